What follows belongs to an exercise in optimizing a design on an open flow for small area and a short achievable clock period; a production flow would make more cautious choices.
At most, simulation tests tie the RTL to the original design; equivalence was not proved.
Order is by start time. A run may have started before the one above it ended, and the first run may already hold edits.
The series may have gaps, and a smaller design here may also do less where the tests do not look.
Function not checked in runs 2 to 7: the RTL went through the layout flow alone.

--- config.mk ---
export PLATFORM = sky130hd
export DESIGN_NAME = lmcol
export DESIGN_NICKNAME = lmcol
export VERILOG_FILES = /design/flow/design.v
export SDC_FILE = /design/flow/constraint.sdc
export NUM_CORES = 4
export LEC_CHECK = 0
export CAP_MARGIN = 20
export CORE_MARGIN = 2
export CORE_UTILIZATION = 40
export PLACE_DENSITY = 0.6
export SLEW_MARGIN = 20
--- constraint.sdc ---
create_clock -name core_clock -period 30.0 [get_ports {clk}]
set_input_delay 6.0000 -clock core_clock [delete_from_list [all_inputs] [get_ports {clk}]]
set_output_delay 6.0000 -clock core_clock [all_outputs]
set_load 0.01 [all_outputs]
--- design.v ---
module lmcol_cell (
    input  wire [7:0]  a,
    input  wire [7:0]  b,
    output reg         nr,
    output reg         z,
    output reg         s,
    output reg  [5:0]  n,
    output reg  [11:0] sig
);
    wire       a_nar  = (a == 8'h80);
    wire       b_nar  = (b == 8'h80);
    wire       a_zero = (a == 8'h00);
    wire       b_zero = (b == 8'h00);
    wire signed [8:0] q = $signed({2'b00, a[6:0]}) + $signed({2'b00, b[6:0]}) - 9'sd128;
    always @* begin
        nr  = 1'b0;
        z   = 1'b0;
        s   = 1'b0;
        n   = 6'd0;
        sig = 12'd0;
        if (a_nar || b_nar) begin
            nr = 1'b1;
        end else if (a_zero || b_zero) begin
            z = 1'b1;
        end else begin
            s = a[7] ^ b[7];
            n = q[7:2];                  
            case (q[1:0])                
                2'd0: sig = 12'd2048;
                2'd1: sig = 12'd2435;
                2'd2: sig = 12'd2896;
                default: sig = 12'd3444;
            endcase
        end
    end
endmodule
module lmcol_group (
    input  wire [15:0]     p_nr,
    input  wire [15:0]     p_z,
    input  wire [15:0]     p_s,
    input  wire [95:0]     p_n,      
    input  wire [191:0]    p_sig,    
    input  wire [1:0]      gsel,
    output reg             g_nr,
    output reg signed [5:0] g_eg,
    output reg signed [39:0] g_sum
);
    integer i;
    reg [15:0]        lane_on;
    reg [15:0]        live;
    reg [4:0]         base;          
    reg               mx_live [0:30];
    reg signed [5:0]  mx_n    [0:30];
    reg signed [39:0] sum     [0:30];
    reg signed [5:0]  ni;
    reg [6:0]         d;
    reg signed [39:0] v;
    always @* begin
        case (gsel)
            2'd0:    begin lane_on = 16'h000F; base = 5'd25; end
            2'd1:    begin lane_on = 16'h00FF; base = 5'd24; end
            default: begin lane_on = 16'hFFFF; base = 5'd23; end
        endcase
        g_nr = |(p_nr & lane_on);
        live = lane_on & ~p_z & ~p_nr;
        for (i = 0; i < 16; i = i + 1) begin
            mx_live[i] = live[i];
            mx_n[i]    = $signed(p_n[6*i +: 6]);
        end
        for (i = 0; i < 15; i = i + 1) begin
            if (!mx_live[2*i] || (mx_live[2*i+1] && mx_n[2*i+1] > mx_n[2*i]))
                mx_n[16+i] = mx_n[2*i+1];
            else
                mx_n[16+i] = mx_n[2*i];
            mx_live[16+i] = mx_live[2*i] | mx_live[2*i+1];
        end
        g_eg = mx_live[30] ? mx_n[30] : 6'sd0;
        for (i = 0; i < 16; i = i + 1) begin
            ni = $signed(p_n[6*i +: 6]);
            v  = $signed({28'd0, p_sig[12*i +: 12]});
            if (p_s[i])
                v = -v;
            v = v <<< base;
            d = {g_eg[5], g_eg} - {ni[5], ni};
            sum[i] = live[i] ? (v >>> d) : 40'sd0;
        end
        for (i = 0; i < 15; i = i + 1)
            sum[16+i] = sum[2*i] + sum[2*i+1];
        g_sum = sum[30];
    end
endmodule
module lmcol_tally (
    input  wire               t_nr,
    input  wire               t_satf,
    input  wire [7:0]         t_x,
    input  wire signed [39:0] t_m,
    input  wire               g_nr,
    input  wire signed [9:0]  g_e,       
    input  wire [2:0]         g_lg,      
    input  wire signed [39:0] g_sum,     
    output reg                n_nr,
    output reg                n_satf,
    output reg  [7:0]         n_x,
    output reg  signed [39:0] n_m
);
    wire signed [11:0] ut = $signed({4'd0, t_x}) - 12'sd166;
    wire signed [11:0] ug = {{2{g_e[9]}}, g_e} - 12'sd38 + $signed({9'd0, g_lg});
    reg signed [39:0]  opa, opb;         
    reg signed [11:0]  unit_hi;
    reg        [11:0]  d;                
    reg        [11:0]  rsh;
    reg signed [89:0]  a_al, b_al, b_fl;
    reg                sticky;
    reg signed [89:0]  s;                
    reg signed [89:0]  s_sh;
    reg        [89:0]  mag;
    reg        [6:0]   p;
    integer            i;
    reg signed [11:0]  top, xnew, sh;
    always @* begin
        n_nr   = t_nr;
        n_satf = t_satf;
        n_x    = t_x;
        n_m    = t_m;
        opa = 40'sd0; opb = 40'sd0; unit_hi = 12'sd0; d = 12'd0; rsh = 12'd0;
        s_sh = 90'sd0; a_al = 90'sd0; b_al = 90'sd0; b_fl = 90'sd0; sticky = 1'b0; s = 90'sd0;
        mag = 90'd0; p = 7'd0; top = 12'sd0; xnew = 12'sd0; sh = 12'sd0;
        if (t_nr || g_nr) begin
            n_nr = 1'b1;                          
        end else if (t_satf) begin
        end else if (t_m == 40'sd0 && g_sum == 40'sd0) begin
            n_x = 8'd0;
            n_m = 40'sd0;
        end else begin
            if (g_sum == 40'sd0 || (t_m != 40'sd0 && ut >= ug)) begin
                opa = t_m;   unit_hi = ut;
                opb = g_sum; d = ut - ug;
            end else begin
                opa = g_sum; unit_hi = ug;
                opb = t_m;   d = ug - ut;
            end
            if (opb == 40'sd0)
                d = 12'd0;
            a_al = {{50{opa[39]}}, opa};
            a_al = a_al <<< 42;
            b_al = {{50{opb[39]}}, opb};
            if (d <= 12'd41) begin
                b_fl   = b_al <<< (12'd41 - d);
                sticky = 1'b0;
            end else begin
                rsh    = d - 12'd41;
                if (rsh > 12'd60)
                    rsh = 12'd60;
                b_fl   = b_al >>> rsh;
                sticky = ((b_fl <<< rsh) != b_al);
            end
            s = a_al + {b_fl[88:0], sticky};
            mag = s[89] ? -s : s;
            for (i = 0; i < 90; i = i + 1)
                if (mag[i])
                    p = i[6:0];
            top = unit_hi - 12'sd42 + $signed({5'd0, p});          
            if (top >= 12'sd128) begin
                n_satf = 1'b1;
                n_x    = 8'd255;
                n_m    = s[89] ? {20'h80000, 20'h00000} : {20'h7FFFF, 20'h00000};
            end else begin
                xnew = top + 12'sd128;
                if (xnew < 12'sd0)
                    xnew = 12'sd0;                 
                sh = (xnew - 12'sd166) - (unit_hi - 12'sd42);
                if (sh >= 12'sd0) begin
                    if (sh > 12'sd95)
                        sh = 12'sd95;
                    s_sh = s >>> sh;
                    n_m  = s_sh[39:0];
                end else begin
                    s_sh = s <<< (-sh);
                    n_m  = s_sh[39:0];
                end
                n_x = xnew[7:0];
            end
        end
    end
endmodule
module lmcol (
    input  wire         clk,
    input  wire         rst,           
    input  wire         in_valid,
    input  wire         in_first,      
    input  wire [1:0]   in_gsel,       
    input  wire [127:0] in_a,          
    input  wire [127:0] in_b,          
    input  wire [7:0]   in_oa,         
    input  wire [7:0]   in_ob,         
    output wire         out_valid,
    output wire [49:0]  out_tally
);
    wire [15:0]  c_nr, c_z, c_s;
    wire [95:0]  c_n;
    wire [191:0] c_sig;
    genvar gi;
    generate
        for (gi = 0; gi < 16; gi = gi + 1) begin : g_cell
            lmcol_cell u_cell (
                .a   (in_a[8*gi +: 8]),
                .b   (in_b[8*gi +: 8]),
                .nr  (c_nr[gi]),
                .z   (c_z[gi]),
                .s   (c_s[gi]),
                .n   (c_n[6*gi +: 6]),
                .sig (c_sig[12*gi +: 12])
            );
        end
    endgenerate
    reg         s1_valid, s1_first;
    reg [1:0]   s1_gsel;
    reg [8:0]   s1_o;
    reg [15:0]  s1_nr, s1_z, s1_s;
    reg [95:0]  s1_n;
    reg [191:0] s1_sig;
    always @(posedge clk) begin
        if (rst) begin
            s1_valid <= 1'b0;
        end else begin
            s1_valid <= in_valid;
        end
        if (in_valid) begin
            s1_first <= in_first;
            s1_gsel  <= in_gsel;
            s1_o     <= {in_oa[7], in_oa} + {in_ob[7], in_ob};
            s1_nr    <= c_nr;
            s1_z     <= c_z;
            s1_s     <= c_s;
            s1_n     <= c_n;
            s1_sig   <= c_sig;
        end
    end
    wire               grp_nr;
    wire signed [5:0]  grp_eg;
    wire signed [39:0] grp_sum;
    lmcol_group u_group (
        .p_nr  (s1_nr),
        .p_z   (s1_z),
        .p_s   (s1_s),
        .p_n   (s1_n),
        .p_sig (s1_sig),
        .gsel  (s1_gsel),
        .g_nr  (grp_nr),
        .g_eg  (grp_eg),
        .g_sum (grp_sum)
    );
    reg               s2_valid, s2_first, s2_nr;
    reg signed [9:0]  s2_e;
    reg [2:0]         s2_lg;
    reg signed [39:0] s2_sum;
    always @(posedge clk) begin
        if (rst) begin
            s2_valid <= 1'b0;
        end else begin
            s2_valid <= s1_valid;
        end
        if (s1_valid) begin
            s2_first <= s1_first;
            s2_nr    <= grp_nr;
            s2_e     <= {{4{grp_eg[5]}}, grp_eg} + {s1_o[8], s1_o};
            s2_lg    <= (s1_gsel == 2'd0) ? 3'd2 : (s1_gsel == 2'd1) ? 3'd3 : 3'd4;
            s2_sum   <= grp_sum;
        end
    end
    reg               t_nr, t_satf;
    reg [7:0]         t_x;
    reg signed [39:0] t_m;
    wire               n_nr, n_satf;
    wire [7:0]         n_x;
    wire signed [39:0] n_m;
    lmcol_tally u_tally (
        .t_nr   (s2_first ? 1'b0  : t_nr),
        .t_satf (s2_first ? 1'b0  : t_satf),
        .t_x    (s2_first ? 8'd0  : t_x),
        .t_m    (s2_first ? 40'sd0 : t_m),
        .g_nr   (s2_nr),
        .g_e    (s2_e),
        .g_lg   (s2_lg),
        .g_sum  (s2_sum),
        .n_nr   (n_nr),
        .n_satf (n_satf),
        .n_x    (n_x),
        .n_m    (n_m)
    );
    reg s3_valid;
    always @(posedge clk) begin
        if (rst) begin
            s3_valid <= 1'b0;
            t_nr     <= 1'b0;
            t_satf   <= 1'b0;
            t_x      <= 8'd0;
            t_m      <= 40'sd0;
        end else begin
            s3_valid <= s2_valid;
            if (s2_valid) begin
                t_nr   <= n_nr;
                t_satf <= n_satf;
                t_x    <= n_x;
                t_m    <= n_m;
            end
        end
    end
    assign out_valid = s3_valid;
    assign out_tally = {t_nr, t_satf, t_x, t_m};
endmodule
--- run.sh ---
#!/bin/bash
# synth_recipe.tcl (not shown) runs the flow's synth.tcl, then flattens the netlist and writes it again
# the make line also repeats each setting of config.mk as NAME=value (left out here)
make -C /OpenROAD-flow-scripts/flow DESIGN_CONFIG=/design/flow/config.mk WORK_HOME=/design/flow/orfs CLKGATE_MAP_FILE= SYNTH_SCRIPT=/design/flow/synth_recipe.tcl finish
==> summary.md, run 1 <==
| Metric | Value |
|---|---|
| Status | timing/DRC/antenna clean |
| End of the worst register-to-register path | t_m[19] |
| Achievable Freq | 35.7 MHz |
| Final ANT Viol Nets | 0 |
| Post-CTS Resized | 0 |
| Mapped cell area | 102000 sq um |
| 1st-iter DRT viols | 15300 |
| Drt drc | 0 |
| Relative slew slack | 0.127 |
| Tcrit/Tclk final | 0.934 |
| Worst Path Buf+Inv | 5 |
| Clock root cell | clkbuf_16 |
| Async SR Flop Fraction | 0 |
| Worst Path Required | 30.70 ns |
| Mean area per synthesized cell | 6.81 sq um |
| R2R Path Start | s2_e[1] |
| Hpwl dp | 411000 microns |
| Sink Count | 360 |
| Synth top area share | 0.113 |
| Critical path arrival | 28.71 ns |
| Slew @ Worst Pin | 1.30 ns |
| Fin Setup TNS | 0 ns |
| Final Hold Fails | 0 |
| Tmin final | 28.01 ns |
| Num CTS Buffers | 48 |
| Overflow after GRT | 0 |
| CTS max path bufs | 3 |
| Max-slew violation count | 0 |
| Starting density of the core | 0.402 |
| Worst path top cell family by delay | compound AO/OA/AOI/OAI gates |
| Number of core rows | 185 |
| Total setup buffers inserted after CTS | 0 |
| Ratio of cells with drive above 1 in the final layout | 0.0629 |
| Post-Syn Nets | 16300 |
| Layout Nets | 16200 |
| Setup crit end kind | flip-flop |
| Flops & latches, synth | 360 |
| Worst R2R Path Depth | 84 |
| Vias after detailed routing | 116000 |
| Final WL | 518000 microns |
| Total track usage | 0.385 |
| Io pins | 329 |
| Reg2reg setup slack | 1.99 ns |
| Detailed Routing Iterations Pass 1 | 7 |
| Crit path max fanout | 45 |
| Die Wd | 509 microns |
| Clock Skews | 0.145 ns |
| Hold-critical path depth | 0 |
| Vias per std cell | 6.39 |
| Post-Syn Instances | 15000 |
| Number of global-route vias before repair | 108000 |
| H-tree depth | 2 |
| Hold-fix buffers, CTS | 0 |
| Worst hold endpoint | s2_first |
| Global-route wire length before repair | 744000 microns |
| Die Y | 509 microns |
| Crit start category | flip-flop |
| Register area share after synthesis | 0.101 |
| Dominant cells by area after synthesis | fa_1, edfxtp_1, o21ai_0, a21oi_1, nor2_1 |
| Yosys cell types | 127 |
| FF+latch area | 10300 sq um |
| Worst setup path class | reg -> reg |
| Worst-Skew Late Latency | 0.83 ns |
| Die area | 259000 sq um |
| Area Overhead vs Synth | 9.12% |
| Primary FF master, synth | edfxtp_1 |
| FILL cells | 27000 |
| Placer Congestion | 1.15 |
| Hold_sp | s1_first |
| I/O Buffers | 328 |
| Worst min-delay path category | reg -> reg |
| Synth area leader | fa_1 |
| Area of the multi-input gates | 85400 sq um |
| Slowest stage delay, CP | 0.90 ns |
| CORE AREA | 254000 sq um |
| CTS tree | done |
| Worst-path clk slew | 0.07 ns |
| Setup-failing EPs final | 0 |
| CP dominant cell by count | ha_1 |
| Initial antenna violation count | 38 |
| Post-synth EDFFs | 307 |
| Crit-path slowest cell | a22oi_1 |
| Largest net degree at the start of global routing | 159 |
| Max_cap viols | 0 |
| Unrepaired setup endpoints after global routing | no |
| Yosys Warn Count | 7 |
| Layout Utilization | 0.438 |
| DR WL/cell | 28.4 microns |
[layout make-up]
cell class	count	area share
diodes	17	0.000382
clock buffers	51	0.0109
multi-input cells	12800	0.767
inverters	876	0.0296
well taps	3366	0.0378
repair buffers	749	0.0581
flip-flops and latches	360	0.0923
clock inverters	37	0.00357
[through the flow]
step	std cells	hold WS, ns	cell area (sq um)	worst slack [ns]
after global routing	18200	0.504	111000	0.562
final	18200	0.494	111000	1.99
after CTS	18200	0.512	111000	3.16
after detailed placement	18100	0.497	110000	3.15
after global placement	18100	0.496	110000	3.35
after floorplan	15000	0.400	102000	6.41
[state kept, by name (all words and copies together), names as in the netlist, 10 cells and up]
name	flops
s1_nr	16
s2_e	10
s2_sum	40
s1_n	96
s1_z	16
s1_s	16
s1_sig	96
t_m	40
[worst register-to-register path, delay by kind of cell, from the launching register on]
kind	cells	cell delay, ns
AO/OA/AOI/OAI	35	11.64
XOR/XNOR	2	0.54
adder cells (fa/ha/maj)	10	3.25
buffers and inverters	5	1.45
flip-flops	1	0.49
multiplexers	2	0.31
AND/OR/NAND/NOR	30	10.35
[synth_stat cells, types with 52 or more instances]
cell	count
nor2b_1	170
o221ai_1	52
edfxtp_1	307
a221oi_1	76
clkbuf_1	829
buf_1	111
fa_1	575
nor4_1	107
nand2b_1	71
nor2_1	1952
o21ai_0	1708
nand4_1	60
xnor2_1	353
dfxtp_1	53
nand2_1	1832
mux2i_1	577
a21oi_1	1501
a211oi_1	234
or3_1	55
a21o_1	270
and2_1	98
o21a_1	122
o22ai_1	91
o31ai_1	114
ha_1	504
a31oi_1	184
inv_1	862
nor3_1	349
o211ai_1	161
o21bai_1	57
and3_1	88
mux2_2	133
a22oi_1	67
xor2_1	196
nand3_1	253
[cell families after synthesis]
kind of cell             count (synthesis)  share of synthesized area
AND/OR/NAND/NOR                       5230                      0.224
AO/OA/AOI/OAI                         5179                      0.308
buffers and inverters                 1865                     0.0699
adder cells (fa/ha/maj)               1079                      0.175
multiplexers                           724                     0.0742
XOR/XNOR                               555                     0.0481
flip-flops                             360                      0.101
[worst max path at each step]
stage                     startpoint       to  cells after the start
after global placement       s2_e[1]  t_m[22]                     95
after CTS                    s2_e[1]  t_m[17]                     87
final                        s2_e[1]  t_m[19]                     84
after floorplan             s2_first   t_m[7]                    117
after detailed placement     s2_e[1]  t_m[17]                     87
after global routing         s2_e[1]  t_m[36]                     96
[cells in the final DEF, fill, tap and decap left out, types with 341 or more instances in the layout]
| master | n |
|---|---|
| mux2i_1 | 573 |
| a21oi_1 | 1484 |
| nor2_1 | 1936 |
| o21ai_0 | 1686 |
| nand2_1 | 1827 |
| fa_1 | 575 |
| inv_1 | 860 |
| nor3_1 | 341 |
| ha_1 | 504 |
| buf_4 | 416 |
[routing by layer]
layer	wire length (microns)	track usage
met5	221	0.00296
met2	223000	0.594
met3	52100	0.0998
met1	194000	0.459
met4	48400	0.291
Power of run 1 is left out: the tool's default activity adds up to more than one toggle a clock period on the data nets, which glitch-free logic cannot reach.
==> inputs of run 2 (changes only) <==
==> design.v (replaced) <==
module lmcol_cell (
    input  wire [7:0] a,
    input  wire [7:0] b,
    input  wire       on,
    output wire       live,
    output wire       nr,
    output wire       s,
    output wire [7:0] q
);
    wire a_nz = |a[6:0];                  
    wire b_nz = |b[6:0];
    assign nr   = on & ((a[7] & ~a_nz) | (b[7] & ~b_nz));
    assign live = on & a_nz & b_nz;
    assign s    = a[7] ^ b[7];
    assign q    = {1'b0, a[6:0]} + {1'b0, b[6:0]};
endmodule
module lmcol_max16 (
    input  wire [111:0] key,            
    output wire [5:0]   mx
);
    reg [6:0] t [0:30];
    integer i;
    always @* begin
        for (i = 0; i < 16; i = i + 1)
            t[i] = key[7*i +: 7];
        for (i = 0; i < 15; i = i + 1)
            t[16+i] = (t[2*i] > t[2*i+1]) ? t[2*i] : t[2*i+1];
    end
    assign mx = t[30][5:0];
endmodule
module lmcol_term (
    input  wire       live,
    input  wire       s,
    input  wire [1:0] k,
    input  wire [6:0] sh,
    output wire [37:0] t
);
    reg [11:0] d;
    always @* begin
        case (k)
            2'd0:    d = 12'd2048;
            2'd1:    d = 12'd2435;
            2'd2:    d = 12'd2896;
            default: d = 12'd3444;
        endcase
    end
    wire signed [12:0] v  = s ? -$signed({1'b0, d}) : $signed({1'b0, d});
    wire signed [37:0] w  = {v, 25'd0};
    wire signed [37:0] al = w >>> sh;
    wire        [37:0] tv = live ? al : 38'd0;
    assign t = {~tv[37], tv[36:0]};
endmodule
module lmcol_csa16 (
    input  wire [607:0] in,             
    output wire [39:0]  x,
    output wire [39:0]  y
);
    function [79:0] fa;                 
        input [39:0] a, b, c;
        begin
            fa[39:0]  = a ^ b ^ c;
            fa[79:40] = {((a & b) | (a & c) | (b & c)), 1'b0};
        end
    endfunction
    wire [39:0] o [0:15];
    genvar gi;
    generate
        for (gi = 0; gi < 16; gi = gi + 1) begin : g_in
            assign o[gi] = {2'b00, in[38*gi +: 38]};
        end
    endgenerate
    wire [79:0] a0 = fa(o[0], o[1], o[2]);
    wire [79:0] a1 = fa(o[3], o[4], o[5]);
    wire [79:0] a2 = fa(o[6], o[7], o[8]);
    wire [79:0] a3 = fa(o[9], o[10], o[11]);
    wire [79:0] a4 = fa(o[12], o[13], o[14]);
    wire [79:0] b0 = fa(a0[39:0], a0[79:40], a1[39:0]);
    wire [79:0] b1 = fa(a1[79:40], a2[39:0], a2[79:40]);
    wire [79:0] b2 = fa(a3[39:0], a3[79:40], a4[39:0]);
    wire [79:0] c0 = fa(b0[39:0], b0[79:40], b1[39:0]);
    wire [79:0] c1 = fa(b1[79:40], b2[39:0], b2[79:40]);
    wire [79:0] d0 = fa(c0[39:0], c0[79:40], c1[39:0]);
    wire [79:0] d1 = fa(c1[79:40], a4[79:40], o[15]);
    wire [79:0] e0 = fa(d0[39:0], d0[79:40], d1[39:0]);
    wire [79:0] f0 = fa(e0[39:0], e0[79:40], d1[79:40]);
    assign x = f0[39:0];
    assign y = f0[79:40];
endmodule
module lmcol_gnorm (
    input  wire [39:0] g,
    output wire [39:0] gn,
    output wire [5:0]  lz,
    output wire        gz
);
    wire [38:0] v = g[39:1] ^ g[38:0];     
    wire [6:0]  c;
    lmcol_lzc64 u_lzc (.x({v, 25'd1}), .n(c));    
    assign lz = c[5:0];
    assign gn = g << c[5:0];
    assign gz = (g == 40'd0);
endmodule
module lmcol_lzc64 (
    input  wire [63:0] x,
    output wire [6:0]  n
);
    wire [63:0]  z0 = ~x;
    wire [31:0]  z1;  wire [31:0]  c1;         
    wire [15:0]  z2;  wire [31:0]  c2;         
    wire [7:0]   z3;  wire [23:0]  c3;         
    wire [3:0]   z4;  wire [15:0]  c4;         
    wire [1:0]   z5;  wire [9:0]   c5;         
    wire         z6;  wire [5:0]   c6;
    genvar i;
    generate
        for (i = 0; i < 32; i = i + 1) begin : l1
            assign z1[i] = z0[2*i+1] & z0[2*i];
            assign c1[i] = z0[2*i+1];
        end
        for (i = 0; i < 16; i = i + 1) begin : l2
            assign z2[i] = z1[2*i+1] & z1[2*i];
            assign c2[2*i +: 2] = z1[2*i+1] ? {1'b1, c1[2*i]} : {1'b0, c1[2*i+1]};
        end
        for (i = 0; i < 8; i = i + 1) begin : l3
            assign z3[i] = z2[2*i+1] & z2[2*i];
            assign c3[3*i +: 3] = z2[2*i+1] ? {1'b1, c2[2*(2*i) +: 2]} : {1'b0, c2[2*(2*i+1) +: 2]};
        end
        for (i = 0; i < 4; i = i + 1) begin : l4
            assign z4[i] = z3[2*i+1] & z3[2*i];
            assign c4[4*i +: 4] = z3[2*i+1] ? {1'b1, c3[3*(2*i) +: 3]} : {1'b0, c3[3*(2*i+1) +: 3]};
        end
        for (i = 0; i < 2; i = i + 1) begin : l5
            assign z5[i] = z4[2*i+1] & z4[2*i];
            assign c5[5*i +: 5] = z4[2*i+1] ? {1'b1, c4[4*(2*i) +: 4]} : {1'b0, c4[4*(2*i+1) +: 4]};
        end
    endgenerate
    assign z6 = z5[1] & z5[0];
    assign c6 = z5[1] ? {1'b1, c5[4:0]} : {1'b0, c5[9:5]};
    assign n  = z6 ? 7'd64 : {1'b0, c6};
endmodule
module lmcol_tally (
    input  wire              t_nr,
    input  wire              t_satf,
    input  wire [7:0]        t_x,
    input  wire [39:0]       t_m,
    input  wire              t_z,       
    input  wire              g_nr,
    input  wire [39:0]       g_n,
    input  wire signed [10:0] g_t,      
    input  wire [7:0]        g_z86,     
    output reg               n_nr,
    output reg               n_satf,
    output reg  [7:0]        n_x,
    output reg  [39:0]       n_m,
    output reg               n_z
);
    wire [7:0]         t_xe = t_z ? 8'd0 : t_x;
    wire signed [11:0] tx2 = {4'd0, t_xe} + 12'sd2;
    wire signed [11:0] du  = tx2 - {g_t[10], g_t};
    wire signed [11:0] ndu = {g_t[10], g_t} - tx2;
    wire               swp = du[11];             
    wire [11:0]        dda = swp ? ndu : du;
    wire [5:0]         dd  = (|dda[11:6]) ? 6'd63 : dda[5:0];
    wire [39:0]        opa = swp ? g_n : t_m;
    wire [39:0]        opb = swp ? t_m : g_n;
    wire signed [11:0] tmax = swp ? {g_t[10], g_t} : tx2;    
    reg [41:0] bs;
    reg        stk;
    always @* begin
        bs  = {opb[39], opb, 1'b0};
        stk = 1'b0;
        if (dd[5]) begin stk = stk | (|bs[31:0]); bs = {{32{bs[41]}}, bs[41:32]}; end
        if (dd[4]) begin stk = stk | (|bs[15:0]); bs = {{16{bs[41]}}, bs[41:16]}; end
        if (dd[3]) begin stk = stk | (|bs[7:0]);  bs = {{8{bs[41]}},  bs[41:8]};  end
        if (dd[2]) begin stk = stk | (|bs[3:0]);  bs = {{4{bs[41]}},  bs[41:4]};  end
        if (dd[1]) begin stk = stk | (|bs[1:0]);  bs = {{2{bs[41]}},  bs[41:2]};  end
        if (dd[0]) begin stk = stk | bs[0];       bs = {bs[41],       bs[41:1]};  end
    end
    wire [42:0] s = {opa[39], opa, 2'b00} + {bs, stk};
    wire [41:0] v = s[42:1] ^ s[41:0];
    wire [63:0] mk = (tmax > 12'sd42) ? 64'd0 : (64'd1 << (12'sd42 - tmax));   
    wire [63:0] lzin = {v | mk[41:0], 22'd0};
    wire [6:0]  lzc;
    lmcol_lzc64 u_lzc (.x(lzin), .n(lzc));
    wire [5:0]  t  = (lzc > 7'd42) ? 6'd43 : (lzc[5:0] + 6'd1);    
    wire [43:0] sl = {s[42], s} << t;
    wire [39:0] mm = sl[43:4];
    wire signed [11:0] xx = tmax - $signed({6'd0, t});            
    wire [41:0] mono = ~s[41:0] | s[42:1];
    wire        negp = s[42] & (&mono);
    wire        fix  = negp & ~mm[38];
    wire signed [11:0] xf = xx + {11'd0, fix};
    wire [39:0] mf = fix ? {2'b11, 38'd0} : mm;
    wire        sz = (s == 43'd0);
    wire        sat = (xf > 12'sd255);
    always @* begin
        n_nr   = t_nr;
        n_satf = t_satf;
        n_x    = t_x;
        n_m    = t_m;
        n_z    = t_z;
        if (t_nr || g_nr) begin
            n_nr = 1'b1;
        end else if (t_satf) begin
        end else if (sz) begin
            n_x = (t_xe > 8'd80 && (t_xe - 8'd80) > g_z86) ? (t_xe - 8'd80) : g_z86;
            n_m = 40'd0;
            n_z = 1'b1;
        end else if (sat) begin
            n_satf = 1'b1;
            n_z    = 1'b0;
            n_x    = 8'd255;
            n_m    = s[42] ? {20'h80000, 20'h00000} : {20'h7FFFF, 20'h00000};
        end else begin
            n_x = xf[7:0];
            n_m = mf;
            n_z = 1'b0;
        end
    end
endmodule
module lmcol (
    input  wire         clk,
    input  wire         rst,           
    input  wire         in_valid,
    input  wire         in_first,      
    input  wire [1:0]   in_gsel,       
    input  wire [127:0] in_a,          
    input  wire [127:0] in_b,          
    input  wire [7:0]   in_oa,         
    input  wire [7:0]   in_ob,         
    output wire         out_valid,
    output wire [49:0]  out_tally
);
    genvar gi;
    wire [15:0]  lane_on = (in_gsel == 2'd0) ? 16'h000F : (in_gsel == 2'd1) ? 16'h00FF : 16'hFFFF;
    wire [15:0]  c_live, c_nr, c_s;
    wire [127:0] c_q;
    generate
        for (gi = 0; gi < 16; gi = gi + 1) begin : g_cell
            lmcol_cell u_cell (
                .a(in_a[8*gi +: 8]), .b(in_b[8*gi +: 8]), .on(lane_on[gi]),
                .live(c_live[gi]), .nr(c_nr[gi]), .s(c_s[gi]), .q(c_q[8*gi +: 8]));
        end
    endgenerate
    reg         p1_v, p1_f, p1_nr;
    reg [1:0]   p1_gs;
    reg [8:0]   p1_o;
    reg [15:0]  p1_live, p1_s;
    reg [127:0] p1_q;
    always @(posedge clk) begin
        p1_v    <= in_valid & ~rst;
        p1_f    <= in_first;
        p1_nr   <= |c_nr;
        p1_gs   <= in_gsel;
        p1_o    <= {in_oa[7], in_oa} + {in_ob[7], in_ob};
        p1_live <= c_live;
        p1_s    <= c_s;
        p1_q    <= c_q;
    end
    wire [111:0] key;
    generate
        for (gi = 0; gi < 16; gi = gi + 1) begin : g_key
            assign key[7*gi +: 7] = p1_live[gi] ? {1'b1, p1_q[8*gi+2 +: 6]} : 7'd0;
        end
    endgenerate
    wire [5:0] egu;
    lmcol_max16 u_max (.key(key), .mx(egu));
    wire [111:0] c_sh;
    generate
        for (gi = 0; gi < 16; gi = gi + 1) begin : g_sh
            assign c_sh[7*gi +: 7] = {1'b0, egu} - {1'b0, p1_q[8*gi+2 +: 6]} + {5'd0, p1_gs};
        end
    endgenerate
    reg         p2_v, p2_f, p2_nr;
    reg [9:0]   p2_ug;             
    reg [15:0]  p2_live, p2_s;
    reg [31:0]  p2_k;
    reg [111:0] p2_sh;
    always @(posedge clk) begin
        p2_v    <= p1_v & ~rst;
        p2_f    <= p1_f;
        p2_nr   <= p1_nr;
        p2_ug   <= {4'd0, egu} + {p1_o[8], p1_o} + {8'd0, p1_gs};
        p2_live <= p1_live;
        p2_s    <= p1_s;
        p2_sh   <= c_sh;
    end
    generate
        for (gi = 0; gi < 16; gi = gi + 1) begin : g_k
            always @(posedge clk) p2_k[2*gi +: 2] <= p1_q[8*gi +: 2];
        end
    endgenerate
    wire [607:0] terms;
    generate
        for (gi = 0; gi < 16; gi = gi + 1) begin : g_term
            lmcol_term u_term (.live(p2_live[gi]), .s(p2_s[gi]), .k(p2_k[2*gi +: 2]),
                               .sh(p2_sh[7*gi +: 7]), .t(terms[38*gi +: 38]));
        end
    endgenerate
    wire [39:0] cs_x, cs_y;
    lmcol_csa16 u_csa (.in(terms), .x(cs_x), .y(cs_y));
    reg         p3_v, p3_f, p3_nr;
    reg [9:0]   p3_ug;
    reg [39:0]  p3_x, p3_y;
    always @(posedge clk) begin
        p3_v  <= p2_v & ~rst;
        p3_f  <= p2_f;
        p3_nr <= p2_nr;
        p3_ug <= p2_ug;
        p3_x  <= cs_x;
        p3_y  <= cs_y;
    end
    wire [39:0] gsum = p3_x + p3_y;
    wire [39:0] gn;
    wire [5:0]  glz;
    wire        gz;
    lmcol_gnorm u_gnorm (.g(gsum), .gn(gn), .lz(glz), .gz(gz));
    reg         p4_v, p4_f, p4_nr;
    reg [39:0]  p4_gn;
    reg [10:0]  p4_gt;
    reg [7:0]   p4_z86;
    wire [9:0]  ug86 = p3_ug + 10'd18;
    always @(posedge clk) begin
        p4_v  <= p3_v & ~rst;
        p4_f  <= p3_f;
        p4_nr <= p3_nr;
        p4_gn <= gn;
        p4_z86 <= (gz | ug86[9]) ? 8'd0 : ug86[7:0];
        p4_gt <= gz ? 11'h400 : ({p3_ug[9], p3_ug} + 11'sd100 - {5'd0, glz});
    end
    reg         t_nr, t_satf, t_z;
    reg [7:0]   t_x;
    reg [39:0]  t_m;
    wire        n_nr, n_satf, n_z;
    wire [7:0]  n_x;
    wire [39:0] n_m;
    lmcol_tally u_tally (
        .t_nr   (t_nr   & ~p4_f),
        .t_satf (t_satf & ~p4_f),
        .t_x    (t_x    & {8{~p4_f}}),
        .t_m    (t_m    & {40{~p4_f}}),
        .t_z    (t_z    | p4_f),
        .g_nr   (p4_nr),
        .g_n    (p4_gn),
        .g_t    (p4_gt),
        .g_z86  (p4_z86),
        .n_nr   (n_nr),
        .n_satf (n_satf),
        .n_x    (n_x),
        .n_m    (n_m),
        .n_z    (n_z)
    );
    reg o_v;
    always @(posedge clk) begin
        if (rst) begin
            o_v    <= 1'b0;
            t_nr   <= 1'b0;
            t_satf <= 1'b0;
            t_x    <= 8'd0;
            t_m    <= 40'd0;
            t_z    <= 1'b1;
        end else begin
            o_v <= p4_v;
            if (p4_v) begin
                t_nr   <= n_nr;
                t_satf <= n_satf;
                t_x    <= n_x;
                t_m    <= n_m;
                t_z    <= n_z;
            end
        end
    end
    assign out_valid = o_v;
    assign out_tally = {t_nr, t_satf, t_x, t_m};
endmodule
==> run 2 against run 1 <==
Net effect: still clean on timing, DRC and antenna; synthesized cell count fell by 25%; sequential share of layout area rose by 3.2 points; die area fell by 18%; fmax rose by 29%; non-clock buffer count fell by 287; clock skew fell by 0.10 ns; global-route usage fell by 7.1 points; first-iteration DRC count fell by 48%; worst setup slack improved by 6.3 ns.
==> summary.md, run 2 <==
| Metric | Value |
|---|---|
| Status | timing/DRC/antenna clean |
| DR WL/cell | 24.6 microns |
| Worst R2R Path Depth | 74 |
| Number of global-route vias before repair | 79400 |
| Total setup buffers inserted after CTS | 0 |
| R2R Path Start | p4_f |
| Clock Skews | 0.0428 ns |
| Die area | 212000 sq um |
| Worst setup path class | reg -> reg |
| Mapped cell area | 83400 sq um |
| Yosys Warn Count | 6 |
| Most common cell after layout, fill and taps aside | nand2_1 |
| Largest net degree at the start of global routing | 90 |
| Final WL | 344000 microns |
| Starting density of the core | 0.403 |
| Largest regs | p1_q x128, p2_sh x112 |
| Largest Register | p1_q |
| Worst-Skew Late Latency | 0.74 ns |
| Vias after detailed routing | 82600 |
| Initial antenna violation count | 8 |
| Overflow after GRT | 0 |
| Hold_sp | p1_q[25] |
| Ratio of cells with drive above 1 in the final layout | 0.0463 |
| Hold-fix buffers, CTS | 0 |
| Hold-critical path depth | 0 |
| Most frequent cells in the layout | nand2_1, a21oi_1, inv_1 |
| Die Y | 461 microns |
| Crit path max fanout | 74 |
| Flops & latches, synth | 568 |
| Number of core rows | 167 |
| Total track usage | 0.315 |
| Worst-path clk slew | 0.06 ns |
| Layout Nets | 12700 |
| Fin Setup TNS | 0 ns |
| Slew @ Worst Pin | 1.18 ns |
| Final Hold Fails | 0 |
| Dominant cells by area after synthesis | fa_1, dfxtp_1, ha_1, a21oi_1, o21ai_0 |
| Final ANT Viol Nets | 0 |
| Area Overhead vs Synth | 9.71% |
| Top-count cell post-synth | nand2_1 |
| Vias per std cell | 5.90 |
| Async SR Flop Fraction | 0 |
| Critical path arrival | 22.38 ns |
| Mean area per synthesized cell | 7.41 sq um |
| Largest register FFs | 128 |
| Crit-path slowest cell | or4_1 |
| Post-Syn Instances | 11300 |
| Achievable Freq | 46.1 MHz |
| Worst hold endpoint | p2_k[7] |
| Max-slew violation count | 0 |
| I/O Buffers | 328 |
| Layout Utilization | 0.442 |
| Slowest stage delay, CP | 0.75 ns |
| End of the worst register-to-register path | t_m[4] |
| Unrepaired setup endpoints after global routing | no |
| Setup-failing EPs final | 0 |
| Io pins | 329 |
| CP dominant cell by count | a21oi_1 |
| Commonest cells post-synth | nand2_1, a21oi_1, inv_1 |
| Placer Congestion | 1.08 |
| H-tree depth | 3 |
| Max_cap viols | 0 |
| Drt drc | 0 |
| Tcrit/Tclk final | 0.723 |
| Sink Count | 568 |
| Worst Path Required | 30.68 ns |
| CTS tree | done |
| Primary FF master, synth | dfxtp_1 |
| Register area share after synthesis | 0.136 |
| CTS max path bufs | 3 |
| 1st-iter DRT viols | 8031 |
| Hpwl dp | 285000 microns |
| Yosys cell types | 114 |
| Crit start category | flip-flop |
| Synth area leader | fa_1 |
| Relative slew slack | 0.207 |
| Global-route wire length before repair | 505000 microns |
| FILL cells | 21000 |
| Post-Syn Nets | 12800 |
| Die Wd | 461 microns |
| Reg2reg setup slack | 8.30 ns |
| Post-CTS Resized | 0 |
| Worst min-delay path category | reg -> reg |
| Clock root cell | clkbuf_16 |
| CORE AREA | 207000 sq um |
| Detailed Routing Iterations Pass 1 | 9 |
| Tmin final | 21.70 ns |
| Setup crit end kind | flip-flop |
| Post-synth EDFFs | 0 |
| Synth top area share | 0.140 |
| Num CTS Buffers | 75 |
run 2: area by class of cell:
cell class | count | area [sq um] | area share
clock buffer | 90 | 2000 | 0.0219
sequential | 568 | 11400 | 0.124
timing repair buffer | 462 | 4290 | 0.0469
clock inverter | 44 | 608 | 0.00665
inverter | 1078 | 4050 | 0.0442
antenna | 8 | 20.0 | 0.000219
tap | 2788 | 3490 | 0.0381
multi-input combinational | 8957 | 65700 | 0.718
run 2: critical path, delay by kind of cell (launching register included):
kind	cells	cell delay, ns
compound gates	26	6.51
simple gates	25	7.77
buf+inv	10	2.53
flops	1	0.29
xor+xnor	3	1.00
fa+ha+maj	9	2.94
mux	1	0.40
run 2: cells by family (layout without fill, tap and decap cells):
group | Yosys count | in the layout | synth area share
multiplexers | 528 | 528 | 0.0658
AND/OR/NAND/NOR | 3349 | 3349 | 0.181
flip-flops | 568 | 568 | 0.136
AO/OA/AOI/OAI | 3444 | 3444 | 0.255
XOR/XNOR | 352 | 352 | 0.0380
adder cells (fa/ha/maj) | 1284 | 1284 | 0.245
other | 0 | 8 | 0
buffers and inverters | 1735 | 1674 | 0.0795
run 2: worst max path at each step:
stage	slack, ns	startpoint	depth (start not counted)	to
3_5_place_dp	8.74	p4_f	74	t_m[4]
2_1_floorplan	12.87	p4_f	84	t_m[4]
6_report	8.30	p4_f	74	t_m[4]
3_3_place_gp	8.80	p4_f	75	t_m[5]
4_1_cts	8.65	p4_f	75	t_m[34]
5_1_grt	6.95	p4_f	76	t_m[34]
run 2: through the flow:
stage	instances	setup WS (ns)	instance area (sq um)	hold slack, ns
finish	14000	8.30	91500	0.318
floorplan	11300	12.87	83400	0.310
CTS	14000	8.65	91400	0.322
global route	14000	6.95	91500	0.328
detailed placement	13900	8.74	88800	0.312
global placement	13900	8.80	88800	0.310
run 2: layer usage:
layer,routed length (microns),GRT usage,vias to the layer above
met2,158000,0.519,3402
met5,27,0,-
met1,136000,0.379,39300
met4,28000,0.220,4
met3,21800,0.0429,801
li1,-,-,39100
Power of run 2 is left out for the same reason.
==> inputs of run 3 (changes only) <==
==> design.v (replaced) <==
module lmcol_cell (
    input  wire [7:0] a,
    input  wire [7:0] b,
    input  wire       on,
    output wire       live,
    output wire       nr,
    output wire       s,
    output wire [7:0] q
);
    wire a_nz = |a[6:0];                  
    wire b_nz = |b[6:0];
    assign nr   = on & ((a[7] & ~a_nz) | (b[7] & ~b_nz));
    assign live = on & a_nz & b_nz;
    assign s    = a[7] ^ b[7];
    assign q    = {1'b0, a[6:0]} + {1'b0, b[6:0]};
endmodule
module lmcol_max16 (
    input  wire [15:0] live,
    input  wire [95:0] n,               
    output wire [5:0]  mx
);
    function [2:0] enc8;                
        input [7:0] x;
        begin
            enc8[2] = |x[7:4];
            enc8[1] = x[7] | x[6] | (~x[5] & ~x[4] & (x[3] | x[2]));
            enc8[0] = x[7] | (~x[6] & x[5]) | (~x[6] & ~x[4] & x[3]) | (~x[6] & ~x[4] & ~x[2] & x[1]);
        end
    endfunction
    reg [7:0] hor, lor;
    reg [2:0] hm;
    integer i;
    always @* begin
        hor = 8'd0;
        for (i = 0; i < 16; i = i + 1)
            hor = hor | ({7'd0, live[i]} << n[6*i+3 +: 3]);
        hm  = enc8(hor);
        lor = 8'd0;
        for (i = 0; i < 16; i = i + 1)
            lor = lor | ({7'd0, live[i] & (n[6*i+3 +: 3] == hm)} << n[6*i +: 3]);
    end
    assign mx = {hm, enc8(lor)};
endmodule
module lmcol_term (
    input  wire       live,
    input  wire       s,
    input  wire [1:0] k,
    input  wire [5:0] d,
    input  wire [1:0] gl,
    output wire [37:0] t
);
    reg [11:0] dk;
    always @* begin
        case (k)
            2'd0:    dk = 12'd2048;
            2'd1:    dk = 12'd2435;
            2'd2:    dk = 12'd2896;
            default: dk = 12'd3444;
        endcase
    end
    wire signed [12:0] v  = s ? -$signed({1'b0, dk}) : $signed({1'b0, dk});
    wire signed [37:0] w  = {v, 25'd0};
    wire signed [37:0] al = w >>> d;
    wire        [37:0] tv = live ? {al[37:2], al[1] & ~gl[1], al[0] & ~gl[1] & ~gl[0]} : 38'd0;
    assign t = {~tv[37], tv[36:0]};
endmodule
module lmcol_csa16 (
    input  wire [607:0] in,             
    output wire [41:0]  x,
    output wire [41:0]  y
);
    function [83:0] fa;                 
        input [41:0] a, b, c;
        begin
            fa[41:0]  = a ^ b ^ c;
            fa[83:42] = {((a & b) | (a & c) | (b & c)), 1'b0};
        end
    endfunction
    wire [41:0] o [0:15];
    genvar gi;
    generate
        for (gi = 0; gi < 16; gi = gi + 1) begin : g_in
            assign o[gi] = {4'b0000, in[38*gi +: 38]};
        end
    endgenerate
    wire [83:0] a0 = fa(o[0], o[1], o[2]);
    wire [83:0] a1 = fa(o[3], o[4], o[5]);
    wire [83:0] a2 = fa(o[6], o[7], o[8]);
    wire [83:0] a3 = fa(o[9], o[10], o[11]);
    wire [83:0] a4 = fa(o[12], o[13], o[14]);
    wire [83:0] b0 = fa(a0[41:0], a0[83:42], a1[41:0]);
    wire [83:0] b1 = fa(a1[83:42], a2[41:0], a2[83:42]);
    wire [83:0] b2 = fa(a3[41:0], a3[83:42], a4[41:0]);
    wire [83:0] c0 = fa(b0[41:0], b0[83:42], b1[41:0]);
    wire [83:0] c1 = fa(b1[83:42], b2[41:0], b2[83:42]);
    wire [83:0] d0 = fa(c0[41:0], c0[83:42], c1[41:0]);
    wire [83:0] d1 = fa(c1[83:42], a4[83:42], o[15]);
    wire [83:0] e0 = fa(d0[41:0], d0[83:42], d1[41:0]);
    wire [83:0] f0 = fa(e0[41:0], e0[83:42], d1[83:42]);
    assign x = f0[41:0];
    assign y = f0[83:42];
endmodule
module lmcol_gnorm (
    input  wire [41:0] g,
    output wire [39:0] gn,
    output wire [5:0]  lz,
    output wire        gz
);
    wire [40:0] v = g[41:1] ^ g[40:0];     
    wire [6:0]  c;
    lmcol_lzc64 u_lzc (.x({v, 23'd1}), .n(c));    
    wire [41:0] sh = g << c[5:0];
    assign lz = c[5:0];
    assign gn = sh[41:2];
    assign gz = (g == 42'd0);
endmodule
module lmcol_lzc64 (
    input  wire [63:0] x,
    output wire [6:0]  n
);
    wire [63:0]  z0 = ~x;
    wire [31:0]  z1;  wire [31:0]  c1;
    wire [15:0]  z2;  wire [31:0]  c2;
    wire [7:0]   z3;  wire [23:0]  c3;
    wire [3:0]   z4;  wire [15:0]  c4;
    wire [1:0]   z5;  wire [9:0]   c5;
    wire         z6;  wire [5:0]   c6;
    genvar i;
    generate
        for (i = 0; i < 32; i = i + 1) begin : l1
            assign z1[i] = z0[2*i+1] & z0[2*i];
            assign c1[i] = z0[2*i+1];
        end
        for (i = 0; i < 16; i = i + 1) begin : l2
            assign z2[i] = z1[2*i+1] & z1[2*i];
            assign c2[2*i +: 2] = z1[2*i+1] ? {1'b1, c1[2*i]} : {1'b0, c1[2*i+1]};
        end
        for (i = 0; i < 8; i = i + 1) begin : l3
            assign z3[i] = z2[2*i+1] & z2[2*i];
            assign c3[3*i +: 3] = z2[2*i+1] ? {1'b1, c2[2*(2*i) +: 2]} : {1'b0, c2[2*(2*i+1) +: 2]};
        end
        for (i = 0; i < 4; i = i + 1) begin : l4
            assign z4[i] = z3[2*i+1] & z3[2*i];
            assign c4[4*i +: 4] = z3[2*i+1] ? {1'b1, c3[3*(2*i) +: 3]} : {1'b0, c3[3*(2*i+1) +: 3]};
        end
        for (i = 0; i < 2; i = i + 1) begin : l5
            assign z5[i] = z4[2*i+1] & z4[2*i];
            assign c5[5*i +: 5] = z4[2*i+1] ? {1'b1, c4[4*(2*i) +: 4]} : {1'b0, c4[4*(2*i+1) +: 4]};
        end
    endgenerate
    assign z6 = z5[1] & z5[0];
    assign c6 = z5[1] ? {1'b1, c5[4:0]} : {1'b0, c5[9:5]};
    assign n  = z6 ? 7'd64 : {1'b0, c6};
endmodule
module lmcol_tally (
    input  wire               t_nr,
    input  wire               t_satf,
    input  wire [7:0]         t_x,
    input  wire [39:0]        t_m,
    input  wire               t_z,       
    input  wire               g_nr,
    input  wire [39:0]        g_n,
    input  wire signed [10:0] g_t,       
    input  wire [7:0]         g_z86,     
    input  wire signed [12:0] g_c,       
    input  wire signed [12:0] g_m,       
    input  wire [7:0]         t_xe,      
    output reg                n_nr,
    output reg                n_satf,
    output reg  [7:0]         n_x,
    output reg  [39:0]        n_m,
    output reg                n_z
);
    wire signed [12:0] tx2  = {5'd0, t_xe} + 13'sd2;
    wire signed [12:0] gt   = {{2{g_t[10]}}, g_t};
    wire signed [12:0] du   = g_c + {5'd0, t_xe};    
    wire signed [12:0] ndu  = g_m - {5'd0, t_xe};
    wire               swp  = du[12];                
    wire signed [12:0] tmax = swp ? gt : tx2;        
    wire               nz0  = (du == 13'sd0);
    wire               np1  = (du == 13'sd1);
    wire               nm1  = (du == -13'sd1);
    wire               near = nz0 | np1 | nm1;
    wire [42:0] ms4 = {t_m[39], t_m, 2'b00};
    wire [42:0] gs4 = {g_n[39], g_n, 2'b00};
    wire [42:0] ms2 = {{2{t_m[39]}}, t_m, 1'b0};
    wire [42:0] gs2 = {{2{g_n[39]}}, g_n, 1'b0};
    wire [42:0] sn0 = ms4 + gs4;
    wire [42:0] sn1 = ms4 + gs2;
    wire [42:0] sn2 = gs4 + ms2;
    wire [42:0] sn  = nz0 ? sn0 : np1 ? sn1 : sn2;
    wire [41:0] vn   = sn[42:1] ^ sn[41:0];
    wire [63:0] mk   = (tmax > 13'sd42) ? 64'd0 : (64'd1 << (13'sd42 - tmax));    
    wire [6:0]  lzc;
    lmcol_lzc64 u_lzc (.x({vn | mk[41:0], 22'd0}), .n(lzc));
    wire [5:0]  tn   = (lzc > 7'd42) ? 6'd43 : (lzc[5:0] + 6'd1);              
    wire [43:0] sln  = {sn[42], sn} << tn;
    wire [39:0] mmn  = sln[43:4];
    wire signed [12:0] xn0 = tmax - $signed({7'd0, tn});
    wire signed [12:0] xn1 = tmax + 13'sd1 - $signed({7'd0, tn});
    wire        negn = sn[42] & (&(~sn[41:0] | sn[42:1]));     
    wire        fixn = negn & ~mmn[38];
    wire [12:0] dda = swp ? ndu : du;
    wire [5:0]  dd  = (|dda[12:6]) ? 6'd63 : dda[5:0];
    wire [39:0] opa = swp ? g_n : t_m;
    wire [39:0] opb = swp ? t_m : g_n;
    reg [41:0] bs;
    reg        stk;
    always @* begin
        bs  = {opb[39], opb, 1'b0};
        stk = 1'b0;
        if (dd[0]) begin stk = stk | bs[0];       bs = {bs[41],       bs[41:1]};  end
        if (dd[1]) begin stk = stk | (|bs[1:0]);  bs = {{2{bs[41]}},  bs[41:2]};  end
        if (dd[2]) begin stk = stk | (|bs[3:0]);  bs = {{4{bs[41]}},  bs[41:4]};  end
        if (dd[3]) begin stk = stk | (|bs[7:0]);  bs = {{8{bs[41]}},  bs[41:8]};  end
        if (dd[4]) begin stk = stk | (|bs[15:0]); bs = {{16{bs[41]}}, bs[41:16]}; end
        if (dd[5]) begin stk = stk | (|bs[31:0]); bs = {{32{bs[41]}}, bs[41:32]}; end
    end
    wire [42:0] sf = {opa[39], opa, 2'b00} + {bs, stk};
    wire        f1  = sf[42] ^ sf[41];
    wire        f2  = ~f1 & ((sf[41] ^ sf[40]) | (tmax == 13'sd2));
    wire [39:0] mmf = f1 ? sf[42:3] : f2 ? sf[41:2] : sf[40:1];
    wire        negf = sf[42] & (&(~sf[41:0] | sf[42:1]));
    wire        fixf = negf & ~(f1 ? sf[41] : f2 ? sf[40] : sf[39]);
    wire signed [12:0] xc0 = tmax;
    wire signed [12:0] xc1 = tmax - 13'sd1;
    wire signed [12:0] xc2 = tmax - 13'sd2;
    wire signed [12:0] xc3 = tmax - 13'sd3;
    wire [1:0]  jf  = f1 ? (fixf ? 2'd0 : 2'd1) : f2 ? (fixf ? 2'd1 : 2'd2) : (fixf ? 2'd2 : 2'd3);
    wire signed [12:0] xfar = (jf == 2'd0) ? xc0 : (jf == 2'd1) ? xc1 : (jf == 2'd2) ? xc2 : xc3;
    wire        satf = (jf == 2'd0) ? (xc0 > 13'sd255) : (jf == 2'd1) ? (xc1 > 13'sd255) :
                       (jf == 2'd2) ? (xc2 > 13'sd255) : (xc3 > 13'sd255);
    wire        sneg = near ? sn[42] : sf[42];
    wire        sz   = near ? (sn == 43'd0) : (sf == 43'd0);
    wire [39:0] mm   = near ? mmn : mmf;
    wire        fix  = near ? fixn : fixf;
    wire signed [12:0] xs = near ? (fixn ? xn1 : xn0) : xfar;
    wire        sat  = near ? (fixn ? (xn1 > 13'sd255) : (xn0 > 13'sd255)) : satf;
    wire [39:0] ms   = fix ? {2'b11, 38'd0} : mm;
    wire hold = t_nr | g_nr | t_satf;
    always @* begin
        n_nr   = t_nr | g_nr;
        n_satf = t_satf;
        n_x    = t_x;
        n_m    = t_m;
        n_z    = t_z;
        if (!hold) begin
            if (sz) begin
                n_x = (t_xe > 8'd80 && (t_xe - 8'd80) > g_z86) ? (t_xe - 8'd80) : g_z86;
                n_m = 40'd0;
                n_z = 1'b1;
            end else if (sat) begin
                n_satf = 1'b1;
                n_x    = 8'd255;
                n_m    = sneg ? {20'h80000, 20'h00000} : {20'h7FFFF, 20'h00000};
                n_z    = 1'b0;
            end else begin
                n_x = xs[7:0];
                n_m = ms;
                n_z = 1'b0;
            end
        end
    end
endmodule
module lmcol (
    input  wire         clk,
    input  wire         rst,           
    input  wire         in_valid,
    input  wire         in_first,      
    input  wire [1:0]   in_gsel,       
    input  wire [127:0] in_a,          
    input  wire [127:0] in_b,          
    input  wire [7:0]   in_oa,         
    input  wire [7:0]   in_ob,         
    output wire         out_valid,
    output wire [49:0]  out_tally
);
    genvar gi;
    wire [15:0]  lane_on = (in_gsel == 2'd0) ? 16'h000F : (in_gsel == 2'd1) ? 16'h00FF : 16'hFFFF;
    wire [15:0]  c_live, c_nr, c_s;
    wire [127:0] c_q;
    generate
        for (gi = 0; gi < 16; gi = gi + 1) begin : g_cell
            lmcol_cell u_cell (
                .a(in_a[8*gi +: 8]), .b(in_b[8*gi +: 8]), .on(lane_on[gi]),
                .live(c_live[gi]), .nr(c_nr[gi]), .s(c_s[gi]), .q(c_q[8*gi +: 8]));
        end
    endgenerate
    reg         p1_v, p1_f, p1_nr;
    reg [1:0]   p1_gl;
    reg [8:0]   p1_o;
    reg [15:0]  p1_live, p1_s;
    reg [127:0] p1_q;
    always @(posedge clk) begin
        p1_v    <= in_valid & ~rst;
        p1_f    <= in_first;
        p1_nr   <= |c_nr;
        p1_gl   <= in_gsel;
        p1_o    <= {in_oa[7], in_oa} + {in_ob[7], in_ob};
        p1_live <= c_live;
        p1_s    <= c_s;
        p1_q    <= c_q;
    end
    wire [95:0] p1_n;
    generate
        for (gi = 0; gi < 16; gi = gi + 1) begin : g_n
            assign p1_n[6*gi +: 6] = p1_q[8*gi+2 +: 6];
        end
    endgenerate
    wire [5:0] egu;
    lmcol_max16 u_max (.live(p1_live), .n(p1_n), .mx(egu));
    reg         p2_v, p2_f, p2_nr;
    reg [1:0]   p2_gl;
    reg [8:0]   p2_o;
    reg [5:0]   p2_eg;
    reg [15:0]  p2_live, p2_s;
    reg [127:0] p2_q;
    always @(posedge clk) begin
        p2_v    <= p1_v & ~rst;
        p2_f    <= p1_f;
        p2_nr   <= p1_nr;
        p2_gl   <= p1_gl;
        p2_o    <= p1_o;
        p2_eg   <= egu;
        p2_live <= p1_live;
        p2_s    <= p1_s;
        p2_q    <= p1_q;
    end
    wire [607:0] terms;
    generate
        for (gi = 0; gi < 16; gi = gi + 1) begin : g_term
            wire [5:0] d = p2_eg - p2_q[8*gi+2 +: 6];
            lmcol_term u_term (.live(p2_live[gi]), .s(p2_s[gi]), .k(p2_q[8*gi +: 2]),
                               .d(d), .gl(p2_gl), .t(terms[38*gi +: 38]));
        end
    endgenerate
    wire [41:0] cs_x, cs_y;
    lmcol_csa16 u_csa (.in(terms), .x(cs_x), .y(cs_y));
    reg         p3_v, p3_f, p3_nr;
    reg [1:0]   p3_gl;
    reg [9:0]   p3_e;              
    reg [41:0]  p3_x, p3_y;
    always @(posedge clk) begin
        p3_v  <= p2_v & ~rst;
        p3_f  <= p2_f;
        p3_nr <= p2_nr;
        p3_gl <= p2_gl;
        p3_e  <= {4'd0, p2_eg} + {p2_o[8], p2_o};
        p3_x  <= cs_x;
        p3_y  <= cs_y;
    end
    wire [41:0] gsum = (p3_x + p3_y) ^ {1'b1, 41'd0};
    wire [39:0] gn;
    wire [5:0]  glz;
    wire        gz;
    lmcol_gnorm u_gnorm (.g(gsum), .gn(gn), .lz(glz), .gz(gz));
    wire [9:0]  ug86 = p3_e + {8'd0, p3_gl} + 10'd18;     
    reg         p4_v, p4_f, p4_nr;
    reg [39:0]  p4_gn;
    reg [10:0]  p4_gt;
    reg [7:0]   p4_z86;
    reg [12:0]  p4_c, p4_m;
    wire [10:0] gt4 = gz ? 11'h400 : ({p3_e[9], p3_e} + 11'sd102 - {5'd0, glz});
    always @(posedge clk) begin
        p4_v   <= p3_v & ~rst;
        p4_f   <= p3_f;
        p4_nr  <= p3_nr;
        p4_gn  <= gn;
        p4_gt  <= gt4;
        p4_c   <= 13'sd2 - {{2{gt4[10]}}, gt4};
        p4_m   <= {{2{gt4[10]}}, gt4} - 13'sd2;
        p4_z86 <= (gz | ug86[9]) ? 8'd0 : ug86[7:0];
    end
    reg         t_nr, t_satf, t_z;
    reg [7:0]   t_x, t_xe;
    reg [39:0]  t_m;
    wire        n_nr, n_satf, n_z;
    wire [7:0]  n_x;
    wire [39:0] n_m;
    lmcol_tally u_tally (
        .t_nr   (t_nr   & ~p4_f),
        .t_satf (t_satf & ~p4_f),
        .t_x    (t_x    & {8{~p4_f}}),
        .t_m    (t_m    & {40{~p4_f}}),
        .t_z    (t_z    | p4_f),
        .g_nr   (p4_nr),
        .g_n    (p4_gn),
        .g_t    (p4_gt),
        .g_z86  (p4_z86),
        .g_c    (p4_c),
        .g_m    (p4_m),
        .t_xe   (t_xe   & {8{~p4_f}}),
        .n_nr   (n_nr),
        .n_satf (n_satf),
        .n_x    (n_x),
        .n_m    (n_m),
        .n_z    (n_z)
    );
    reg o_v;
    always @(posedge clk) begin
        if (rst) begin
            o_v    <= 1'b0;
            t_nr   <= 1'b0;
            t_satf <= 1'b0;
            t_x    <= 8'd0;
            t_m    <= 40'd0;
            t_z    <= 1'b1;
            t_xe   <= 8'd0;
        end else begin
            o_v <= p4_v;
            if (p4_v) begin
                t_nr   <= n_nr;
                t_satf <= n_satf;
                t_x    <= n_x;
                t_m    <= n_m;
                t_z    <= n_z;
                t_xe   <= n_x & {8{~n_z}};
            end
        end
    end
    assign out_valid = o_v;
    assign out_tally = {t_nr, t_satf, t_x, t_m};
endmodule
--- a/config.mk
+++ b/config.mk
@@ -5,6 +5,7 @@
 export SDC_FILE = /design/flow/constraint.sdc
 export NUM_CORES = 4
 export LEC_CHECK = 0
+export ABC_AREA = 1
 export CAP_MARGIN = 20
 export CORE_MARGIN = 2
 export CORE_UTILIZATION = 40
==> run 3 against run 2 <==
Net effect: synthesized area is 7.5% higher; worst hold slack better by 0.0021 ns; critical path depth is 22 lower; flip-flop and latch count is 26 higher; register-to-register slack better by 6.4 ns; cell count is 24% higher; critical endpoint is now t_m[28]; count of clock-buffer cells in the layout stayed put; synthesized cell count is 27% higher; still clean.
==> summary.md, run 3 <==
| Metric | Value |
|---|---|
| Starting density of the core | 0.403 |
| Worst Path Required | 30.67 ns |
| Relative slew slack | 0.180 |
| Global routing usage on met1 | 0.407 |
| Largest regs | p1_q x128, p2_q x128, p3_x x41 |
| Primary FF master, synth | dfxtp_1 |
| Worst R2R Path Depth | 52 |
| Clock root cell | clkbuf_16 |
| Dominant cells by area after synthesis | nand2_1, dfxtp_1, fa_1, o21ai_0, ha_1 |
| Worst hold slack | 0.320 ns |
| Setup-failing EPs final | 0 |
| Tcrit/Tclk final | 0.509 |
| Crit path max fanout | 87 |
| WP depth | 52 |
| Status | timing/DRC/antenna clean |
| Max-slew violation count | 0 |
| Layout Nets | 15800 |
| CORE AREA | 223000 sq um |
| Detailed Routing Iterations Pass 1 | 7 |
| Slowest stage delay, CP | 0.90 ns |
| Vias after detailed routing | 96000 |
| Async SR Flop Fraction | 0 |
| 1st-iter DRT viols | 10200 |
| Slew @ Worst Pin | 1.21 ns |
| Area of the multi-input gates | 68000 sq um |
| Drt drc | 0 |
| Register area share after synthesis | 0.133 |
| I/O Buffers | 328 |
| Met2 Resource Use GR | 0.528 |
| Worst Path Buf+Inv | 14 |
| Reg2reg setup slack | 14.74 ns |
| Mapped cell area | 89600 sq um |
| Top-count cell post-synth | nand2_1 |
| Most frequent cells in the layout | nand2_1, inv_1, o21ai_0 |
| Post-Syn Nets | 15800 |
| Max_cap viols | 0 |
| Io pins | 329 |
| Mean area per synthesized cell | 6.26 sq um |
| Die area | 228000 sq um |
| Final WL | 388000 microns |
| Ratio of cells with drive above 1 in the final layout | 0.0387 |
| Placer Congestion | 1.07 |
| Sink Count | 594 |
| Post-CTS Resized | 0 |
| Post-Syn Instances | 14300 |
| CTS tree | done |
| Overflow after GRT | 0 |
| Most common cell after layout, fill and taps aside | nand2_1 |
| M3 GR Usage | 0.0409 |
| DR WL/cell | 22.4 microns |
| Synth area leader | nand2_1 |
| Crit-path slowest cell | nand3_1 |
| Number of core rows | 173 |
| FILL cells | 24400 |
| Worst-Skew Late Latency | 0.76 ns |
| Worst min-delay path category | reg -> reg |
| Vias per std cell | 5.53 |
| CTS max path bufs | 3 |
| Flops & latches, synth | 594 |
| Largest net degree at the start of global routing | 88 |
| Global-route wire length before repair | 568000 microns |
| Number of global-route vias before repair | 89600 |
| Area Overhead vs Synth | 9.84% |
| Crit start category | flip-flop |
| Final ANT Viol Nets | 0 |
| Post-synth EDFFs | 0 |
| Achievable Freq | 65.5 MHz |
| Fin Setup TNS | 0 ns |
| Synth top area share | 0.140 |
| Tmin final | 15.26 ns |
| Yosys cell types | 82 |
| Initial antenna violation count | 8 |
| CP dominant cell by count | buf_4 |
| Num CTS Buffers | 76 |
| Clock Skews | 0.0490 ns |
| Worst-path clk slew | 0.06 ns |
| Total setup buffers inserted after CTS | 0 |
| Hold_sp | p1_q[48] |
| Worst setup path class | reg -> reg |
| Critical path arrival | 15.93 ns |
| H-tree depth | 3 |
| Setup crit end kind | flip-flop |
| Worst path top cell family by delay | buffers and inverters |
| Die Y | 477 microns |
| Total track usage | 0.328 |
| Hold-fix buffers, CTS | 0 |
| Die Wd | 477 microns |
| FF+latch area | 11900 sq um |
| Unrepaired setup endpoints after global routing | no |
| Commonest cells post-synth | nand2_1, inv_1, o21ai_0 |
| Yosys Warn Count | 5 |
| Final Hold Fails | 0 |
| R2R Path Start | p4_f |
| Hold-critical path depth | 0 |
| Top Usage Layer GRT | met2 |
| Hpwl dp | 327000 microns |
| Worst hold endpoint | p2_q[48] |
| End of the worst register-to-register path | t_m[28] |
run 3: worst max path at each step:
stage,endpoint,start
after global routing,t_m[32],p4_f
after global placement,t_m[33],p4_f
after detailed placement,t_m[31],p4_f
final,t_m[28],p4_f
after floorplan,t_xe[7],p4_f
after CTS,t_m[31],p4_f
run 3: logic make-up (layout without fill, tap and decap cells):
family / count (synthesis) / in the layout / share of synthesized area
adder cells (fa/ha/maj): 1210 / 1210 / 0.217
XOR/XNOR: 431 / 431 / 0.0424
buffers and inverters: 2621 / 2670 / 0.112
AND/OR/NAND/NOR: 6092 / 6092 / 0.287
flip-flops: 594 / 594 / 0.133
multiplexers: 47 / 47 / 0.00525
other: 0 / 5 / 0
AO/OA/AOI/OAI: 3335 / 3335 / 0.204
run 3: layer usage:
metal	share of wire	wire, microns
met5	0.000033	13
met4	0.084	32600
met1	0.40	156000
met2	0.44	173000
met3	0.069	27000
run 3: per-stage QoR:
stage | setup slack [ns] | utilization | cell area (sq um) | std cells
6_report | 14.74 | 0.443 | 98500 | 17400
5_1_grt | 13.52 | 0.442 | 98500 | 17400
4_1_cts | 15.05 | 0.442 | 98400 | 17400
3_5_place_dp | 15.11 | 0.430 | 95700 | 17200
3_3_place_gp | 15.19 | 0.430 | 95700 | 17200
2_1_floorplan | 20.60 | - | 89600 | 14300
run 3: layout make-up:
| cell class | count | area share |
|---|---|---|
| Clock inverter | 48 | 0.00657 |
| Antenna cell | 5 | 0.000127 |
| Sequential cell | 594 | 0.121 |
| Timing Repair Buffer | 482 | 0.0451 |
| Multi-Input combinational cell | 11100 | 0.690 |
| Clock buffer | 90 | 0.0210 |
| Inverter | 2050 | 0.0782 |
| Tap cell | 2975 | 0.0378 |
Power of run 3 is left out for the same reason.
==> inputs of run 4 (changes only) <==
==> flow/run.sh (new file) <==
#!/bin/bash
# Standard layout, with repair_timing asked for a setup margin so that it
# shortens the longest paths below the 30 ns period (the SDC is unchanged).
set -euo pipefail
export SETUP_SLACK_MARGIN=19
export TNS_END_PERCENT=10
bash standard.sh > standard_make.log 2>&1
==> standard.sh (new file) <==
#!/bin/bash
# synth_recipe.tcl (not shown) runs the flow's synth.tcl, then flattens the netlist and writes it again
# the make line also repeats each setting of config.mk as NAME=value (left out here)
make -C /OpenROAD-flow-scripts/flow DESIGN_CONFIG=/design/flow/config.mk WORK_HOME=/design/flow/orfs CLKGATE_MAP_FILE= SYNTH_SCRIPT=/design/flow/synth_recipe.tcl "${@:-finish}"
removed: run.sh
==> run 4 against run 3 <==
Net effect: still clean on timing, DRC and antenna; first-iteration DRC count shrank 0.83%; clock skew shrank 0.0058 ns; worst hold slack gained 0.00063 ns; count of clock-buffer cells in the layout is the same; largest cell class unchanged.
==> summary.md, run 4 <==
| Metric | Value |
|---|---|
| Ratio of cells with drive above 1 in the final layout | 0.0462 |
| Post-Syn Instances | 14300 |
| Worst-Skew Late Latency | 0.75 ns |
| Largest net degree at the start of global routing | 82 |
| CTS max path bufs | 3 |
| Slowest stage delay, CP | 0.60 ns |
| Detailed Routing Iterations Pass 1 | 10 |
| FILL cells | 24300 |
| Area of the multi-input gates | 68400 sq um |
| Crit path max fanout | 40 |
| Setup-failing EPs final | 0 |
| I/O Buffers | 328 |
| Mean area per synthesized cell | 6.26 sq um |
| Tcrit/Tclk final | 0.347 |
| Post-Syn Nets | 15800 |
| Placer Congestion | 1.07 |
| WL met2 | 173000 microns |
| Final ANT Viol Nets | 0 |
| Num CTS Buffers | 76 |
| DP Cell Count | 17200 |
| WL met3 | 27600 microns |
| Vias per std cell | 5.53 |
| Status | timing/DRC/antenna clean |
| Hpwl dp | 327000 microns |
| Max_cap viols | 0 |
| Clock root cell | clkbuf_16 |
| Overflow after GRT | 0 |
| Final WL | 391000 microns |
| Worst-path clk slew | 0.06 ns |
| Worst hold slack | 0.320 ns |
| Achievable Freq | 96.0 MHz |
| Mapped cell area | 89600 sq um |
| Unrepaired setup endpoints after global routing | yes |
| Critical path arrival | 11.08 ns |
| FF+latch area | 11900 sq um |
| Global-route wire length before repair | 571000 microns |
| Synth area leader | nand2_1 |
| Slew @ Worst Pin | 1.26 ns |
| Crit-path slowest cell | fa_1 |
| CTS tree | done |
| CP dominant cell by count | nand2_1 |
| Total track usage | 0.330 |
| Yosys cell types | 82 |
| 1st-iter DRT viols | 10100 |
| Drt drc | 0 |
| Largest regs | p1_q x128, p2_q x128, p3_x x41 |
| Top-count cell post-synth | nand2_1 |
| Flops & latches, synth | 594 |
| Most common cell after layout, fill and taps aside | nand2_1 |
| Wire length on met1 | 156000 microns |
| Die Y | 477 microns |
| Sink Count | 594 |
| Die Wd | 477 microns |
| Initial antenna violation count | 11 |
| Final Hold Fails | 0 |
| H-tree depth | 3 |
| Max-slew violation count | 0 |
| Die area | 228000 sq um |
| Synth top area share | 0.140 |
| CORE AREA | 223000 sq um |
| Layout Nets | 15800 |
| Commonest cells post-synth | nand2_1, inv_1, o21ai_0 |
| Top Metal Used | met5 |
| Vias after detailed routing | 96300 |
| Worst Path Required | 30.67 ns |
| R2R Path Start | p4_f |
| Setup crit end kind | flip-flop |
| DR WL/cell | 22.5 microns |
| Worst min-delay path category | reg -> reg |
| Register area share after synthesis | 0.133 |
| Area Overhead vs Synth | 10.9% |
| Crit start category | flip-flop |
| Worst setup path class | reg -> reg |
| Async SR Flop Fraction | 0 |
| Clock Skews | 0.0432 ns |
| Setup crit start | p4_f |
| Number of global-route vias before repair | 89800 |
| Hold_sp | p1_q[48] |
| Dominant cells by area after synthesis | nand2_1, dfxtp_1, fa_1, o21ai_0, ha_1 |
| Starting density of the core | 0.403 |
| Io pins | 329 |
| Post-synth EDFFs | 0 |
| Number of core rows | 173 |
| Primary FF master, synth | dfxtp_1 |
| Hold-fix buffers, CTS | 0 |
| Most frequent cells in the layout | nand2_1, inv_1, o21ai_0 |
| Relative slew slack | 0.147 |
| Tmin final | 10.42 ns |
| Fin Setup TNS | 0 ns |
| Yosys Warn Count | 5 |
| Cell Count, Final, Fillers Out | 17400 |
[run 4: cell counts after synthesis]
No cell type changed its count.
[run 4: cells by family after synthesis]
kind of cell | Yosys count | share of synthesized area
and+or+nand+nor | 6092 | 0.287
AOI/OAI and AO/OA | 3335 | 0.204
muxes | 47 | 0.00525
xor gates and xnor gates | 431 | 0.0424
adders and majority gates | 1210 | 0.217
DFF | 594 | 0.133
buffers and inverters | 2621 | 0.112
[run 4: per-layer routing]
metal / vias up / GRT usage
met3: 953 / 0.0419
li1: 47100 / -
met5: - / 0
met1: 44000 / 0.408
met4: 10 / 0.235
met2: 4215 / 0.530
[run 4: through the flow]
step | worst slack [ns] | util | area [sq um]
floorplan | 20.60 | - | 89600
global placement | 15.19 | 0.430 | 95700
detailed placement | 15.11 | 0.430 | 95700
CTS | 19.00 | 0.444 | 98900
global route | 18.95 | 0.447 | 99400
finish | 19.58 | 0.447 | 99500
[run 4: worst paths after layout]
| kind | endpoint | slack, ns | cells after the start |
|---|---|---|---|
| worst max-delay path | t_m[38] | 19.58 | 54 |
| worst min-delay path | p2_q[48] | 0.32 | 0 |
| worst max register to register | t_m[38] | 19.58 | 54 |
| worst min register to register | p2_q[48] | 0.32 | 0 |
[run 4: critical path, delay by kind of cell, from the launching register on]
| kind | cells | cell delay, ns |
|---|---|---|
| flip-flops | 1 | 0.39 |
| AND/OR/NAND/NOR | 20 | 2.67 |
| AO/OA/AOI/OAI | 16 | 2.77 |
| adder cells (fa/ha/maj) | 6 | 2.11 |
| XOR/XNOR | 1 | 0.38 |
| buffers and inverters | 11 | 1.93 |
[run 4: repair_timing]
action / in CTS / in global routing
setup endpoints to repair: 58 / 64
pin swaps: 8 / 10
setup buffers: 11 / 23
gates resized for setup: 62 / 101
gates cloned: 4 / 1
[run 4: final cells by class]
class                           count  share of cell area
Tap cell                         2975              0.0374
Antenna cell                        5            0.000126
Clock buffer                       90              0.0208
Inverter                         2050              0.0780
Timing Repair Buffer              520              0.0499
Multi-Input combinational cell  11100               0.688
Clock inverter                     48             0.00650
Sequential cell                   594               0.120
Power of run 4 is left out for the same reason.
==> inputs of run 5 (changes only) <==
--- a/design.v
+++ b/design.v
@@ -158,52 +158,58 @@
     input  wire [7:0]         t_x,
     input  wire [39:0]        t_m,
     input  wire               t_z,       
+    input  wire [7:0]         t_xe,      
+    input  wire               g_v,       
     input  wire               g_nr,
     input  wire [39:0]        g_n,
     input  wire signed [10:0] g_t,       
     input  wire [7:0]         g_z86,     
-    input  wire signed [12:0] g_c,       
-    input  wire signed [12:0] g_m,       
-    input  wire [7:0]         t_xe,      
+    input  wire signed [12:0] d_p,       
+    input  wire signed [12:0] d_n,       
+    input  wire [7:0]         t_xk,      
+    input  wire               q_f,       
+    input  wire signed [10:0] q_t,       
+    input  wire signed [12:0] q_c,       
+    input  wire signed [12:0] q_m,       
     output reg                n_nr,
     output reg                n_satf,
     output reg  [7:0]         n_x,
     output reg  [39:0]        n_m,
-    output reg                n_z
+    output reg                n_z,
+    output reg  signed [12:0] n_dp,      
+    output reg  signed [12:0] n_dn
 );
     wire signed [12:0] tx2  = {5'd0, t_xe} + 13'sd2;
     wire signed [12:0] gt   = {{2{g_t[10]}}, g_t};
-    wire signed [12:0] du   = g_c + {5'd0, t_xe};    
-    wire signed [12:0] ndu  = g_m - {5'd0, t_xe};
-    wire               swp  = du[12];                
+    wire               swp  = d_p[12];               
     wire signed [12:0] tmax = swp ? gt : tx2;        
-    wire               nz0  = (du == 13'sd0);
-    wire               np1  = (du == 13'sd1);
-    wire               nm1  = (du == -13'sd1);
-    wire               near = nz0 | np1 | nm1;
-    wire [42:0] ms4 = {t_m[39], t_m, 2'b00};
-    wire [42:0] gs4 = {g_n[39], g_n, 2'b00};
-    wire [42:0] ms2 = {{2{t_m[39]}}, t_m, 1'b0};
-    wire [42:0] gs2 = {{2{g_n[39]}}, g_n, 1'b0};
-    wire [42:0] sn0 = ms4 + gs4;
-    wire [42:0] sn1 = ms4 + gs2;
-    wire [42:0] sn2 = gs4 + ms2;
-    wire [42:0] sn  = nz0 ? sn0 : np1 ? sn1 : sn2;
+    wire               nz0  = (d_p == 13'sd0);
+    wire               near = nz0 | (d_p == 13'sd1) | (d_n == 13'sd1);
+    wire [12:0]        dda  = swp ? d_n : d_p;
+    wire [5:0]         dd   = (|dda[12:6]) ? 6'd63 : dda[5:0];
+    wire [39:0]        opa  = swp ? g_n : t_m;
+    wire [39:0]        opb  = swp ? t_m : g_n;
+    wire [42:0] sn  = {opa[39], opa, 2'b00} + (nz0 ? {opb[39], opb, 2'b00} : {{2{opb[39]}}, opb, 1'b0});
     wire [41:0] vn   = sn[42:1] ^ sn[41:0];
     wire [63:0] mk   = (tmax > 13'sd42) ? 64'd0 : (64'd1 << (13'sd42 - tmax));    
     wire [6:0]  lzc;
     lmcol_lzc64 u_lzc (.x({vn | mk[41:0], 22'd0}), .n(lzc));
-    wire [5:0]  tn   = (lzc > 7'd42) ? 6'd43 : (lzc[5:0] + 6'd1);              
-    wire [43:0] sln  = {sn[42], sn} << tn;
+    reg  [43:0] sln;
+    always @* begin
+        sln = {sn, 1'b0};
+        if (lzc[5]) sln = {sln[11:0], 32'd0};
+        if (lzc[4]) sln = {sln[27:0], 16'd0};
+        if (lzc[3]) sln = {sln[35:0], 8'd0};
+        if (lzc[2]) sln = {sln[39:0], 4'd0};
+        if (lzc[1]) sln = {sln[41:0], 2'd0};
+        if (lzc[0]) sln = {sln[42:0], 1'd0};
+    end
     wire [39:0] mmn  = sln[43:4];
-    wire signed [12:0] xn0 = tmax - $signed({7'd0, tn});
-    wire signed [12:0] xn1 = tmax + 13'sd1 - $signed({7'd0, tn});
+    wire signed [12:0] lz13 = {7'd0, lzc[5:0]};
+    wire signed [12:0] xn0 = tmax - 13'sd1 - lz13;
+    wire signed [12:0] xn1 = tmax - lz13;
     wire        negn = sn[42] & (&(~sn[41:0] | sn[42:1]));     
     wire        fixn = negn & ~mmn[38];
-    wire [12:0] dda = swp ? ndu : du;
-    wire [5:0]  dd  = (|dda[12:6]) ? 6'd63 : dda[5:0];
-    wire [39:0] opa = swp ? g_n : t_m;
-    wire [39:0] opb = swp ? t_m : g_n;
     reg [41:0] bs;
     reg        stk;
     always @* begin
@@ -261,6 +267,32 @@
             end
         end
     end
+    wire signed [12:0] qt  = {{2{q_t[10]}}, q_t};
+    wire signed [12:0] b0  = tmax - qt;
+    wire signed [12:0] nb0 = qt - tmax;
+    wire signed [12:0] fp0 = b0 + 13'sd2,  fp1 = b0 + 13'sd1,  fp2 = b0,  fp3 = b0 - 13'sd1;
+    wire signed [12:0] fn0 = nb0 - 13'sd2, fn1 = nb0 - 13'sd1, fn2 = nb0, fn3 = nb0 + 13'sd1;
+    wire signed [12:0] fdp = (jf == 2'd0) ? fp0 : (jf == 2'd1) ? fp1 : (jf == 2'd2) ? fp2 : fp3;
+    wire signed [12:0] fdn = (jf == 2'd0) ? fn0 : (jf == 2'd1) ? fn1 : (jf == 2'd2) ? fn2 : fn3;
+    wire signed [12:0] ndp0 = fp1 - lz13, ndp1 = fp0 - lz13;
+    wire signed [12:0] ndn0 = fn1 + lz13, ndn1 = fn0 + lz13;
+    wire signed [12:0] kdp = q_c + {5'd0, t_xk};
+    wire signed [12:0] kdn = q_m - {5'd0, t_xk};
+    always @* begin
+        if (!g_v || hold || q_f) begin
+            n_dp = q_f ? q_c : kdp;
+            n_dn = q_f ? q_m : kdn;
+        end else if (sz) begin
+            n_dp = q_c;
+            n_dn = q_m;
+        end else if (near) begin
+            n_dp = fixn ? ndp1 : ndp0;
+            n_dn = fixn ? ndn1 : ndn0;
+        end else begin
+            n_dp = fdp;
+            n_dn = fdn;
+        end
+    end
 endmodule
 module lmcol (
     input  wire         clk,
@@ -339,13 +371,21 @@
     reg         p3_v, p3_f, p3_nr;
     reg [1:0]   p3_gl;
     reg [9:0]   p3_e;              
+    reg [10:0]  p3_t, p3_ct, p3_mt;    
+    reg [7:0]   p3_z86;
+    wire [9:0]  e2   = {4'd0, p2_eg} + {p2_o[8], p2_o};
+    wire [9:0]  ug86 = e2 + {8'd0, p2_gl} + 10'd18;     
     reg [41:0]  p3_x, p3_y;
     always @(posedge clk) begin
         p3_v  <= p2_v & ~rst;
         p3_f  <= p2_f;
         p3_nr <= p2_nr;
         p3_gl <= p2_gl;
-        p3_e  <= {4'd0, p2_eg} + {p2_o[8], p2_o};
+        p3_e  <= e2;
+        p3_t  <= {e2[9], e2} + 11'sd102;
+        p3_ct <= -11'sd100 - {e2[9], e2};
+        p3_mt <= {e2[9], e2} + 11'sd100;
+        p3_z86 <= ug86[9] ? 8'd0 : ug86[7:0];
         p3_x  <= cs_x;
         p3_y  <= cs_y;
     end
@@ -354,50 +394,75 @@
     wire [5:0]  glz;
     wire        gz;
     lmcol_gnorm u_gnorm (.g(gsum), .gn(gn), .lz(glz), .gz(gz));
-    wire [9:0]  ug86 = p3_e + {8'd0, p3_gl} + 10'd18;     
     reg         p4_v, p4_f, p4_nr;
     reg [39:0]  p4_gn;
     reg [10:0]  p4_gt;
     reg [7:0]   p4_z86;
     reg [12:0]  p4_c, p4_m;
-    wire [10:0] gt4 = gz ? 11'h400 : ({p3_e[9], p3_e} + 11'sd102 - {5'd0, glz});
+    wire [10:0] gt4 = gz ? 11'h400 : (p3_t - {5'd0, glz});
+    wire [12:0] ct4 = gz ? 13'sd1026 : ({{2{p3_ct[10]}}, p3_ct} + {7'd0, glz});
+    wire [12:0] mt4 = gz ? -13'sd1026 : ({{2{p3_mt[10]}}, p3_mt} - {7'd0, glz});
     always @(posedge clk) begin
         p4_v   <= p3_v & ~rst;
         p4_f   <= p3_f;
         p4_nr  <= p3_nr;
         p4_gn  <= gn;
         p4_gt  <= gt4;
-        p4_c   <= 13'sd2 - {{2{gt4[10]}}, gt4};
-        p4_m   <= {{2{gt4[10]}}, gt4} - 13'sd2;
-        p4_z86 <= (gz | ug86[9]) ? 8'd0 : ug86[7:0];
+        p4_c   <= ct4;
+        p4_m   <= mt4;
+        p4_z86 <= gz ? 8'd0 : p3_z86;
+    end
+    reg         p5_v, p5_f, p5_nr;
+    reg [39:0]  p5_gn;
+    reg [10:0]  p5_gt;
+    reg [7:0]   p5_z86;
+    always @(posedge clk) begin
+        p5_v   <= p4_v & ~rst;
+        p5_f   <= p4_f;
+        p5_nr  <= p4_nr;
+        p5_gn  <= p4_gn;
+        p5_gt  <= p4_gt;
+        p5_z86 <= p4_z86;
     end
     reg         t_nr, t_satf, t_z;
     reg [7:0]   t_x, t_xe;
     reg [39:0]  t_m;
+    reg [12:0]  d_p, d_n;
     wire        n_nr, n_satf, n_z;
     wire [7:0]  n_x;
     wire [39:0] n_m;
+    wire [12:0] n_dp, n_dn;
     lmcol_tally u_tally (
-        .t_nr   (t_nr   & ~p4_f),
-        .t_satf (t_satf & ~p4_f),
-        .t_x    (t_x    & {8{~p4_f}}),
-        .t_m    (t_m    & {40{~p4_f}}),
-        .t_z    (t_z    | p4_f),
-        .g_nr   (p4_nr),
-        .g_n    (p4_gn),
-        .g_t    (p4_gt),
-        .g_z86  (p4_z86),
-        .g_c    (p4_c),
-        .g_m    (p4_m),
-        .t_xe   (t_xe   & {8{~p4_f}}),
+        .t_nr   (t_nr   & ~p5_f),
+        .t_satf (t_satf & ~p5_f),
+        .t_x    (t_x    & {8{~p5_f}}),
+        .t_m    (t_m    & {40{~p5_f}}),
+        .t_z    (t_z    | p5_f),
+        .t_xe   (t_xe   & {8{~p5_f}}),
+        .g_v    (p5_v),
+        .g_nr   (p5_nr),
+        .g_n    (p5_gn),
+        .g_t    (p5_gt),
+        .g_z86  (p5_z86),
+        .d_p    (d_p),
+        .d_n    (d_n),
+        .t_xk   (t_xe   & {8{~(p5_v & p5_f)}}),
+        .q_f    (p4_f),
+        .q_t    (p4_gt),
+        .q_c    (p4_c),
+        .q_m    (p4_m),
         .n_nr   (n_nr),
         .n_satf (n_satf),
         .n_x    (n_x),
         .n_m    (n_m),
-        .n_z    (n_z)
+        .n_z    (n_z),
+        .n_dp   (n_dp),
+        .n_dn   (n_dn)
     );
     reg o_v;
     always @(posedge clk) begin
+        d_p <= n_dp;
+        d_n <= n_dn;
         if (rst) begin
             o_v    <= 1'b0;
             t_nr   <= 1'b0;
@@ -407,8 +472,8 @@
             t_z    <= 1'b1;
             t_xe   <= 8'd0;
         end else begin
-            o_v <= p4_v;
-            if (p4_v) begin
+            o_v <= p5_v;
+            if (p5_v) begin
                 t_nr   <= n_nr;
                 t_satf <= n_satf;
                 t_x    <= n_x;
==> flow/run.sh (replaced) <==
#!/bin/bash
# Standard layout, with repair_timing asked for a setup margin so that it
# shortens the longest paths below the 30 ns period (the SDC is unchanged).
set -euo pipefail
export SETUP_SLACK_MARGIN=21.5
export TNS_END_PERCENT=100
bash standard.sh > standard_make.log 2>&1
==> run 5 against run 4 <==
Net effect: now fails the layout checks on capacitance limit, slew limit; register-to-register slack improved by 1.8 ns; non-clock buffer count increased by 195; cell count increased by 0.45%; die area increased by 1.5%; utilization increased by 2.0 points; critical path depth decreased by 3; critical path type unchanged; fmax increased by 21%; worst setup slack improved by 1.8 ns; via count increased by 0.39%.
==> summary.md, run 5 <==
| Metric | Value |
|---|---|
| H-tree depth | 3 |
| FF+latch area | 14200 sq um |
| Top-count cell post-synth | nand2_1 |
| Fin Setup TNS | 0 ns |
| Clock root cell | clkbuf_16 |
| Die Wd | 481 microns |
| Worst-path clk slew | 0.06 ns |
| Commonest cells post-synth | nand2_1, inv_1, o21ai_0 |
| Number of global-route vias before repair | 89500 |
| Clock Skews | 0.0437 ns |
| Most frequent cells in the layout | nand2_1, inv_1, o21ai_0 |
| Largest regs | p1_q x128, p2_q x128, p3_x x41 |
| Area Overhead vs Synth | 16.4% |
| Io pins | 329 |
| Max-slew violation count | 6 |
| Area of the multi-input gates | 70600 sq um |
| Status | failed layout checks |
| Hpwl dp | 309000 microns |
| Final WL | 379000 microns |
| DP Worst Slack | 17.46 ns |
| Tcrit/Tclk final | 0.287 |
| Worst hold slack | 0.322 ns |
| Ratio of cells with drive above 1 in the final layout | 0.0926 |
| DR WL/cell | 21.7 microns |
| Num CTS Buffers | 85 |
| FILL cells | 23900 |
| Flops & latches, synth | 708 |
| Largest net degree at the start of global routing | 90 |
| Vias after detailed routing | 96700 |
| Total track usage | 0.314 |
| Hold-critical path depth | 0 |
| Number of core rows | 175 |
| Post-synth EDFFs | 0 |
| Drt drc | 0 |
| Primary FF master, synth | dfxtp_1 |
| Vias per std cell | 5.53 |
| Yosys Warn Count | 5 |
| Compound-cell area share of the yosys netlist | 0.209 |
| CORE AREA | 227000 sq um |
| Unrepaired setup endpoints after global routing | yes |
| Adder-cell area share of the yosys netlist | 0.208 |
| Xor-xnor portion of the synthesized cell area | 0.0431 |
| Starting density of the core | 0.401 |
| Post-Syn Nets | 15600 |
| End of the worst register-to-register path | d_p[9] |
| Die Y | 481 microns |
| Post-Syn Instances | 14200 |
| Die area | 231000 sq um |
| Critical path arrival | 9.26 ns |
| Setup crit end kind | flip-flop |
| Worst Path Required | 30.65 ns |
| Synth top area share | 0.156 |
| Setup-failing EPs final | 0 |
| I/O Buffers | 328 |
| Hold_sp | p1_o[7] |
| Final Hold Fails | 0 |
| Global-route wire length before repair | 552000 microns |
| Setup ws final | 21.40 ns |
| Worst path top cell family by delay | simple AND/OR/NAND/NOR gates |
| CP dominant cell by count | nand2_1 |
| Mux cell area share after synthesis | 0.00847 |
| Synth area leader | dfxtp_1 |
| Crit-path slowest cell | o21ai_0 |
| Slowest stage delay, CP | 1.09 ns |
| Tmin final | 8.60 ns |
| Final ANT Viol Nets | 0 |
| Achievable Freq | 116 MHz |
| Worst setup path class | reg -> reg |
| Reg2reg setup slack | 21.40 ns |
| Sink Count | 708 |
| Dominant cells by area after synthesis | dfxtp_1, nand2_1, fa_1, o21ai_0, ha_1 |
| Largest family of logic cells by synthesized area | simple AND/OR/NAND/NOR gates |
| Register area share after synthesis | 0.156 |
| Mean area per synthesized cell | 6.42 sq um |
| Layout Nets | 15800 |
| CTS tree | done |
| Initial antenna violation count | 14 |
| Worst-Skew Late Latency | 0.77 ns |
| Crit start category | flip-flop |
| Slew @ Worst Pin | 1.65 ns |
| Hold-fix buffers, CTS | 0 |
| Worst R2R Path Depth | 51 |
| 1st-iter DRT viols | 10100 |
| Async SR Flop Fraction | 0 |
| CTS max path bufs | 3 |
| Most common cell after layout, fill and taps aside | nand2_1 |
| Detailed Routing Iterations Pass 1 | 10 |
| Worst min-delay path category | reg -> reg |
| Mapped cell area | 91000 sq um |
| Worst hold endpoint | p2_o[7] |
| Worst Path Buf+Inv | 5 |
| Yosys cell types | 92 |
| Relative slew slack | -0.115 |
| Overflow after GRT | 0 |
| R2R Path Start | t_m[21] |
| SO Viols | capacitance limit, slew limit |
| Max_cap viols | 2 |
| Simple-Gate Fraction of Synth Area | 0.270 |
| Crit path max fanout | 8 |
| Placer Congestion | 1.07 |
-- run 5: cell types whose count changed after synthesis, sizes merged, moves of 30 or more --
cell / previous run / this run
a21oi: 1081 / 1011
buf: 87 / 119
dfxtp: 594 / 708
ha: 635 / 593
inv: 2014 / 1856
mux2i: 47 / 77
nand3: 874 / 700
nor2: 1257 / 1176
o21ai: 1666 / 1854
xor2: 304 / 343
-- run 5: repair_timing --
item	in CTS	in global routing
setup buffers	87	152
pin swaps	59	176
endpoints found under the setup margin	83	140
resized for setup	374	578
cloned	29	19
-- run 5: worst max path at each step --
| stage | depth (start not counted) | slack, ns | startpoint | end |
|---|---|---|---|---|
| after floorplan | 58 | 21.78 | d_p[12] | t_x[1] |
| after global placement | 51 | 17.84 | d_p[12] | t_m[39] |
| after detailed placement | 51 | 17.46 | d_p[12] | t_m[39] |
| after CTS | 55 | 21.45 | d_p[12] | t_m[16] |
| after global routing | 58 | 21.20 | d_p[12] | d_p[9] |
| final | 51 | 21.40 | t_m[21] | d_p[9] |
-- run 5: layout make-up --
cell class | count | share of cell area
Antenna cell | 6 | 0.000142
Clock buffer | 111 | 0.0223
Clock inverter | 45 | 0.00562
Inverter | 1894 | 0.0690
Multi-Input combinational cell | 11000 | 0.666
Sequential cell | 708 | 0.134
Tap cell | 3009 | 0.0355
Timing Repair Buffer | 715 | 0.0667
Timing Repair inverter | 8 | 0.000532
-- run 5: cell families (layout without fill, tap and decap cells) --
family,Yosys count,count (layout)
AND/OR/NAND/NOR,5798,5812
AO/OA/AOI/OAI,3478,3478
buffers and inverters,2500,2773
adder cells (fa/ha/maj),1169,1169
flip-flops,708,708
XOR/XNOR,444,444
multiplexers,77,77
other,0,6
-- run 5: metrics by stage --
stage / utilization / cell area [sq um] / cells
after global routing: 0.467 / 106000 / 17500
after CTS: 0.451 / 102000 / 17300
after floorplan: - / 91000 / 14200
after global placement: 0.427 / 96800 / 17000
final: 0.467 / 106000 / 17500
after detailed placement: 0.427 / 96800 / 17000
-- run 5: worst register-to-register path: cells and delay by family, from the launching register on --
| kind | cells | cell delay [ns] |
|---|---|---|
| simple gates | 34 | 3.66 |
| compound gates | 9 | 2.33 |
| fa+ha+maj | 3 | 1.17 |
| flops | 1 | 0.74 |
| buf+inv | 5 | 0.62 |
-- run 5: routing by layer --
metal  wire length, microns  track usage
met1                 152000        0.386
met2                 170000        0.509
met3                  27400       0.0472
met4                  29700        0.205
met5                     19            0
Power of run 5 is left out for the same reason.
==> inputs of run 6 (changes only) <==
--- a/design.v
+++ b/design.v
@@ -164,29 +164,31 @@
     input  wire [39:0]        g_n,
     input  wire signed [10:0] g_t,       
     input  wire [7:0]         g_z86,     
-    input  wire signed [12:0] d_p,       
-    input  wire signed [12:0] d_n,       
+    input  wire signed [9:0]  d_p,       
+    input  wire signed [9:0]  d_n,       
     input  wire [7:0]         t_xk,      
     input  wire               q_f,       
-    input  wire signed [10:0] q_t,       
-    input  wire signed [12:0] q_c,       
-    input  wire signed [12:0] q_m,       
+    input  wire               q_gz,      
+    input  wire [5:0]         q_lz,      
+    input  wire signed [9:0]  q_tb,      
+    input  wire signed [9:0]  q_ctb,     
+    input  wire signed [9:0]  q_mtb,     
     output reg                n_nr,
     output reg                n_satf,
     output reg  [7:0]         n_x,
     output reg  [39:0]        n_m,
     output reg                n_z,
-    output reg  signed [12:0] n_dp,      
-    output reg  signed [12:0] n_dn
+    output reg  signed [9:0]  n_dp,      
+    output reg  signed [9:0]  n_dn
 );
     wire signed [12:0] tx2  = {5'd0, t_xe} + 13'sd2;
     wire signed [12:0] gt   = {{2{g_t[10]}}, g_t};
-    wire               swp  = d_p[12];               
+    wire               swp  = d_p[9];               
     wire signed [12:0] tmax = swp ? gt : tx2;        
-    wire               nz0  = (d_p == 13'sd0);
-    wire               near = nz0 | (d_p == 13'sd1) | (d_n == 13'sd1);
-    wire [12:0]        dda  = swp ? d_n : d_p;
-    wire [5:0]         dd   = (|dda[12:6]) ? 6'd63 : dda[5:0];
+    wire               nz0  = (d_p == 10'sd0);
+    wire               near = nz0 | (d_p == 10'sd1) | (d_n == 10'sd1);
+    wire [9:0]         dda  = swp ? d_n : d_p;
+    wire [5:0]         dd   = (|dda[9:6]) ? 6'd63 : dda[5:0];
     wire [39:0]        opa  = swp ? g_n : t_m;
     wire [39:0]        opb  = swp ? t_m : g_n;
     wire [42:0] sn  = {opa[39], opa, 2'b00} + (nz0 ? {opb[39], opb, 2'b00} : {{2{opb[39]}}, opb, 1'b0});
@@ -206,7 +208,9 @@
     end
     wire [39:0] mmn  = sln[43:4];
     wire signed [12:0] lz13 = {7'd0, lzc[5:0]};
-    wire signed [12:0] xn0 = tmax - 13'sd1 - lz13;
+    wire signed [12:0] tm1 = tmax - 13'sd1;
+    wire signed [12:0] tsm = tmax - 13'sd256;          
+    wire signed [12:0] xn0 = tm1 - lz13;
     wire signed [12:0] xn1 = tmax - lz13;
     wire        negn = sn[42] & (&(~sn[41:0] | sn[42:1]));     
     wire        fixn = negn & ~mmn[38];
@@ -241,7 +245,9 @@
     wire [39:0] mm   = near ? mmn : mmf;
     wire        fix  = near ? fixn : fixf;
     wire signed [12:0] xs = near ? (fixn ? xn1 : xn0) : xfar;
-    wire        sat  = near ? (fixn ? (xn1 > 13'sd255) : (xn0 > 13'sd255)) : satf;
+    wire        satn0 = lz13 < tsm;
+    wire        satn1 = lz13 <= tsm;
+    wire        sat  = near ? (fixn ? satn1 : satn0) : satf;
     wire [39:0] ms   = fix ? {2'b11, 38'd0} : mm;
     wire hold = t_nr | g_nr | t_satf;
     always @* begin
@@ -267,24 +273,32 @@
             end
         end
     end
-    wire signed [12:0] qt  = {{2{q_t[10]}}, q_t};
-    wire signed [12:0] b0  = tmax - qt;
-    wire signed [12:0] nb0 = qt - tmax;
-    wire signed [12:0] fp0 = b0 + 13'sd2,  fp1 = b0 + 13'sd1,  fp2 = b0,  fp3 = b0 - 13'sd1;
-    wire signed [12:0] fn0 = nb0 - 13'sd2, fn1 = nb0 - 13'sd1, fn2 = nb0, fn3 = nb0 + 13'sd1;
-    wire signed [12:0] fdp = (jf == 2'd0) ? fp0 : (jf == 2'd1) ? fp1 : (jf == 2'd2) ? fp2 : fp3;
-    wire signed [12:0] fdn = (jf == 2'd0) ? fn0 : (jf == 2'd1) ? fn1 : (jf == 2'd2) ? fn2 : fn3;
-    wire signed [12:0] ndp0 = fp1 - lz13, ndp1 = fp0 - lz13;
-    wire signed [12:0] ndn0 = fn1 + lz13, ndn1 = fn0 + lz13;
-    wire signed [12:0] kdp = q_c + {5'd0, t_xk};
-    wire signed [12:0] kdn = q_m - {5'd0, t_xk};
+    wire signed [9:0] lzq = {4'd0, q_lz};
+    wire signed [9:0] lzn = {4'd0, lzc[5:0]};
+    wire signed [9:0] t0  = tmax[9:0] - q_tb;         
+    wire signed [9:0] nt0 = q_tb - tmax[9:0];
+    wire signed [9:0] fc0 = t0 + 10'sd2,  fc1 = t0 + 10'sd1,  fc2 = t0,  fc3 = t0 - 10'sd1;
+    wire signed [9:0] gc0 = nt0 - 10'sd2, gc1 = nt0 - 10'sd1, gc2 = nt0, gc3 = nt0 + 10'sd1;
+    wire signed [9:0] fp0 = fc0 + lzq, fp1 = fc1 + lzq, fp2 = fc2 + lzq, fp3 = fc3 + lzq;
+    wire signed [9:0] fn0 = gc0 - lzq, fn1 = gc1 - lzq, fn2 = gc2 - lzq, fn3 = gc3 - lzq;
+    wire signed [9:0] fdp = (jf == 2'd0) ? fp0 : (jf == 2'd1) ? fp1 : (jf == 2'd2) ? fp2 : fp3;
+    wire signed [9:0] fdn = (jf == 2'd0) ? fn0 : (jf == 2'd1) ? fn1 : (jf == 2'd2) ? fn2 : fn3;
+    wire signed [9:0] ndp0 = fp1 - lzn, ndp1 = fp0 - lzn;
+    wire signed [9:0] ndn0 = fn1 + lzn, ndn1 = fn0 + lzn;
+    wire signed [9:0] qc  = q_ctb + lzq;
+    wire signed [9:0] qm  = q_mtb - lzq;
+    wire signed [9:0] kdp = q_ctb + {2'd0, t_xk} + lzq;
+    wire signed [9:0] kdn = q_mtb - {2'd0, t_xk} - lzq;
     always @* begin
-        if (!g_v || hold || q_f) begin
-            n_dp = q_f ? q_c : kdp;
-            n_dn = q_f ? q_m : kdn;
+        if (q_gz) begin
+            n_dp = 10'sd511;
+            n_dn = -10'sd511;
+        end else if (!g_v || hold || q_f) begin
+            n_dp = q_f ? qc : kdp;
+            n_dn = q_f ? qm : kdn;
         end else if (sz) begin
-            n_dp = q_c;
-            n_dn = q_m;
+            n_dp = qc;
+            n_dn = qm;
         end else if (near) begin
             n_dp = fixn ? ndp1 : ndp0;
             n_dn = fixn ? ndn1 : ndn0;
@@ -320,7 +334,7 @@
     endgenerate
     reg         p1_v, p1_f, p1_nr;
     reg [1:0]   p1_gl;
-    reg [8:0]   p1_o;
+    reg [7:0]   p1_oa, p1_ob;
     reg [15:0]  p1_live, p1_s;
     reg [127:0] p1_q;
     always @(posedge clk) begin
@@ -328,7 +342,8 @@
         p1_f    <= in_first;
         p1_nr   <= |c_nr;
         p1_gl   <= in_gsel;
-        p1_o    <= {in_oa[7], in_oa} + {in_ob[7], in_ob};
+        p1_oa   <= in_oa;
+        p1_ob   <= in_ob;
         p1_live <= c_live;
         p1_s    <= c_s;
         p1_q    <= c_q;
@@ -346,22 +361,28 @@
     reg [8:0]   p2_o;
     reg [5:0]   p2_eg;
     reg [15:0]  p2_live, p2_s;
-    reg [127:0] p2_q;
+    reg [127:0] p2_q;              
+    wire [127:0] c_dk;
+    generate
+        for (gi = 0; gi < 16; gi = gi + 1) begin : g_d
+            assign c_dk[8*gi +: 8] = {egu - p1_q[8*gi+2 +: 6], p1_q[8*gi +: 2]};
+        end
+    endgenerate
     always @(posedge clk) begin
         p2_v    <= p1_v & ~rst;
         p2_f    <= p1_f;
         p2_nr   <= p1_nr;
         p2_gl   <= p1_gl;
-        p2_o    <= p1_o;
+        p2_o    <= {p1_oa[7], p1_oa} + {p1_ob[7], p1_ob};
         p2_eg   <= egu;
         p2_live <= p1_live;
         p2_s    <= p1_s;
-        p2_q    <= p1_q;
+        p2_q    <= c_dk;
     end
     wire [607:0] terms;
     generate
         for (gi = 0; gi < 16; gi = gi + 1) begin : g_term
-            wire [5:0] d = p2_eg - p2_q[8*gi+2 +: 6];
+            wire [5:0] d = p2_q[8*gi+2 +: 6];
             lmcol_term u_term (.live(p2_live[gi]), .s(p2_s[gi]), .k(p2_q[8*gi +: 2]),
                                .d(d), .gl(p2_gl), .t(terms[38*gi +: 38]));
         end
@@ -369,88 +390,73 @@
     wire [41:0] cs_x, cs_y;
     lmcol_csa16 u_csa (.in(terms), .x(cs_x), .y(cs_y));
     reg         p3_v, p3_f, p3_nr;
-    reg [1:0]   p3_gl;
-    reg [9:0]   p3_e;              
+    reg [41:0]  p3_x, p3_y;
     reg [10:0]  p3_t, p3_ct, p3_mt;    
     reg [7:0]   p3_z86;
-    wire [9:0]  e2   = {4'd0, p2_eg} + {p2_o[8], p2_o};
-    wire [9:0]  ug86 = e2 + {8'd0, p2_gl} + 10'd18;     
-    reg [41:0]  p3_x, p3_y;
+    wire [9:0]  e2   = {4'd0, p2_eg} + {p2_o[8], p2_o};    
+    wire [9:0]  ug86 = e2 + {8'd0, p2_gl} + 10'd18;        
     always @(posedge clk) begin
-        p3_v  <= p2_v & ~rst;
-        p3_f  <= p2_f;
-        p3_nr <= p2_nr;
-        p3_gl <= p2_gl;
-        p3_e  <= e2;
-        p3_t  <= {e2[9], e2} + 11'sd102;
-        p3_ct <= -11'sd100 - {e2[9], e2};
-        p3_mt <= {e2[9], e2} + 11'sd100;
+        p3_v   <= p2_v & ~rst;
+        p3_f   <= p2_f;
+        p3_nr  <= p2_nr;
+        p3_x   <= cs_x;
+        p3_y   <= cs_y;
+        p3_t   <= {e2[9], e2} + 11'sd102;
+        p3_ct  <= -11'sd100 - {e2[9], e2};
+        p3_mt  <= {e2[9], e2} + 11'sd100;
         p3_z86 <= ug86[9] ? 8'd0 : ug86[7:0];
-        p3_x  <= cs_x;
-        p3_y  <= cs_y;
     end
-    wire [41:0] gsum = (p3_x + p3_y) ^ {1'b1, 41'd0};
-    wire [39:0] gn;
-    wire [5:0]  glz;
-    wire        gz;
-    lmcol_gnorm u_gnorm (.g(gsum), .gn(gn), .lz(glz), .gz(gz));
+    wire [41:0] gadd;
+    assign gadd = p3_x + p3_y;
+    wire [41:0] p3_gs = gadd ^ {1'b1, 41'd0};
+    wire [40:0] gv  = p3_gs[41:1] ^ p3_gs[40:0];
+    wire [6:0]  glzc;
+    lmcol_lzc64 u_glz (.x({gv, 23'd1}), .n(glzc));    
+    wire [5:0]  p3_lz = glzc[5:0];
+    wire        p3_gz = (p3_gs == 42'd0);
+    wire [41:0] gsh = p3_gs << p3_lz;
+    wire [10:0] gt3 = p3_gz ? 11'h400 : (p3_t - {5'd0, p3_lz});
     reg         p4_v, p4_f, p4_nr;
     reg [39:0]  p4_gn;
     reg [10:0]  p4_gt;
     reg [7:0]   p4_z86;
-    reg [12:0]  p4_c, p4_m;
-    wire [10:0] gt4 = gz ? 11'h400 : (p3_t - {5'd0, glz});
-    wire [12:0] ct4 = gz ? 13'sd1026 : ({{2{p3_ct[10]}}, p3_ct} + {7'd0, glz});
-    wire [12:0] mt4 = gz ? -13'sd1026 : ({{2{p3_mt[10]}}, p3_mt} - {7'd0, glz});
     always @(posedge clk) begin
         p4_v   <= p3_v & ~rst;
         p4_f   <= p3_f;
         p4_nr  <= p3_nr;
-        p4_gn  <= gn;
-        p4_gt  <= gt4;
-        p4_c   <= ct4;
-        p4_m   <= mt4;
-        p4_z86 <= gz ? 8'd0 : p3_z86;
-    end
-    reg         p5_v, p5_f, p5_nr;
-    reg [39:0]  p5_gn;
-    reg [10:0]  p5_gt;
-    reg [7:0]   p5_z86;
-    always @(posedge clk) begin
-        p5_v   <= p4_v & ~rst;
-        p5_f   <= p4_f;
-        p5_nr  <= p4_nr;
-        p5_gn  <= p4_gn;
-        p5_gt  <= p4_gt;
-        p5_z86 <= p4_z86;
+        p4_gn  <= gsh[41:2];
+        p4_gt  <= gt3;
+        p4_z86 <= p3_gz ? 8'd0 : p3_z86;
     end
     reg         t_nr, t_satf, t_z;
     reg [7:0]   t_x, t_xe;
     reg [39:0]  t_m;
-    reg [12:0]  d_p, d_n;
+    reg [9:0]   d_p, d_n;
     wire        n_nr, n_satf, n_z;
     wire [7:0]  n_x;
     wire [39:0] n_m;
-    wire [12:0] n_dp, n_dn;
+    wire [9:0]  n_dp, n_dn;
     lmcol_tally u_tally (
-        .t_nr   (t_nr   & ~p5_f),
-        .t_satf (t_satf & ~p5_f),
-        .t_x    (t_x    & {8{~p5_f}}),
-        .t_m    (t_m    & {40{~p5_f}}),
-        .t_z    (t_z    | p5_f),
-        .t_xe   (t_xe   & {8{~p5_f}}),
-        .g_v    (p5_v),
-        .g_nr   (p5_nr),
-        .g_n    (p5_gn),
-        .g_t    (p5_gt),
-        .g_z86  (p5_z86),
+        .t_nr   (t_nr   & ~p4_f),
+        .t_satf (t_satf & ~p4_f),
+        .t_x    (t_x    & {8{~p4_f}}),
+        .t_m    (t_m    & {40{~p4_f}}),
+        .t_z    (t_z    | p4_f),
+        .t_xe   (t_xe   & {8{~p4_f}}),
+        .g_v    (p4_v),
+        .g_nr   (p4_nr),
+        .g_n    (p4_gn),
+        .g_t    (p4_gt),
+        .g_z86  (p4_z86),
         .d_p    (d_p),
         .d_n    (d_n),
-        .t_xk   (t_xe   & {8{~(p5_v & p5_f)}}),
-        .q_f    (p4_f),
-        .q_t    (p4_gt),
-        .q_c    (p4_c),
-        .q_m    (p4_m),
+        .t_xk   (t_xe   & {8{~(p4_v & p4_f)}}),
+        .q_f    (p3_f),
+        .q_gz   (p3_gz),
+        .q_lz   (p3_lz),
+        .q_tb   (p3_t[9:0]),
+        .q_ctb  (p3_ct[9:0]),
+        .q_mtb  (p3_mt[9:0]),
         .n_nr   (n_nr),
         .n_satf (n_satf),
         .n_x    (n_x),
@@ -472,8 +478,8 @@
             t_z    <= 1'b1;
             t_xe   <= 8'd0;
         end else begin
-            o_v <= p5_v;
-            if (p5_v) begin
+            o_v <= p4_v;
+            if (p4_v) begin
                 t_nr   <= n_nr;
                 t_satf <= n_satf;
                 t_x    <= n_x;
==> flow/run.sh (replaced) <==
#!/bin/bash
# Standard layout, with repair_timing asked for a setup margin so that it
# shortens the longest paths below the 30 ns period (the SDC is unchanged).
set -euo pipefail
export SETUP_SLACK_MARGIN=22.2
export TNS_END_PERCENT=100
bash standard.sh > standard_make.log 2>&1
==> run 6 against run 5 <==
Net effect: now clean on timing, DRC and antenna; flip-flop and latch count decreased by 84; critical path type unchanged; synthesized area shrank 2.0%; global-route usage up 1.8 points.
==> summary.md, run 6 <==
| Metric | Value |
|---|---|
| Layout Nets | 15800 |
| FF+latch area | 12500 sq um |
| Status | timing/DRC/antenna clean |
| Commonest cells post-synth | nand2_1, inv_1, o21ai_0 |
| Achievable Freq | 126 MHz |
| CTS max path bufs | 3 |
| Largest net degree at the start of global routing | 97 |
| Final Hold Fails | 0 |
| Mean area per synthesized cell | 6.41 sq um |
| Global-route wire length before repair | 571000 microns |
| Num CTS Buffers | 78 |
| Io pins | 329 |
| CTS tree | done |
| Vias after detailed routing | 98400 |
| Worst-Skew Late Latency | 0.77 ns |
| Crit-path slowest cell | o21ai_0 |
| Hold-fix buffers, CTS | 0 |
| Number of global-route vias before repair | 89900 |
| Initial antenna violation count | 9 |
| Top-count cell post-synth | nand2_1 |
| Unrepaired setup endpoints after global routing | yes |
| Worst min-delay path category | reg -> reg |
| CP dominant cell by count | nand3_4 |
| Critical path arrival | 8.63 ns |
| Slowest stage delay, CP | 1.02 ns |
| Flops & latches, synth | 624 |
| Setup crit end kind | flip-flop |
| Crit start category | flip-flop |
| Tcrit/Tclk final | 0.265 |
| Primary FF master, synth | dfxtp_1 |
| Die Wd | 476 microns |
| Clock root cell | clkbuf_16 |
| Drt drc | 0 |
| Starting density of the core | 0.402 |
| I/O Buffers | 328 |
| Yosys cell types | 83 |
| Crit path max fanout | 16 |
| Max_cap viols | 0 |
| Worst-path clk slew | 0.07 ns |
| Yosys Warn Count | 5 |
| Worst Path Required | 30.67 ns |
| Register area share after synthesis | 0.140 |
| Post-Syn Nets | 15500 |
| Area Overhead vs Synth | 21.1% |
| Async SR Flop Fraction | 0 |
| Worst setup path class | reg -> reg |
| Vias per std cell | 5.67 |
| Die Y | 476 microns |
| Mapped cell area | 89200 sq um |
| Number of core rows | 173 |
| 1st-iter DRT viols | 11900 |
| Sink Count | 624 |
| Ratio of cells with drive above 1 in the final layout | 0.125 |
| Tmin final | 7.95 ns |
| Layout Utilization | 0.487 |
| Overflow after GRT | 0 |
| Total track usage | 0.331 |
| Post-Syn Instances | 13900 |
| H-tree depth | 3 |
| Dominant cells by area after synthesis | dfxtp_1, nand2_1, fa_1, o21ai_0, ha_1 |
| Slew @ Worst Pin | 1.32 ns |
| Synth top area share | 0.140 |
| Clock Skews | 0.0716 ns |
| Area of the multi-input gates | 72600 sq um |
| Post-synth EDFFs | 0 |
| Synth area leader | dfxtp_1 |
| Largest regs | p1_q x128, p2_q x128, p3_x x41 |
| Final ANT Viol Nets | 0 |
| Placed inst area | 94500 sq um |
| Most common cell after layout, fill and taps aside | nand2_1 |
| Hpwl dp | 317000 microns |
| Final WL | 403000 microns |
| Fin Setup TNS | 0 ns |
| Most frequent cells in the layout | nand2_1, inv_1, o21ai_0 |
| Design area | 108000 sq um |
| Detailed Routing Iterations Pass 1 | 8 |
| DR WL/cell | 23.2 microns |
| Relative slew slack | 0.110 |
| Max-slew violation count | 0 |
| Setup-failing EPs final | 0 |
| Die area | 227000 sq um |
| CORE AREA | 222000 sq um |
| FILL cells | 22700 |
| Placer Congestion | 1.08 |
## run 6: cell count changes after synthesis, sizes merged, moves of 25 or more
cell,before,now
fa,576,601
inv,1856,1797
mux2i,77,46
nand3,700,780
ha,593,655
dfxtp,708,624
nor4,104,76
nor3,135,91
nor2,1176,1065
a21oi,1011,1052
o21ai,1854,1795
## run 6: repair_timing
action / in CTS / in global routing
resized for setup: 824 / 767
endpoints found under the setup margin: 109 / 85
setup buffers: 227 / 199
pin swaps: 197 / 293
cloned: 44 / 27
## run 6: routing by layer
metal | wire (microns) | track usage | up-vias
met3 | 35800 | 0.0571 | 1316
met5 | 36 | 0 | -
met1 | 158000 | 0.418 | 45200
met4 | 35300 | 0.232 | 6
met2 | 173000 | 0.513 | 5126
li1 | - | - | 46700
## run 6: through the flow
stage	cells	hold WS, ns	setup slack [ns]
floorplan	13900	0.310	22.55
global placement	16700	0.310	18.01
detailed placement	16700	0.312	17.81
CTS	17100	0.325	22.20
global route	17300	0.329	21.79
finish	17300	0.325	22.05
## run 6: worst paths after layout
check,endpoint,from,depth (start not counted),slack (ns)
setup reg to reg,t_xe[7],p4_f,47,22.05
hold reg to reg,p2_q[112],p1_q[112],0,0.32
setup / recovery,t_xe[7],p4_f,47,22.05
hold / removal,p2_q[112],p1_q[112],0,0.32
## run 6: layout make-up
cell class | count | share of cell area
sequential | 624 | 0.116
clock buffer | 95 | 0.0194
timing repair buffer | 886 | 0.0851
inverter | 1834 | 0.0658
timing repair inverter | 11 | 0.000880
antenna | 2 | 0.0000463
clock inverter | 48 | 0.00568
tap | 2975 | 0.0345
multi-input combinational | 10900 | 0.672
## run 6: cells by family after synthesis
family,after synthesis,synth area share
xor gates and xnor gates,450,0.0443
adders and majority gates,1256,0.227
DFF,624,0.140
buffers and inverters,2437,0.105
and+or+nand+nor,5651,0.267
AOI/OAI and AO/OA,3453,0.212
muxes,46,0.00516
## run 6: worst max-delay path, delay by kind of cell (launching register included)
| kind | cells | cell delay, ns |
|---|---|---|
| simple gates | 26 | 2.80 |
| compound gates | 11 | 2.52 |
| buf+inv | 6 | 0.82 |
| fa+ha+maj | 3 | 1.07 |
| xor+xnor | 1 | 0.19 |
| flops | 1 | 0.41 |
Power of run 6 is left out for the same reason.
==> inputs of run 7 (changes only) <==
--- a/design.v
+++ b/design.v
@@ -165,29 +165,26 @@
     input  wire signed [10:0] g_t,       
     input  wire [7:0]         g_z86,     
     input  wire signed [9:0]  d_p,       
-    input  wire signed [9:0]  d_n,       
     input  wire [7:0]         t_xk,      
     input  wire               q_f,       
     input  wire               q_gz,      
     input  wire [5:0]         q_lz,      
     input  wire signed [9:0]  q_tb,      
     input  wire signed [9:0]  q_ctb,     
-    input  wire signed [9:0]  q_mtb,     
     output reg                n_nr,
     output reg                n_satf,
     output reg  [7:0]         n_x,
     output reg  [39:0]        n_m,
     output reg                n_z,
-    output reg  signed [9:0]  n_dp,      
-    output reg  signed [9:0]  n_dn
+    output reg  signed [9:0]  n_dp       
 );
     wire signed [12:0] tx2  = {5'd0, t_xe} + 13'sd2;
     wire signed [12:0] gt   = {{2{g_t[10]}}, g_t};
     wire               swp  = d_p[9];               
     wire signed [12:0] tmax = swp ? gt : tx2;        
     wire               nz0  = (d_p == 10'sd0);
-    wire               near = nz0 | (d_p == 10'sd1) | (d_n == 10'sd1);
-    wire [9:0]         dda  = swp ? d_n : d_p;
+    wire               near = nz0 | (d_p == 10'sd1) | (d_p == -10'sd1);
+    wire [9:0]         dda  = swp ? ~d_p : d_p;
     wire [5:0]         dd   = (|dda[9:6]) ? 6'd63 : dda[5:0];
     wire [39:0]        opa  = swp ? g_n : t_m;
     wire [39:0]        opb  = swp ? t_m : g_n;
@@ -219,6 +216,7 @@
     always @* begin
         bs  = {opb[39], opb, 1'b0};
         stk = 1'b0;
+        if (swp)   begin stk = stk | bs[0];       bs = {bs[41],       bs[41:1]};  end
         if (dd[0]) begin stk = stk | bs[0];       bs = {bs[41],       bs[41:1]};  end
         if (dd[1]) begin stk = stk | (|bs[1:0]);  bs = {{2{bs[41]}},  bs[41:2]};  end
         if (dd[2]) begin stk = stk | (|bs[3:0]);  bs = {{4{bs[41]}},  bs[41:4]};  end
@@ -276,36 +274,23 @@
     wire signed [9:0] lzq = {4'd0, q_lz};
     wire signed [9:0] lzn = {4'd0, lzc[5:0]};
     wire signed [9:0] t0  = tmax[9:0] - q_tb;         
-    wire signed [9:0] nt0 = q_tb - tmax[9:0];
-    wire signed [9:0] fc0 = t0 + 10'sd2,  fc1 = t0 + 10'sd1,  fc2 = t0,  fc3 = t0 - 10'sd1;
-    wire signed [9:0] gc0 = nt0 - 10'sd2, gc1 = nt0 - 10'sd1, gc2 = nt0, gc3 = nt0 + 10'sd1;
-    wire signed [9:0] fp0 = fc0 + lzq, fp1 = fc1 + lzq, fp2 = fc2 + lzq, fp3 = fc3 + lzq;
-    wire signed [9:0] fn0 = gc0 - lzq, fn1 = gc1 - lzq, fn2 = gc2 - lzq, fn3 = gc3 - lzq;
+    wire signed [9:0] b0  = t0 + lzq;                 
+    wire signed [9:0] fp0 = b0 + 10'sd2, fp1 = b0 + 10'sd1, fp2 = b0, fp3 = b0 - 10'sd1;
     wire signed [9:0] fdp = (jf == 2'd0) ? fp0 : (jf == 2'd1) ? fp1 : (jf == 2'd2) ? fp2 : fp3;
-    wire signed [9:0] fdn = (jf == 2'd0) ? fn0 : (jf == 2'd1) ? fn1 : (jf == 2'd2) ? fn2 : fn3;
     wire signed [9:0] ndp0 = fp1 - lzn, ndp1 = fp0 - lzn;
-    wire signed [9:0] ndn0 = fn1 + lzn, ndn1 = fn0 + lzn;
     wire signed [9:0] qc  = q_ctb + lzq;
-    wire signed [9:0] qm  = q_mtb - lzq;
-    wire signed [9:0] kdp = q_ctb + {2'd0, t_xk} + lzq;
-    wire signed [9:0] kdn = q_mtb - {2'd0, t_xk} - lzq;
+    wire signed [9:0] kdp = qc + {2'd0, t_xk};
     always @* begin
-        if (q_gz) begin
+        if (q_gz)
             n_dp = 10'sd511;
-            n_dn = -10'sd511;
-        end else if (!g_v || hold || q_f) begin
+        else if (!g_v || hold || q_f)
             n_dp = q_f ? qc : kdp;
-            n_dn = q_f ? qm : kdn;
-        end else if (sz) begin
+        else if (sz)
             n_dp = qc;
-            n_dn = qm;
-        end else if (near) begin
+        else if (near)
             n_dp = fixn ? ndp1 : ndp0;
-            n_dn = fixn ? ndn1 : ndn0;
-        end else begin
+        else
             n_dp = fdp;
-            n_dn = fdn;
-        end
     end
 endmodule
 module lmcol (
@@ -391,7 +376,7 @@
     lmcol_csa16 u_csa (.in(terms), .x(cs_x), .y(cs_y));
     reg         p3_v, p3_f, p3_nr;
     reg [41:0]  p3_x, p3_y;
-    reg [10:0]  p3_t, p3_ct, p3_mt;    
+    reg [10:0]  p3_t, p3_ct;           
     reg [7:0]   p3_z86;
     wire [9:0]  e2   = {4'd0, p2_eg} + {p2_o[8], p2_o};    
     wire [9:0]  ug86 = e2 + {8'd0, p2_gl} + 10'd18;        
@@ -403,7 +388,6 @@
         p3_y   <= cs_y;
         p3_t   <= {e2[9], e2} + 11'sd102;
         p3_ct  <= -11'sd100 - {e2[9], e2};
-        p3_mt  <= {e2[9], e2} + 11'sd100;
         p3_z86 <= ug86[9] ? 8'd0 : ug86[7:0];
     end
     wire [41:0] gadd;
@@ -431,11 +415,11 @@
     reg         t_nr, t_satf, t_z;
     reg [7:0]   t_x, t_xe;
     reg [39:0]  t_m;
-    reg [9:0]   d_p, d_n;
+    reg [9:0]   d_p;
     wire        n_nr, n_satf, n_z;
     wire [7:0]  n_x;
     wire [39:0] n_m;
-    wire [9:0]  n_dp, n_dn;
+    wire [9:0]  n_dp;
     lmcol_tally u_tally (
         .t_nr   (t_nr   & ~p4_f),
         .t_satf (t_satf & ~p4_f),
@@ -449,26 +433,22 @@
         .g_t    (p4_gt),
         .g_z86  (p4_z86),
         .d_p    (d_p),
-        .d_n    (d_n),
         .t_xk   (t_xe   & {8{~(p4_v & p4_f)}}),
         .q_f    (p3_f),
         .q_gz   (p3_gz),
         .q_lz   (p3_lz),
         .q_tb   (p3_t[9:0]),
         .q_ctb  (p3_ct[9:0]),
-        .q_mtb  (p3_mt[9:0]),
         .n_nr   (n_nr),
         .n_satf (n_satf),
         .n_x    (n_x),
         .n_m    (n_m),
         .n_z    (n_z),
-        .n_dp   (n_dp),
-        .n_dn   (n_dn)
+        .n_dp   (n_dp)
     );
     reg o_v;
     always @(posedge clk) begin
         d_p <= n_dp;
-        d_n <= n_dn;
         if (rst) begin
             o_v    <= 1'b0;
             t_nr   <= 1'b0;
==> flow/run.sh (replaced) <==
#!/bin/bash
# Standard layout, with repair_timing asked for a setup margin so that it
# shortens the longest paths below the 30 ns period (the SDC is unchanged),
# and plain buffers (not delay cells) on the ports.
set -euo pipefail
export SETUP_SLACK_MARGIN=22.5
export TNS_END_PERCENT=100
export BUFFER_PORTS_ARGS="-buffer_cell sky130_fd_sc_hd__buf_2"
bash standard.sh > standard_make.log 2>&1
--- a/config.mk
+++ b/config.mk
@@ -6,8 +6,8 @@
 export NUM_CORES = 4
 export LEC_CHECK = 0
 export ABC_AREA = 1
-export CAP_MARGIN = 20
+export CAP_MARGIN = 40
 export CORE_MARGIN = 2
 export CORE_UTILIZATION = 40
 export PLACE_DENSITY = 0.6
-export SLEW_MARGIN = 20
+export SLEW_MARGIN = 40
==> run 7 against run 6 <==
Net effect: count of clock-buffer cells in the layout down 6; flip-flop and latch count down 19; synthesized cell count down 3.4%; routed wire length down 5.2%; register-to-register slack better by 0.06 ns; fmax up 0.76%; die area down 4.7%; utilization down 0.91 points.
==> summary.md, run 7 <==
| Metric | Value |
|---|---|
| Status | timing/DRC/antenna clean |
| Worst-Skew Late Latency | 0.74 ns |
| Largest family of logic cells by synthesized area | simple AND/OR/NAND/NOR gates |
| Xor-xnor portion of the synthesized cell area | 0.0409 |
| Worst setup path class | reg -> reg |
| Slowest stage delay, CP | 0.75 ns |
| Fin Setup TNS | 0 ns |
| Design area | 101000 sq um |
| Most common cell after layout, fill and taps aside | nand2_1 |
| Max_cap viols | 0 |
| Hold_sp | p1_q[1] |
| Area Overhead vs Synth | 19.0% |
| Mux cell area share after synthesis | 0.00506 |
| Vias after detailed routing | 94200 |
| Placed inst area | 88600 sq um |
| Initial antenna violation count | 19 |
| CORE AREA | 212000 sq um |
| Final WL | 382000 microns |
| Primary FF master, synth | dfxtp_1 |
| Largest net degree at the start of global routing | 55 |
| Starting density of the core | 0.401 |
| Register area share after synthesis | 0.143 |
| Max-slew violation count | 0 |
| Die Y | 465 microns |
| FILL cells | 21900 |
| Global-route wire length before repair | 550000 microns |
| Commonest cells post-synth | nand2_1, inv_1, o21ai_0 |
| Dominant cells by area after synthesis | nand2_1, dfxtp_1, fa_1, o21ai_0, ha_1 |
| DR WL/cell | 22.9 microns |
| Final ANT Viol Nets | 0 |
| Setup crit start | d_p[9] |
| Hpwl dp | 306000 microns |
| Top Usage Layer GRT | met2 |
| Flops & latches, synth | 605 |
| Layout Nets | 15200 |
| Detailed Routing Iterations Pass 1 | 12 |
| Synth top area share | 0.145 |
| Final Hold Fails | 0 |
| Mapped cell area | 85000 sq um |
| Die area | 216000 sq um |
| Achievable Freq | 127 MHz |
| Mean area per synthesized cell | 6.32 sq um |
| Async SR Flop Fraction | 0 |
| Most frequent cells in the layout | nand2_1, inv_1, o21ai_0 |
| Placer Congestion | 1.09 |
| CTS max path bufs | 3 |
| Compound-cell area share of the yosys netlist | 0.209 |
| Slew @ Worst Pin | 1.15 ns |
| Simple-Gate Fraction of Synth Area | 0.276 |
| Clock Skews | 0.0351 ns |
| R2R Path Start | d_p[9] |
| Crit path max fanout | 50 |
| Vias per std cell | 5.65 |
| Number of global-route vias before repair | 86300 |
| Post-Syn Instances | 13400 |
| Number of core rows | 169 |
| Setup-failing EPs final | 0 |
| Ratio of cells with drive above 1 in the final layout | 0.145 |
| Tcrit/Tclk final | 0.263 |
| M3 GR Usage | 0.0611 |
| Sink Count | 605 |
| Overflow after GRT | 0 |
| Relative slew slack | 0.224 |
| Worst-path clk slew | 0.07 ns |
| Synth area leader | nand2_1 |
| Largest regs | p1_q x128, p2_q x128, p3_x x41 |
| Met2 Resource Use GR | 0.511 |
| Clock root cell | clkbuf_16 |
| Total track usage | 0.336 |
| Setup crit end kind | flip-flop |
| Worst Path Required | 30.64 ns |
| Tmin final | 7.89 ns |
| Num CTS Buffers | 77 |
| Critical path arrival | 8.53 ns |
| Worst min-delay path category | reg -> reg |
| Unrepaired setup endpoints after global routing | yes |
| H-tree depth | 3 |
| Global routing usage on met1 | 0.445 |
| Yosys Warn Count | 5 |
| Adder-cell area share of the yosys netlist | 0.221 |
| Yosys cell types | 80 |
| 1st-iter DRT viols | 12100 |
| Crit start category | flip-flop |
| Post-synth EDFFs | 0 |
| CP dominant cell by count | nand2_1 |
| Drt drc | 0 |
| Io pins | 329 |
| I/O Buffers | 328 |
| Post-Syn Nets | 14900 |
| Die Wd | 465 microns |
| Top-count cell post-synth | nand2_1 |
| Crit-path slowest cell | o21ai_1 |
| CTS tree | done |
[run 7: final cells by class]
type / count / area (sq um) / area share
multi-input cells: 10500 / 68700 / 0.679
repair inverters: 12 / 111 / 0.00110
diodes: 4 / 10.0 / 0.0000990
well taps: 2821 / 3530 / 0.0349
flip-flops and latches: 605 / 12200 / 0.120
repair buffers: 836 / 6890 / 0.0681
inverters: 1772 / 6830 / 0.0676
clock buffers: 89 / 2050 / 0.0203
clock inverters: 53 / 817 / 0.00808
[run 7: cells by family after synthesis]
family,Yosys count
xor gates and xnor gates,393
muxes,42
buffers and inverters,2362
DFF,605
AOI/OAI and AO/OA,3271
adders and majority gates,1153
and+or+nand+nor,5617
[run 7: final timing paths]
kind	end	slack, ns	cells past startpoint
min reg2reg	p2_q[1]	0.32	0
min	p2_q[1]	0.32	0
max reg2reg	t_xe[7]	22.11	54
max	t_xe[7]	22.11	54
[run 7: timing repair]
action                                  4_1_cts  5_1_grt
endpoints found under the hold margin         0        0
endpoints found under the setup margin      103       75
pin swaps                                   201      293
hold buffers                                  0        0
setup buffers                               274      121
cloned                                       42       10
gates resized for setup                     706      673
[run 7: worst max-delay path: cells and delay by family (launching register included)]
family / cells / cell delay, ns
fa+ha+maj: 3 / 0.92
compound gates: 7 / 1.67
buf+inv: 10 / 1.46
simple gates: 33 / 3.09
xor+xnor: 1 / 0.22
flops: 1 / 0.41
[run 7: per-stage QoR]
stage               cells   util  worst slack [ns]  hold slack, ns
global route        16700  0.478             21.76           0.326
finish              16700  0.478             22.11           0.323
CTS                 16500  0.460             22.07           0.323
global placement    16100  0.418             18.60           0.310
detailed placement  16100  0.419             18.46           0.312
floorplan           13400      -             22.50           0.310
[run 7: routing by layer]
layer | up-vias | routed length (microns) | part of all wire
li1 | 44900 | - | -
met1 | 43300 | 156000 | 0.41
met2 | 4957 | 160000 | 0.42
met3 | 1059 | 37600 | 0.099
met4 | 8 | 27400 | 0.072
met5 | - | 69 | 0.00018
Power of run 7 is left out for the same reason.

[afterwards: timing with drivers on the ports]
Ports are ideal in the flow. The routed layouts listed here were re-timed in OpenROAD. Step 1 assumes that a clkbuf_16 drives the clock port and a buf_2 every other input. Step 2 adds t to the input delays and takes it off the output delays; t is the mean of the earliest and latest rising clock arrival at the registers after step 1. Input paths then give back, and output paths get back, about the clock's delay inside the block. Three values: ideal ports, drivers, drivers and shift; two values: the first two.
run | shift t [ns] | setup slack, ns | worst setup path at the end | clock arrival spread, ns
run 1 | 0.855 | 1.991 / 1.992 / 1.992 | register to register | 0.144 / 0.144
run 2 | 0.817 | 8.303 / 8.303 / 8.303 | register to register | 0.043 / 0.044
run 3 | 0.828 | 14.736 / 14.736 / 14.736 | register to register | 0.050 / 0.049
run 4 | 0.823 | 19.580 / 19.580 / 19.580 | register to register | 0.045 / 0.045
run 5 | 0.842 | 21.395 / 21.395 / 20.952 | input to register | 0.044 / 0.044
run 6 | 0.829 | 22.046 / 22.046 / 21.489 | input to register | 0.072 / 0.071
run 7 | 0.811 | 22.106 / 22.106 / 21.955 | input to register | 0.036 / 0.035
The setup slack of run 6, which loses most, moves by 0.000 ns with the drivers and by -0.557 ns with both steps.
